This is an optimization exercise on Yosys and OpenROAD, whose aim is small area, a short achievable clock period and few clock cycles per item, not a production implementation.
Function was checked by simulation only, so behaviour that the tests miss may differ from the original.
Runs are listed by start time; runs that overlapped did not see each other's results, and the first one shown may already differ from the original design.
Some runs may be left out. An edit can pass the tests and still lose a function that they never use.
Power and IR drop assume default switching activity.

==> design/flow/design.v <==
module mx_decode (
    input  wire [15:0]       lane,
    input  wire [1:0]        fmt,       
    output reg               sign,
    output reg               is_zero,
    output reg               is_special,  
    output reg signed [9:0]  exp,       
    output reg [7:0]         sig        
);
    reg [7:0] e;
    reg [6:0] f;
    reg [2:0] k;    
    integer   i;
    always @* begin
        sign       = 1'b0;
        is_zero    = 1'b0;
        is_special = 1'b0;
        exp        = 10'sd0;
        sig        = 8'd0;
        e          = 8'd0;
        f          = 7'd0;
        k          = 3'd0;
        case (fmt)
            2'd1: begin  
                sign = lane[7];
                e    = {4'd0, lane[6:3]};
                f    = {lane[2:0], 4'd0};
                if (lane[6:0] == 7'h7f) is_special = 1'b1;
                else if (e == 8'd0) begin
                    if (f == 7'd0) is_zero = 1'b1;
                    else begin
                        for (i = 0; i < 7; i = i + 1)
                            if (f[i]) k = i[2:0];
                        exp = $signed({7'd0, k}) - 10'sd13;
                        sig = {1'b0, f} << (3'd7 - k);
                    end
                end else begin
                    exp = $signed({2'd0, e}) - 10'sd7;
                    sig = {1'b1, f};
                end
            end
            2'd2: begin  
                sign = lane[7];
                e    = {3'd0, lane[6:2]};
                f    = {lane[1:0], 5'd0};
                if (e == 8'd31) is_special = 1'b1;
                else if (e == 8'd0) begin
                    if (f == 7'd0) is_zero = 1'b1;
                    else begin
                        for (i = 0; i < 7; i = i + 1)
                            if (f[i]) k = i[2:0];
                        exp = $signed({7'd0, k}) - 10'sd21;
                        sig = {1'b0, f} << (3'd7 - k);
                    end
                end else begin
                    exp = $signed({2'd0, e}) - 10'sd15;
                    sig = {1'b1, f};
                end
            end
            default: begin  
                sign = lane[15];
                e    = lane[14:7];
                f    = lane[6:0];
                if (e == 8'd255) is_special = 1'b1;
                else if (e == 8'd0) begin
                    if (f == 7'd0) is_zero = 1'b1;
                    else begin
                        for (i = 0; i < 7; i = i + 1)
                            if (f[i]) k = i[2:0];
                        exp = $signed({7'd0, k}) - 10'sd133;
                        sig = {1'b0, f} << (3'd7 - k);
                    end
                end else begin
                    exp = $signed({2'd0, e}) - 10'sd127;
                    sig = {1'b1, f};
                end
            end
        endcase
    end
endmodule
module mx_round (
    input  wire              sign,
    input  wire              is_zero,
    input  wire signed [9:0] exp,
    input  wire [7:0]        sig,
    input  wire signed [9:0] s,        
    input  wire              elem,     
    output reg  [7:0]        code,     
    output reg               sat
);
    reg signed [10:0] eq;      
    reg signed [10:0] bexp;    
    reg [10:0]        sh;      
    reg [3:0]         shc;     
    reg [16:0]        wide;    
    reg [16:0]        kept;
    reg [4:0]         m;       
    reg               half, sticky;
    reg [4:0]         ebase;   
    reg [6:0]         mag;
    always @* begin
        eq     = {exp[9], exp} - {s[9], s};
        sat    = 1'b0;
        code   = 8'd0;
        m      = 5'd0;
        half   = 1'b0;
        sticky = 1'b0;
        kept   = 17'd0;
        ebase  = 5'd0;
        mag    = 7'd0;
        if (elem == 1'b0) begin
            bexp = eq + 11'sd7;
            if (bexp >= 11'sd1) sh = 11'd4;
            else                sh = 11'd5 - bexp;    
        end else begin
            bexp = eq + 11'sd1;
            if (bexp >= 11'sd1) sh = 11'd6;
            else                sh = 11'd7 - bexp;    
        end
        shc  = (sh > 11'd9) ? 4'd9 : sh[3:0];
        wide = {sig, 9'd0};
        kept = wide >> shc;                  
        m    = kept[13:9];
        half = kept[8];
        sticky = |kept[7:0];
        if (half && (sticky || m[0])) m = m + 5'd1;
        ebase = (bexp >= 11'sd1) ? bexp[4:0] - 5'd1 : 5'd0;
        if (elem == 1'b0) begin
            mag = {ebase[3:0], 3'd0} + {2'd0, m};
            if (eq > 11'sd8 || (eq == 11'sd8 && sig > 8'he0)) begin
                sat = 1'b1;
                mag = 7'h7e;
            end
            if (is_zero) mag = 7'd0;
            code = {sign, mag};
        end else begin
            mag = {4'd0, ebase[1:0], 1'b0} + {2'd0, m};
            if (eq > 11'sd2 || (eq == 11'sd2 && sig > 8'hc0)) begin
                sat = 1'b1;
                mag = 7'd7;
            end
            if (is_zero) mag = 7'd0;
            code = {4'd0, sign, mag[2:0]};
        end
        if (is_zero) sat = 1'b0;
    end
endmodule
module mx_quant (
    input  wire         clk,
    input  wire         rst,
    input  wire         in_valid,
    output wire         in_ready,
    input  wire [511:0] in_data,    
    input  wire [1:0]   in_fmt,     
    input  wire         in_elem,    
    input  wire [1:0]   in_shift,   
    output reg          out_valid,
    input  wire         out_ready,
    output reg  [255:0] out_elems,  
    output reg  [15:0]  out_entry   
);
    wire [31:0]  l_sign, l_zero, l_special, l_sat;
    wire [319:0] l_exp;
    wire [255:0] l_sig;
    wire [255:0] l_code;
    genvar g;
    generate
        for (g = 0; g < 32; g = g + 1) begin : lane
            mx_decode u_dec (
                .lane       (in_data[16*g +: 16]),
                .fmt        (in_fmt),
                .sign       (l_sign[g]),
                .is_zero    (l_zero[g]),
                .is_special (l_special[g]),
                .exp        (l_exp[10*g +: 10]),
                .sig        (l_sig[8*g +: 8])
            );
        end
    endgenerate
    reg signed [9:0] lvl [0:62];    
    reg signed [9:0] emax_in;
    reg              any_nonzero;
    integer          i;
    always @* begin
        for (i = 0; i < 32; i = i + 1)
            lvl[i] = l_zero[i] ? -10'sd512 : $signed(l_exp[10*i +: 10]);
        for (i = 0; i < 31; i = i + 1)
            lvl[32 + i] = (lvl[2*i] > lvl[2*i + 1]) ? lvl[2*i] : lvl[2*i + 1];
        emax_in     = lvl[62];
        any_nonzero = !(&l_zero);
    end
    reg signed [10:0] x;
    reg [7:0]         scale;
    reg signed [9:0]  s;
    always @* begin
        x = {emax_in[9], emax_in} - (in_elem ? 11'sd2 : 11'sd8) - {9'd0, in_shift} + 11'sd127;
        if (x < 11'sd0)        scale = 8'd0;
        else if (x > 11'sd254) scale = 8'd254;
        else                   scale = x[7:0];
        s = $signed({2'd0, scale}) - 10'sd127;
    end
    generate
        for (g = 0; g < 32; g = g + 1) begin : quant
            mx_round u_rnd (
                .sign    (l_sign[g]),
                .is_zero (l_zero[g]),
                .exp     (l_exp[10*g +: 10]),
                .sig     (l_sig[8*g +: 8]),
                .s       (s),
                .elem    (in_elem),
                .code    (l_code[8*g +: 8]),
                .sat     (l_sat[g])
            );
        end
    endgenerate
    wire any_special = |l_special;
    reg [255:0] next_elems;
    reg [15:0]  next_entry;
    always @* begin
        if (any_special) begin
            next_elems = 256'd0;
            next_entry = 16'h02ff;
        end else if (!any_nonzero) begin
            next_elems = l_code;             
            next_entry = 16'h017f;
        end else begin
            next_elems = l_code;
            next_entry = {5'd0, |l_sat, 2'b00, scale};
        end
    end
    assign in_ready = !out_valid || out_ready;
    always @(posedge clk) begin
        if (rst) begin
            out_valid <= 1'b0;
        end else if (in_ready) begin
            out_valid <= in_valid;
        end
    end
    always @(posedge clk) begin
        if (in_valid && in_ready) begin
            out_elems <= next_elems;
            out_entry <= next_entry;
        end
    end
endmodule
==> design/flow/run.sh <==
#!/bin/bash
# synth_recipe.tcl (not shown) runs the flow's synth.tcl, then flattens the netlist and writes it again
# the make line also repeats each setting of config.mk as NAME=value (left out here)
make -C /OpenROAD-flow-scripts/flow DESIGN_CONFIG=/design/flow/config.mk WORK_HOME=/design/flow/orfs CLKGATE_MAP_FILE= SYNTH_SCRIPT=/design/flow/synth_recipe.tcl finish
==> design/flow/config.mk <==
export PLATFORM = sky130hd
export DESIGN_NAME = mx_quant
export DESIGN_NICKNAME = mx_quant
export VERILOG_FILES = /design/flow/design.v
export SDC_FILE = /design/flow/constraint.sdc
export NUM_CORES = 4
export LEC_CHECK = 0
export CAP_MARGIN = 20
export CORE_MARGIN = 2
export CORE_UTILIZATION = 30
export SLEW_MARGIN = 20
==> design/flow/constraint.sdc <==
create_clock -name core_clock -period 34.0 [get_ports {clk}]
set_input_delay 6.8000 -clock core_clock [delete_from_list [all_inputs] [get_ports {clk}]]
set_output_delay 6.8000 -clock core_clock [all_outputs]
set_load 0.01 [all_outputs]
==> impl_metrics.env, run 1 <==
export IMPL_required_ns=34.49
export IMPL_fin_tns_setup_ns=0
export IMPL_r2r_end="out_elems[30]"
export IMPL_arrival_ns=32.91
export IMPL_clock_latency_ns=0.79
export IMPL_cp_slowest_cell="clkdlybuf4s50_1"
export IMPL_dp_cells=25037
export IMPL_die_y_um=659.8
export IMPL_yosysTopAreaCell="ha_1"
export IMPL_cts_sinks=268
export IMPL_synthMuxAreaShare_pct=6.876
export IMPL_synth_top_area_share_pct=13.06
export IMPL_synth_adder_area_share_pct=14.19
export IMPL_cts_tree="built"
export IMPL_wire_per_inst_um=23.52
export IMPL_synth_main_ff_cell="edfxtp_1"
export IMPL_core_um2=427900
export IMPL_min_path_type="reg2reg"
export IMPL_cp_startpoint="in_data[50]"
export IMPL_synth_cells=19049
export IMPL_synth_most_common_cell="nor2_1"
export IMPL_nets=21358
export IMPL_gp_congestion=1.001
export IMPL_antenna_found_initial=149
export IMPL_grt_setup_unrepaired="false"
export IMPL_rows=240
export IMPL_tightest_slew_ns=1.244
export IMPL_synth_compound_area_share_pct=28.07
export IMPL_viasPerCell=5.882
export IMPL_slew_headroom_pct=16.16
export IMPL_grt_pass1_vias=135723
export IMPL_synth_common_cells="nor2_1 (1,936), nand2_1 (1,889), a21oi_1 (1,422)"
export IMPL_setup_viol=0
export IMPL_ant_nets=0
export IMPL_synth_edf_count=267
export IMPL_synth_cell_types=124
export IMPL_grt_max_degree=126
export IMPL_critPathMaxStageDelay_ns=0.87
export IMPL_async_flop_share_pct=0
export IMPL_dp_hpwl_um=480000
export IMPL_min_period_over_period_pct=95.37
export IMPL_worstSetupPathType="in2reg"
export IMPL_synth_comb_area_leader="simple AND/OR/NAND/NOR gates"
export IMPL_reg2reg_depth=5
export IMPL_synth_xor_area_share_pct=8.897
export IMPL_overflow=0
export IMPL_pin_count=795
export IMPL_path_clk_slew_ns=0.06
export IMPL_cts_root_buf="clkbuf_16"
export IMPL_r2r_slack_ns=30.17
export IMPL_initialDrtViolationCount=14694
export IMPL_fillers=46169
export IMPL_ys_ff_latch=268
export IMPL_firstDrtPassIters=10
export IMPL_synth_seq_area_share_pct=6.229
export IMPL_cts_buffers=45
export IMPL_drive_gt1_share_pct=5.894
export IMPL_register_area_um2=8038
export IMPL_cp_start_kind="primary input"
export IMPL_min_delay_start="out_valid"
export IMPL_instances_no_fill=25246
export IMPL_cap_violations=0
export IMPL_totalWireLength_um=593700
export IMPL_slew_viol_final=0
export IMPL_multi_input_area_um2=113800
export IMPL_drc_errors=0
export IMPL_finalHoldViolations=0
export IMPL_status="finished clean"
export IMPL_period_needed_ns=32.43
export IMPL_path_common_cell="ha_1"
export IMPL_synthTopCellsByArea="ha_1 (13%), edfxtp_1 (6.2%), nor2_1 (5.6%)"
export IMPL_end_kind="flip-flop"
export IMPL_yosys_area_share_simple_pct=29.72
export IMPL_path_max_fanout=18
export IMPL_vias=148506
export IMPL_syn_avg_cell_area_um2=6.774
export IMPL_r2r_start="out_valid"
export IMPL_cts_max_level=2
export IMPL_synth_area_um2=129000
export IMPL_io_buffers=789
export IMPL_start_util_pct=30.15
export IMPL_finalClockSkew_ns=0.04738
export IMPL_endpoint="out_elems[118]"
export IMPL_cts_buffer_depth=3
export IMPL_hold_buffers=0
export IMPL_yosysWarnings=4
export IMPL_track_usage_pct=25.72
export IMPL_die_x_um=659.8
export IMPL_grt_pass1_wl_um=867200
export IMPL_syn_to_final_growth_pct=13.37
export IMPL_dieArea_um2=435400
export IMPL_fmax_mhz=30.84
export IMPL_fin_hold_ws_ns=0.5303
## flip-flops by register name (all words and copies together), names as in the netlist
name	count
out_entry	11
out_valid	1
out_elems	256
## how the worst min path moves through the flow
stage / cells after the start / to
2_1_floorplan: 2 / out_valid
6_report: 2 / out_valid
3_3_place_gp: 2 / out_valid
3_5_place_dp: 2 / out_valid
5_1_grt: 2 / out_valid
4_1_cts: 2 / out_valid
## cells in the final DEF, fill, tap and decap left out, drive strengths merged, types with 299 or more instances in the layout
| cell | n |
|---|---|
| and2 | 303 |
| o21ai | 1163 |
| nand4 | 299 |
| nor2 | 1936 |
| ha | 1347 |
| clkdlybuf4s50 | 787 |
| xnor2 | 802 |
| buf | 402 |
| nand3 | 733 |
| mux2i | 609 |
| a21oi | 1422 |
| xor2 | 396 |
| inv | 1185 |
| nand2 | 1889 |
| a31oi | 324 |
| nor3 | 640 |
## critical path, delay by kind of cell
kind | cells | cell delay [ns]
fa+ha+maj | 13 | 3.60
xor+xnor | 3 | 0.47
buf+inv | 12 | 3.24
mux | 5 | 1.76
simple gates | 31 | 6.27
compound gates | 42 | 10.74
## area by class of cell
cell class                      count  area share [%]
Clock buffer                       49          0.7946
Antenna cell                       99          0.1694
Inverter                         1180           3.042
Sequential cell                   268           5.495
Multi-Input combinational cell  16739           77.76
Timing Repair Buffer             1190           7.601
Clock inverter                     34          0.2720
Tap cell                         5687           4.864
## metrics by stage
| stage | instance area, um^2 | utilization, % | worst slack (ns) |
|---|---|---|---|
| 6_report | 146300 | 34.19 | 1.573 |
| 5_1_grt | 146200 | 34.17 | 0.004260 |
| 4_1_cts | 145600 | 34.03 | 1.032 |
| 3_5_place_dp | 144100 | 33.67 | 0.2310 |
| 3_3_place_gp | 144000 | 33.66 | 0.3585 |
| 2_1_floorplan | 129000 | - | 0.4996 |
## layer usage
layer / share of wire (%) / global-route usage, % / vias to the layer above
li1: - / - / 71310
met1: 42 / 32.88 / 70060
met2: 44 / 40.22 / 5911
met3: 7.1 / 3.904 / 1157
met4: 7.0 / 16.53 / 68
met5: 0.077 / 0 / -
## kinds of logic (layout without fill, tap and decap cells)
group / after synthesis / count (layout)
other: 1 / 104
and+or+nand+nor: 7712 / 7712
buffers and inverters: 2046 / 2453
xor gates and xnor gates: 1241 / 1241
DFF: 268 / 268
muxes: 841 / 841
adders and majority gates: 1426 / 1426
AOI/OAI and AO/OA: 5514 / 5514
## what timing repair did
item                                    in CTS  in global routing
gates resized for setup                      0                 36
endpoints found under the setup margin       0                148
setup buffers                                0                 27
Testbench counts, summed over its fixed seeds: cycles 3,208, items 3,200.
Power of run 1 is not shown: default switching activity piles up to over one toggle a cycle in this logic, so the estimate is an artifact.
==> inputs of run 2 (changes only) <==
==> design/flow/design.v (replaced) <==
module mx_decode (
    input  wire [15:0]       lane,
    input  wire              e43,       
    input  wire              e52,       
    input  wire              kill,
    output wire              sign,
    output wire [7:0]        e,
    output wire [6:0]        f,
    output wire              is_special,
    output wire              is_zero,
    output wire signed [8:0] enorm,
    output wire [6:0]        mn
);
    wire fp8 = e43 | e52;
    assign sign = !kill && (fp8 ? lane[7] : lane[15]);
    assign e    = e43 ? {4'd0, lane[6:3]} : e52 ? {3'd0, lane[6:2]} : lane[14:7];
    assign f    = e43 ? {lane[2:0], 4'd0} : e52 ? {lane[1:0], 5'd0} : lane[6:0];
    assign is_special = e43 ? (lane[6:0] == 7'h7f) : e52 ? (lane[6:2] == 5'h1f) : (lane[14:7] == 8'hff);
    wire h = |e;
    assign is_zero = !h && (f == 7'd0);
    reg [2:0] lz;
    always @* begin
        casez (f)
            7'b1??????: lz = 3'd0;
            7'b01?????: lz = 3'd1;
            7'b001????: lz = 3'd2;
            7'b0001???: lz = 3'd3;
            7'b00001??: lz = 3'd4;
            7'b000001?: lz = 3'd5;
            default:    lz = 3'd6;
        endcase
    end
    wire [6:0] fs = f << lz;
    assign enorm = (is_zero || kill) ? -9'sd256 : h ? $signed({1'b0, e}) : -$signed({6'd0, lz});
    assign mn    = h ? f : {fs[5:0], 1'b0};
endmodule
module mx_round (
    input  wire              sign,
    input  wire signed [8:0] enorm,
    input  wire [6:0]        mn,
    input  wire signed [8:0] t,
    input  wire              elem,     
    output wire [7:0]        code,     
    output wire              sat
);
    wire signed [9:0] w1 = {enorm[8], enorm} - {t[8], t};
    wire pos  = (w1 > 10'sd0);
    wire far  = (w1 < -10'sd6);
    wire [2:0] rs = pos ? 3'd0 : far ? 3'd7 : 3'd1 - w1[2:0];
    wire [7:0] y0 = {1'b1, mn};
    wire [7:0] y1 = rs[0] ? {1'b0, y0[7:1]} : y0;
    wire       s1 = rs[0] & y0[0];
    wire [7:0] y2 = rs[1] ? {2'b0, y1[7:2]} : y1;
    wire       s2 = s1 | (rs[1] & |y1[1:0]);
    wire [7:0] x  = rs[2] ? {4'b0, y2[7:4]} : y2;
    wire       lost = s2 | (rs[2] & |y2[3:0]);
    wire st4 = |x[2:0] | lost;
    wire r4  = x[3] & (x[4] | st4);
    wire r2  = x[5] & (x[6] | x[4] | x[3] | st4);
    wire [3:0] ex = pos ? w1[3:0] : 4'd0;
    wire [6:0] m4 = {ex, x[6:4]} + {6'd0, r4};
    wire [2:0] m2 = {ex[1:0], x[6]} + {2'd0, r2};
    wire nz4 = |mn[4:0];
    wire sat4 = (w1 > 10'sd15) | ((w1 == 10'sd15) & mn[6] & mn[5] & nz4);
    wire sat2 = (w1 > 10'sd3)  | ((w1 == 10'sd3) & mn[6] & (mn[5] | nz4));
    assign sat  = elem ? sat2 : sat4;
    wire [6:0] mag = elem ? (sat2 ? 7'd7 : {4'd0, m2}) : (sat4 ? 7'h7e : m4);
    assign code = elem ? {4'd0, sign, mag[2:0]} : {sign, mag};
endmodule
module mx_quant (
    input  wire         clk,
    input  wire         rst,
    input  wire         in_valid,
    output wire         in_ready,
    input  wire [511:0] in_data,
    input  wire [1:0]   in_fmt,
    input  wire         in_elem,
    input  wire [1:0]   in_shift,
    output wire         out_valid,
    input  wire         out_ready,
    output wire [255:0] out_elems,
    output wire [15:0]  out_entry
);
    localparam NRP = 16;         
    reg            v1, v2;       
    reg            full;         
    reg            nfull;        
    reg            ov;           
    reg            wp;           
    reg  [NRP-1:0] rp;           
    wire           adv     = !full;
    wire           write   = v2 && !full;
    wire           deliver = ov && out_ready;
    wire           full_n  = (write && !deliver) ? ov : (deliver && !write) ? 1'b0 : full;
    wire           ov_n    = (write && !deliver) ? 1'b1 : (deliver && !write) ? full : ov;
    assign in_ready  = nfull;
    assign out_valid = ov;
    integer k;
    always @(posedge clk) begin
        if (rst) begin
            v1 <= 1'b0; v2 <= 1'b0; full <= 1'b0; nfull <= 1'b1; ov <= 1'b0; wp <= 1'b0;
        end else begin
            if (adv) begin
                v1 <= in_valid;
                v2 <= v1;
            end
            wp    <= wp ^ write;
            full  <= full_n;
            nfull <= !full_n;
            ov    <= ov_n;
        end
    end
    always @(posedge clk) begin
        for (k = 0; k < NRP; k = k + 1)
            if (rst) rp[k] <= 1'b0;
            else     rp[k] <= rp[k] ^ deliver;
    end
    reg [511:0] r1_data;
    reg         r1_bf, r1_e43, r1_e52;
    reg         r1_elem;
    reg [1:0]   r1_shn;
    always @(posedge clk) begin
        if (adv) begin
            r1_data <= in_data;
            r1_bf   <= (in_fmt != 2'd1) && (in_fmt != 2'd2);
            r1_e43  <= (in_fmt == 2'd1);
            r1_e52  <= (in_fmt == 2'd2);
            r1_elem <= in_elem;
            r1_shn  <= in_shift;
        end
    end
    wire [31:0]  l_sign, l_special, l_zero;
    wire [223:0] l_mn;
    wire [287:0] l_en;
    wire         any_special;
    integer      i;
    genvar g;
    generate
        for (g = 0; g < 32; g = g + 1) begin : lane
            wire [7:0] e_unused;
            wire [6:0] f_unused;
            mx_decode u_dec (
                .lane (r1_data[16*g +: 16]), .e43 (r1_e43), .e52 (r1_e52), .kill (any_special),
                .sign (l_sign[g]), .e (e_unused), .f (f_unused),
                .is_special (l_special[g]), .is_zero (l_zero[g]),
                .enorm (l_en[9*g +: 9]), .mn (l_mn[7*g +: 7])
            );
        end
    endgenerate
    assign any_special = |l_special;
    wire all_zero = &l_zero;
    wire [255:0] key;
            wire [223:0] frac_all;
    genvar b;
    generate
        for (g = 0; g < 32; g = g + 1) begin : kd
            assign key[8*g +: 8] = r1_bf ? r1_data[16*g + 7 +: 8] : {1'b0, r1_data[16*g +: 7]};
        end
    endgenerate
    function [3:0] lod16;        
        input [15:0] v;
        reg   [7:0]  v8;
        reg   [3:0]  v4;
        reg   [1:0]  v2;
        begin
            lod16[3] = |v[15:8];
            v8       = lod16[3] ? v[15:8] : v[7:0];
            lod16[2] = |v8[7:4];
            v4       = lod16[2] ? v8[7:4] : v8[3:0];
            lod16[1] = |v4[3:2];
            v2       = lod16[1] ? v4[3:2] : v4[1:0];
            lod16[0] = v2[1];
        end
    endfunction
    wire [15:0] ohh, ohl;
    wire [3:0]  mh, ml;
    wire [31:0] cand;
    generate
        for (b = 0; b < 16; b = b + 1) begin : hb
            wire [31:0] hv;
            for (g = 0; g < 32; g = g + 1) begin : hl
                assign hv[g] = (key[8*g + 4 +: 4] == b);
            end
            assign ohh[b] = |hv;
        end
    endgenerate
    assign mh = lod16(ohh);
    generate
        for (g = 0; g < 32; g = g + 1) begin : cd
            assign cand[g] = (key[8*g + 4 +: 4] == mh);
        end
        for (b = 0; b < 16; b = b + 1) begin : lb
            wire [31:0] lv;
            for (g = 0; g < 32; g = g + 1) begin : ll
                assign lv[g] = cand[g] && (key[8*g +: 4] == b);
            end
            assign ohl[b] = |lv;
        end
    endgenerate
    assign ml = lod16(ohl);
    generate
        for (g = 0; g < 32; g = g + 1) begin : fa
            assign frac_all[7*g +: 7] = r1_data[16*g +: 7];
        end
    endgenerate
    reg [6:0] forall;
    always @* begin
        forall = 7'd0;
        for (i = 0; i < 7; i = i + 1)
            forall[i] = |(frac_all & ({32{7'd1 << i}}));
    end
    wire [7:0] kmx = {mh, ml};
    wire [7:0] emx = r1_bf ? kmx : r1_e43 ? {4'd0, kmx[6:3]} : {3'd0, kmx[6:2]};
    wire [6:0] fsub = r1_bf ? forall : r1_e43 ? {kmx[2:0], 4'd0} : {kmx[1:0], 5'd0};
    reg [2:0] lzt;
    always @* begin
        casez (fsub)
            7'b1??????: lzt = 3'd0;
            7'b01?????: lzt = 3'd1;
            7'b001????: lzt = 3'd2;
            7'b0001???: lzt = 3'd3;
            7'b00001??: lzt = 3'd4;
            7'b000001?: lzt = 3'd5;
            default:    lzt = 3'd6;
        endcase
    end
    wire        nzmx = (emx != 8'd0);
    wire [4:0]  a    = (r1_elem ? 5'd3 : 5'd15) + {3'd0, r1_shn};
    wire [9:0]  ta_n = {2'd0, emx} - {5'd0, a};
    wire [9:0]  ta_s = -{7'd0, lzt} - {5'd0, a};
    wire [4:0]  ab   = r1_elem ? {3'd0, r1_shn} + 5'd2 : {3'd0, r1_shn} + 5'd8;    
    wire        clmp = r1_bf && (!nzmx || (emx <= {3'd0, ab}));
    wire [9:0]  bv   = r1_elem ? 10'h3ff : 10'h3f9;                                 
    wire [9:0]  tt   = clmp ? bv : nzmx ? ta_n : ta_s;
    reg [31:0]  r2_sign;
    reg [287:0] r2_en;
    reg [223:0] r2_mn;
    reg [8:0]   r2_t;
    reg         r2_elem;
    reg         r2_bf, r2_e43, r2_spec, r2_zero;
    always @(posedge clk) begin
        if (adv) begin
            r2_sign  <= l_sign;
            r2_en    <= l_en;
            r2_mn    <= l_mn;
            r2_t     <= tt[8:0];
            r2_elem  <= r1_elem;
            r2_bf    <= r1_bf;
            r2_e43   <= r1_e43;
            r2_spec  <= any_special;
            r2_zero  <= all_zero;
        end
    end
    wire [8:0] r2_b = r2_bf ? (r2_elem ? -9'sd1 : -9'sd7) :
                      r2_e43 ? (r2_elem ? -9'sd121 : -9'sd127) :
                               (r2_elem ? -9'sd113 : -9'sd119);
    wire [8:0] r2_sc = r2_t - r2_b;
    wire [9:0] r2_entry = r2_spec ? 10'h2ff : r2_zero ? 10'h17f : {2'b00, r2_sc[7:0]};
    wire [255:0] l_code;
    wire [31:0]  l_sat;
    generate
        for (g = 0; g < 32; g = g + 1) begin : quant
            mx_round u_rnd (
                .sign (r2_sign[g]), .enorm (r2_en[9*g +: 9]), .mn (r2_mn[7*g +: 7]),
                .t (r2_t), .elem (r2_elem),
                .code (l_code[8*g +: 8]), .sat (l_sat[g])
            );
        end
    endgenerate
    wire [266:0] result = {|l_sat, r2_entry, l_code};
    reg [266:0] qa, qb;
    always @(posedge clk) begin
        if (write && !wp) qa <= result;
        if (write &&  wp) qb <= result;
    end
    wire [266:0] head_w;
    genvar j;
    generate
        for (j = 0; j < 267; j = j + 1) begin : omux
            assign head_w[j] = rp[j % NRP] ? qb[j] : qa[j];
        end
    endgenerate
    assign out_elems = head_w[255:0];
    assign out_entry = {5'd0, head_w[266:256]};
endmodule
--- a/design/flow/config.mk
+++ b/design/flow/config.mk
@@ -7,5 +7,5 @@
 export LEC_CHECK = 0
-export CAP_MARGIN = 20
+export CAP_MARGIN = 50
 export CORE_MARGIN = 2
-export CORE_UTILIZATION = 30
-export SLEW_MARGIN = 20
+export CORE_UTILIZATION = 55
+export SLEW_MARGIN = 70
==> impl_metrics.env, run 2 <==
export IMPL_die_y_um=472.6
export IMPL_cts_max_level=4
export IMPL_die_x_um=472.6
export IMPL_synth_main_ff_cell="edfxtp_1"
export IMPL_syn_avg_cell_area_um2=9.000
export IMPL_io_buffers=789
export IMPL_cts_sinks=1632
export IMPL_antenna_found_initial=177
export IMPL_synth_top_area_share_pct=40.03
export IMPL_async_flop_share_pct=0
export IMPL_dp_hpwl_um=578800
export IMPL_cts_root_buf="clkbuf_16"
export IMPL_yosysTopAreaCell="edfxtp_1"
export IMPL_overflow=9
export IMPL_error="[ERROR GRT-0232] Routing congestion too high. Check the congestion heatmap in the GUI."
export IMPL_synthTopCellsByArea="edfxtp_1 (40%), ha_1 (4.8%), a21oi_1 (4.7%)"
export IMPL_yosysWarnings=2
export IMPL_gp_congestion=1.316
export IMPL_cts_resized_gates=0
export IMPL_synth_area_um2=120800
export IMPL_stop_stage="global routing (5_1_grt)"
export IMPL_synth_edf_count=1610
export IMPL_track_usage_pct=79.25
export IMPL_hold_buffers=0
export IMPL_start_util_pct=55.13
export IMPL_synth_common_cells="edfxtp_1 (1,610), nor2_1 (1,305), nand2_1 (1,267)"
export IMPL_synth_most_common_cell="edfxtp_1"
export IMPL_postCtsSetupRepairBufs=0
export IMPL_synth_cell_types=111
export IMPL_synth_cells=13421
export IMPL_cts_buffer_depth=3
export IMPL_grt_max_degree=79
export IMPL_synth_seq_area_share_pct=40.39
export IMPL_status="did not finish"
export IMPL_pin_count=795
export IMPL_ys_ff_latch=1632
export IMPL_cts_buffers=171
export IMPL_rows=172
-- run 2: changes by cell type after synthesis, moves of 217 or more --
cell,previous run,this run
ha_1,1347,460
nor2_1,1936,1305
xnor2_1,801,239
xor2_1,396,179
o21ai_0,1111,661
and2_1,289,69
a21oi_1,1422,1131
nand3_1,733,312
inv_1,1172,603
edfxtp_1,267,1610
nand2_1,1889,1267
-- run 2: metal layers --
metal  track usage [%]  GRT overflow
met1             80.56             1
met2             90.66             2
met3             69.77             0
met4             73.74             6
met5             47.93             0
-- run 2: logic make-up after synthesis --
group | share of synthesized area [%]
AO/OA/AOI/OAI | 19.33
multiplexers | 6.402
flip-flops | 40.39
AND/OR/NAND/NOR | 20.68
buffers and inverters | 4.824
adder cells (fa/ha/maj) | 5.345
XOR/XNOR | 3.031
other | 0.003105
-- run 2: how the worst min path moves through the flow --
stage / slack [ns] / end
CTS: 0.55 / v1
detailed placement: 0.51 / v2
global placement: 0.47 / v2
floorplan: 0.42 / r2_e43
-- run 2: through the flow --
step	hold slack, ns	area, um^2	util (%)	setup WS, ns	std cells
floorplan	0.4244	120800	-	4.226	13425
global placement	0.4731	132300	60.38	21.62	16653
detailed placement	0.5066	142300	64.97	22.71	17357
CTS	0.5517	148000	67.58	22.68	17670
Testbench counts for the RTL of run 2, summed over its fixed seeds: cycles 3,224, items 3,200.
==> inputs of run 3 (changes only) <==
--- a/design/flow/design.v
+++ b/design/flow/design.v
@@ -38,5 +38,5 @@
     input  wire              sign,
-    input  wire signed [8:0] enorm,
+    input  wire signed [9:0] ena,      
     input  wire [6:0]        mn,
-    input  wire signed [8:0] t,
+    input  wire signed [9:0] s,        
     input  wire              elem,     
@@ -45,3 +45,3 @@
 );
-    wire signed [9:0] w1 = {enorm[8], enorm} - {t[8], t};
+    wire signed [9:0] w1 = ena - s;
     wire pos  = (w1 > 10'sd0);
@@ -93,4 +93,4 @@
     wire           deliver = ov && out_ready;
-    wire           full_n  = (write && !deliver) ? ov : (deliver && !write) ? 1'b0 : full;
-    wire           ov_n    = (write && !deliver) ? 1'b1 : (deliver && !write) ? full : ov;
+    wire           full_n  = full ? !deliver : (write && ov && !deliver);
+    wire           ov_n    = full ? 1'b1 : (write || (ov && !deliver));
     assign in_ready  = nfull;
@@ -115,6 +115,6 @@
             if (rst) rp[k] <= 1'b0;
-            else     rp[k] <= rp[k] ^ deliver;
+            else if (out_ready) rp[k] <= rp[k] ^ ov;
     end
     reg [511:0] r1_data;
-    reg         r1_bf, r1_e43, r1_e52;
+    reg         r1_bf, r1_fp8, r1_e43, r1_e52;
     reg         r1_elem;
@@ -125,2 +125,3 @@
             r1_bf   <= (in_fmt != 2'd1) && (in_fmt != 2'd2);
+            r1_fp8  <= (in_fmt == 2'd1) || (in_fmt == 2'd2);
             r1_e43  <= (in_fmt == 2'd1);
@@ -156,3 +157,7 @@
         for (g = 0; g < 32; g = g + 1) begin : kd
-            assign key[8*g +: 8] = r1_bf ? r1_data[16*g + 7 +: 8] : {1'b0, r1_data[16*g +: 7]};
+            if (g < 16) begin : kb
+                assign key[8*g +: 8] = r1_bf ? r1_data[16*g + 7 +: 8] : {1'b0, r1_data[16*g +: 7]};
+            end else begin : kf
+                assign key[8*g +: 8] = r1_fp8 ? {1'b0, r1_data[16*g +: 7]} : r1_data[16*g + 7 +: 8];
+            end
         end
@@ -228,14 +233,18 @@
     wire [4:0]  a    = (r1_elem ? 5'd3 : 5'd15) + {3'd0, r1_shn};
-    wire [9:0]  ta_n = {2'd0, emx} - {5'd0, a};
-    wire [9:0]  ta_s = -{7'd0, lzt} - {5'd0, a};
-    wire [4:0]  ab   = r1_elem ? {3'd0, r1_shn} + 5'd2 : {3'd0, r1_shn} + 5'd8;    
+    wire [4:0]  ab   = (r1_elem ? 5'd2 : 5'd8) + {3'd0, r1_shn};     
     wire        clmp = r1_bf && (!nzmx || (emx <= {3'd0, ab}));
-    wire [9:0]  bv   = r1_elem ? 10'h3ff : 10'h3f9;                                 
-    wire [9:0]  tt   = clmp ? bv : nzmx ? ta_n : ta_s;
+    wire [9:0]  etop = nzmx ? {2'd0, emx} : -{7'd0, lzt};
+    wire [9:0]  sv   = clmp ? {5'd0, ab} : etop;
+    wire [319:0] l_ena;
+    generate
+        for (g = 0; g < 32; g = g + 1) begin : ea
+            assign l_ena[10*g +: 10] = {l_en[9*g + 8], l_en[9*g +: 9]} + {5'd0, a};
+        end
+    endgenerate
     reg [31:0]  r2_sign;
-    reg [287:0] r2_en;
+    reg [319:0] r2_ena;
     reg [223:0] r2_mn;
-    reg [8:0]   r2_t;
-    reg         r2_elem;
-    reg         r2_bf, r2_e43, r2_spec, r2_zero;
+    reg [9:0]   r2_s;
+    reg [4:0]   r2_ab;
+    reg         r2_elem, r2_bf, r2_e43, r2_clmp, r2_spec, r2_zero;
     always @(posedge clk) begin
@@ -243,5 +252,6 @@
             r2_sign  <= l_sign;
-            r2_en    <= l_en;
+            r2_ena   <= l_ena;
             r2_mn    <= l_mn;
-            r2_t     <= tt[8:0];
+            r2_s     <= sv;
+            r2_ab    <= {3'd0, r1_shn} + (r1_elem ? 5'd2 : 5'd8);
             r2_elem  <= r1_elem;
@@ -249,2 +259,3 @@
             r2_e43   <= r1_e43;
+            r2_clmp  <= clmp;
             r2_spec  <= any_special;
@@ -253,6 +264,5 @@
     end
-    wire [8:0] r2_b = r2_bf ? (r2_elem ? -9'sd1 : -9'sd7) :
-                      r2_e43 ? (r2_elem ? -9'sd121 : -9'sd127) :
-                               (r2_elem ? -9'sd113 : -9'sd119);
-    wire [8:0] r2_sc = r2_t - r2_b;
+    wire [9:0] r2_abf = r2_bf ? {5'd0, r2_ab} :
+                        r2_e43 ? {5'd0, r2_ab} - 10'd120 : {5'd0, r2_ab} - 10'd112;
+    wire [9:0] r2_sc  = r2_clmp ? 10'd0 : r2_s - r2_abf;
     wire [9:0] r2_entry = r2_spec ? 10'h2ff : r2_zero ? 10'h17f : {2'b00, r2_sc[7:0]};
@@ -263,4 +273,4 @@
             mx_round u_rnd (
-                .sign (r2_sign[g]), .enorm (r2_en[9*g +: 9]), .mn (r2_mn[7*g +: 7]),
-                .t (r2_t), .elem (r2_elem),
+                .sign (r2_sign[g]), .ena (r2_ena[10*g +: 10]), .mn (r2_mn[7*g +: 7]),
+                .s (r2_s), .elem (r2_elem),
                 .code (l_code[8*g +: 8]), .sat (l_sat[g])
--- a/design/flow/config.mk
+++ b/design/flow/config.mk
@@ -7,5 +7,6 @@
 export LEC_CHECK = 0
+export ABC_AREA = 1
 export CAP_MARGIN = 50
 export CORE_MARGIN = 2
-export CORE_UTILIZATION = 55
+export CORE_UTILIZATION = 40
 export SLEW_MARGIN = 70
==> impl_metrics.env, run 3 <==
export IMPL_status="finished clean"
export IMPL_fillers=31361
export IMPL_antenna_found_initial=46
export IMPL_slew_headroom_pct=63.62
export IMPL_fmax_mhz=101.9
export IMPL_postCtsSetupRepairBufs=0
export IMPL_peakVddDrop_mv=0.04758
export IMPL_power_frac_seq_pct=24.6
export IMPL_finalPower_mw=11.98
export IMPL_fin_tns_setup_ns=0
export IMPL_synth_main_ff_cell="edfxtp_1"
export IMPL_period_needed_ns=9.811
export IMPL_cts_resized_gates=0
export IMPL_highest_layer="met5"
export IMPL_grt_max_degree=104
export IMPL_arrival_ns=3.01
export IMPL_p_clk_share_pct=18.0
export IMPL_hold_buffers=0
export IMPL_cts_max_level=4
export IMPL_setup_viol=0
export IMPL_placed_area_um2=146200
export IMPL_nets=19276
export IMPL_worstSetupPathType="reg2out"
export IMPL_track_usage_pct=38.36
export IMPL_dp_cells=22024
export IMPL_synth_cells=17026
export IMPL_cts_buffer_depth=4
export IMPL_synth_common_cells="nand2_1 (3,892), inv_1 (2,400), nor2_1 (2,138)"
export IMPL_syn_to_final_growth_pct=20.71
export IMPL_start_util_pct=40.16
export IMPL_pin_count=795
export IMPL_post_route_util_pct=48.48
export IMPL_multi_input_area_um2=70340
export IMPL_drc_errors=0
export IMPL_io_buffers=789
export IMPL_wire_per_inst_um=28.68
export IMPL_synth_seq_area_share_pct=39.14
export IMPL_ys_ff_latch=1671
export IMPL_cts_buffers=193
export IMPL_layout_commonest_cell="nand2_1"
export IMPL_grt_setup_unrepaired="false"
export IMPL_post_place_ws_ns=25.11
export IMPL_register_area_um2=49970
export IMPL_required_ns=27.20
export IMPL_synth_area_um2=127600
export IMPL_rows=207
export IMPL_r2r_slack_ns=24.80
export IMPL_end_kind="output pin"
export IMPL_reg2reg_depth=53
export IMPL_totalWireLength_um=643500
export IMPL_path_clk_slew_ns=0.07
export IMPL_instances_no_fill=22439
export IMPL_overflow=0
export IMPL_syn_avg_cell_area_um2=7.497
export IMPL_min_path_type="reg2reg"
export IMPL_yosysWarnings=2
export IMPL_total_leakage_power_nw=67.79
export IMPL_clock_latency_ns=0.92
export IMPL_dp_hpwl_um=534400
export IMPL_p_comb_share_pct=57.3
export IMPL_wl_met3_um=82610
export IMPL_cp_startpoint="rp[4]"
export IMPL_finalClockSkew_ns=0.06154
export IMPL_holdPathStages=2
export IMPL_r2r_end="r2_s[3]"
export IMPL_path_max_fanout=18
export IMPL_p_sw_mw=5.831
export IMPL_viasPerCell=5.794
export IMPL_reg_top3="r1_data (512), r2_ena (320)"
export IMPL_wl_met1_um=292600
export IMPL_wl_met2_um=240400
export IMPL_sw_frac_of_total_pct=48.68
export IMPL_initialDrtViolationCount=18875
export IMPL_cts_sinks=1671
export IMPL_finalHoldViolations=0
export IMPL_fin_hold_ws_ns=0.4949
export IMPL_largest_register_ffs=512
export IMPL_cp_start_kind="flip-flop"
export IMPL_synth_top_area_share_pct=38.80
export IMPL_tightest_slew_ns=0.5421
export IMPL_min_delay_start="v1"
export IMPL_slew_viol_final=0
export IMPL_top_register="r1_data"
export IMPL_die_x_um=568.9
export IMPL_async_flop_share_pct=0
export IMPL_core_um2=317800
export IMPL_synth_most_common_cell="nand2_1"
export IMPL_synthTopCellsByArea="edfxtp_1 (39%), nand2_1 (11%), inv_1 (7.1%)"
export IMPL_worst_slack_ns=24.19
export IMPL_p_int_mw=6.148
export IMPL_vias=130014
export IMPL_min_to="v1"
export IMPL_grt_pass1_vias=113819
export IMPL_min_period_over_period_pct=28.85
export IMPL_drive_gt1_share_pct=8.902
export IMPL_firstDrtPassIters=6
export IMPL_synth_edf_count=1649
export IMPL_die_y_um=568.9
export IMPL_r2r_start="r1_bf"
export IMPL_yosysTopAreaCell="edfxtp_1"
export IMPL_gp_congestion=1.077
export IMPL_cap_violations=0
export IMPL_grt_pass1_wl_um=881800
export IMPL_synth_cell_types=77
export IMPL_design_area_um2=154100
export IMPL_layout_common_cells="nand2_1 (3,875), inv_1 (2,353), nor2_1 (2,065)"
export IMPL_ant_nets=0
export IMPL_cts_root_buf="clkbuf_16"
export IMPL_cts_tree="built"
export IMPL_p_per_area_nw_per_um2=77.75
export IMPL_dieArea_um2=323600
==> run 3: cell type report <==
cell class	instances	share of cell area [%]
Tap cell	4180	3.395
Antenna cell	16	0.02599
Clock buffer	229	3.270
Clock inverter	121	0.9177
Inverter	2448	6.067
Timing Repair Buffer	1249	8.238
Multi-Input combinational cell	12525	45.65
Sequential cell	1671	32.43
==> run 3: worst max-delay path, cell delays in order (launching register included) <==
cell and delay [ns]:
dfxtp_1 0.33, buf_6 0.31, clkinv_1 0.35, buf_6 0.30
nand2_1 0.10, nand2_1 0.11, clkdlybuf4s50_1 0.51
==> run 3: per-layer routing <==
metal	up-vias	global-route usage, %
li1	59790	-
met1	61537	58.69
met2	7763	49.61
met3	902	11.04
met4	22	14.54
met5	-	0
==> run 3: worst max-delay path by stage <==
stage                         end  slack (ns)
CTS                  out_entry[4]       24.15
global placement    out_elems[44]       24.16
global route         out_entry[4]       24.17
detailed placement        r2_s[3]       25.11
floorplan                    full        9.59
finish               out_entry[4]       24.19
==> run 3: cell families (layout without fill, tap and decap cells) <==
| kind of cell | count (synthesis) | after routing | synth area share [%] |
|---|---|---|---|
| DFF | 1671 | 1671 | 39.14 |
| AOI/OAI and AO/OA | 3322 | 3322 | 15.31 |
| other | 1 | 21 | 0.002938 |
| buffers and inverters | 2834 | 4047 | 8.540 |
| muxes | 6 | 6 | 0.04706 |
| adders and majority gates | 667 | 667 | 6.921 |
| and+or+nand+nor | 7934 | 7934 | 25.98 |
| xor gates and xnor gates | 591 | 591 | 4.055 |
==> run 3: power groups by stage <==
stage	combinational, mW	sequential, mW	clock, mW
floorplan	4.37	2.87	0
global placement	6.26	3.00	0
detailed placement	6.55	2.98	0
CTS	6.59	2.94	2.19
global route	7.56	2.96	2.26
finish	6.87	2.95	2.16
Testbench counts for the RTL of run 3, summed over its fixed seeds: cycles 3,224, items 3,200.
==> inputs of run 4 (changes only) <==
--- a/design/flow/design.v
+++ b/design/flow/design.v
@@ -89,3 +89,3 @@
     reg            wp;           
-    reg  [NRP-1:0] rp;           
+    reg  [NRP-1:0] rpa, rpb;     
     wire           adv     = !full;
@@ -114,4 +114,9 @@
         for (k = 0; k < NRP; k = k + 1)
-            if (rst) rp[k] <= 1'b0;
-            else if (out_ready) rp[k] <= rp[k] ^ ov;
+            if (rst) begin
+                rpa[k] <= 1'b0;
+                rpb[k] <= 1'b1;
+            end else if (out_ready) begin
+                rpa[k] <= rpa[k] ^ ov;
+                rpb[k] <= rpb[k] ^ ov;
+            end
     end
@@ -216,5 +221,34 @@
     end
-    wire [7:0] kmx = {mh, ml};
-    wire [7:0] emx = r1_bf ? kmx : r1_e43 ? {4'd0, kmx[6:3]} : {3'd0, kmx[6:2]};
-    wire [6:0] fsub = r1_bf ? forall : r1_e43 ? {kmx[2:0], 4'd0} : {kmx[1:0], 5'd0};
+    wire [4:0]  a    = (r1_elem ? 5'd3 : 5'd15) + {3'd0, r1_shn};
+    wire [319:0] l_ena;
+    generate
+        for (g = 0; g < 32; g = g + 1) begin : ea
+            assign l_ena[10*g +: 10] = {l_en[9*g + 8], l_en[9*g +: 9]} + {5'd0, a};
+        end
+    endgenerate
+    reg [31:0]  r2_sign;
+    reg [319:0] r2_ena;
+    reg [223:0] r2_mn;
+    reg [7:0]   r2_kmx;
+    reg [6:0]   r2_forall;
+    reg [1:0]   r2_shn;
+    reg         r2_elem, r2_bf, r2_e43, r2_spec, r2_zero;
+    always @(posedge clk) begin
+        if (adv) begin
+            r2_sign   <= l_sign;
+            r2_ena    <= l_ena;
+            r2_mn     <= l_mn;
+            r2_kmx    <= {mh, ml};
+            r2_forall <= forall;
+            r2_shn    <= r1_shn;
+            r2_elem   <= r1_elem;
+            r2_bf     <= r1_bf;
+            r2_e43    <= r1_e43;
+            r2_spec   <= any_special;
+            r2_zero   <= all_zero;
+        end
+    end
+    wire [7:0] kmx = r2_kmx;
+    wire [7:0] emx = r2_bf ? kmx : r2_e43 ? {4'd0, kmx[6:3]} : {3'd0, kmx[6:2]};
+    wire [6:0] fsub = r2_bf ? r2_forall : r2_e43 ? {kmx[2:0], 4'd0} : {kmx[1:0], 5'd0};
     reg [2:0] lzt;
@@ -232,38 +266,9 @@
     wire        nzmx = (emx != 8'd0);
-    wire [4:0]  a    = (r1_elem ? 5'd3 : 5'd15) + {3'd0, r1_shn};
-    wire [4:0]  ab   = (r1_elem ? 5'd2 : 5'd8) + {3'd0, r1_shn};     
-    wire        clmp = r1_bf && (!nzmx || (emx <= {3'd0, ab}));
+    wire [4:0]  ab   = (r2_elem ? 5'd2 : 5'd8) + {3'd0, r2_shn};     
+    wire        clmp = r2_bf && (!nzmx || (emx <= {3'd0, ab}));
     wire [9:0]  etop = nzmx ? {2'd0, emx} : -{7'd0, lzt};
     wire [9:0]  sv   = clmp ? {5'd0, ab} : etop;
-    wire [319:0] l_ena;
-    generate
-        for (g = 0; g < 32; g = g + 1) begin : ea
-            assign l_ena[10*g +: 10] = {l_en[9*g + 8], l_en[9*g +: 9]} + {5'd0, a};
-        end
-    endgenerate
-    reg [31:0]  r2_sign;
-    reg [319:0] r2_ena;
-    reg [223:0] r2_mn;
-    reg [9:0]   r2_s;
-    reg [4:0]   r2_ab;
-    reg         r2_elem, r2_bf, r2_e43, r2_clmp, r2_spec, r2_zero;
-    always @(posedge clk) begin
-        if (adv) begin
-            r2_sign  <= l_sign;
-            r2_ena   <= l_ena;
-            r2_mn    <= l_mn;
-            r2_s     <= sv;
-            r2_ab    <= {3'd0, r1_shn} + (r1_elem ? 5'd2 : 5'd8);
-            r2_elem  <= r1_elem;
-            r2_bf    <= r1_bf;
-            r2_e43   <= r1_e43;
-            r2_clmp  <= clmp;
-            r2_spec  <= any_special;
-            r2_zero  <= all_zero;
-        end
-    end
-    wire [9:0] r2_abf = r2_bf ? {5'd0, r2_ab} :
-                        r2_e43 ? {5'd0, r2_ab} - 10'd120 : {5'd0, r2_ab} - 10'd112;
-    wire [9:0] r2_sc  = r2_clmp ? 10'd0 : r2_s - r2_abf;
-    wire [9:0] r2_entry = r2_spec ? 10'h2ff : r2_zero ? 10'h17f : {2'b00, r2_sc[7:0]};
+    wire [9:0] abf  = r2_bf ? {5'd0, ab} : r2_e43 ? {5'd0, ab} - 10'd120 : {5'd0, ab} - 10'd112;
+    wire [9:0] sc   = clmp ? 10'd0 : etop - abf;
+    wire [9:0] r2_entry = r2_spec ? 10'h2ff : r2_zero ? 10'h17f : {2'b00, sc[7:0]};
     wire [255:0] l_code;
@@ -274,3 +279,3 @@
                 .sign (r2_sign[g]), .ena (r2_ena[10*g +: 10]), .mn (r2_mn[7*g +: 7]),
-                .s (r2_s), .elem (r2_elem),
+                .s (sv), .elem (r2_elem),
                 .code (l_code[8*g +: 8]), .sat (l_sat[g])
@@ -289,3 +294,3 @@
         for (j = 0; j < 267; j = j + 1) begin : omux
-            assign head_w[j] = rp[j % NRP] ? qb[j] : qa[j];
+            assign head_w[j] = (rpb[j % NRP] & qa[j]) | (rpa[j % NRP] & qb[j]);
         end
==> design/flow/flow/run.sh (new file) <==
#!/bin/bash
# Layout flow: the standard ORFS flow (standard.sh, unchanged synthesis),
# with one difference: the input and output ports are buffered with
# sky130_fd_sc_hd__buf_2 instead of the cell buffer_ports picks by default.
set -euo pipefail
here=$(pwd)
cp config.mk flow_config.mk
echo 'export BUFFER_PORTS_ARGS = -buffer_cell sky130_fd_sc_hd__buf_2' >> flow_config.mk
sed "s#DESIGN_CONFIG=[^ ]*#DESIGN_CONFIG=$here/flow_config.mk#" standard.sh > flow_standard.sh
bash flow_standard.sh finish > flow_make.log 2>&1
==> design/flow/standard.sh (new file) <==
#!/bin/bash
# synth_recipe.tcl (not shown) runs the flow's synth.tcl, then flattens the netlist and writes it again
# the make line also repeats each setting of config.mk as NAME=value (left out here)
make -C /OpenROAD-flow-scripts/flow DESIGN_CONFIG=/design/flow/config.mk WORK_HOME=/design/flow/orfs CLKGATE_MAP_FILE= SYNTH_SCRIPT=/design/flow/synth_recipe.tcl "${@:-finish}"
removed: design/flow/run.sh
==> impl_metrics.env, run 4 <==
export IMPL_status="finished clean"
export IMPL_cts_resized_gates=0
export IMPL_synth_cell_types=85
export IMPL_io_buffers=789
export IMPL_fillers=32673
export IMPL_ys_ff_latch=1688
export IMPL_firstDrtPassIters=8
export IMPL_fmax_mhz=109.0
export IMPL_path_buf_inv=2
export IMPL_critPathMaxStageDelay_ns=0.59
export IMPL_wire_per_inst_um=30.61
export IMPL_slew_headroom_pct=62.95
export IMPL_grt_max_degree=68
export IMPL_largest_register_ffs=512
export IMPL_cp_start_kind="flip-flop"
export IMPL_period_needed_ns=9.178
export IMPL_yosysTopAreaCell="edfxtp_1"
export IMPL_required_ns=27.20
export IMPL_drive_gt1_share_pct=14.64
export IMPL_end_kind="output pin"
export IMPL_grt_setup_unrepaired="false"
export IMPL_synth_edf_count=1650
export IMPL_tightest_slew_ns=0.5537
export IMPL_cts_root_buf="clkbuf_16"
export IMPL_cts_buffers=195
export IMPL_die_x_um=576.3
export IMPL_fin_tns_setup_ns=0
export IMPL_postCtsSetupRepairBufs=0
export IMPL_finalHoldViolations=0
export IMPL_synth_top_area_share_pct=37.82
export IMPL_cts_tree="built"
export IMPL_crit_chain="buf_4, a22o_1, buf_2"
export IMPL_cts_sinks=1688
export IMPL_reg_top3="r1_data (512), r2_ena (320)"
export IMPL_rows=210
export IMPL_overflow=0
export IMPL_hold_buffers=0
export IMPL_peakVddDrop_mv=0.05914
export IMPL_cap_violations=0
export IMPL_total_leakage_power_nw=71.36
export IMPL_viasPerCell=5.803
export IMPL_gp_congestion=1.126
export IMPL_syn_avg_cell_area_um2=7.338
export IMPL_crit_family="flip-flops"
export IMPL_synth_area_um2=131000
export IMPL_post_place_ws_ns=25.66
export IMPL_layout_common_cells="nand2_1 (4,053), inv_1 (2,394), nor2_1 (2,078)"
export IMPL_grt_pass1_wl_um=968100
export IMPL_synth_seq_area_share_pct=38.40
export IMPL_synth_most_common_cell="nand2_1"
export IMPL_slew_viol_final=0
export IMPL_cts_buffer_depth=4
export IMPL_path_clk_slew_ns=0.06
export IMPL_vias=137023
export IMPL_clock_latency_ns=0.97
export IMPL_layout_commonest_cell="nand2_1"
export IMPL_worstSetupPathType="reg2out"
export IMPL_grt_pass1_vias=119336
export IMPL_syn_to_final_growth_pct=18.29
export IMPL_start_util_pct=40.11
export IMPL_arrival_ns=2.38
export IMPL_path_max_fanout=13
export IMPL_initialDrtViolationCount=21240
export IMPL_pin_count=795
export IMPL_synth_cells=17853
export IMPL_register_area_um2=50390
export IMPL_min_path_type="reg2reg"
export IMPL_drc_errors=0
export IMPL_dp_hpwl_um=610000
export IMPL_core_um2=326600
export IMPL_synthTopCellsByArea="edfxtp_1 (38%), nand2_1 (12%), inv_1 (7.0%)"
export IMPL_antenna_found_initial=96
export IMPL_placed_area_um2=147400
export IMPL_p_per_area_nw_per_um2=75.60
export IMPL_design_area_um2=155000
export IMPL_setup_viol=0
export IMPL_yosysWarnings=2
export IMPL_finalClockSkew_ns=0.1096
export IMPL_async_flop_share_pct=0
export IMPL_cp_slowest_cell="dfxtp_2"
export IMPL_totalWireLength_um=722900
export IMPL_track_usage_pct=41.94
export IMPL_synth_common_cells="nand2_1 (4,102), inv_1 (2,447), nor2_1 (2,170)"
export IMPL_synth_main_ff_cell="edfxtp_1"
export IMPL_min_period_over_period_pct=26.99
export IMPL_top_register="r1_data"
export IMPL_nets=20199
export IMPL_ant_nets=0
export IMPL_dieArea_um2=332100
export IMPL_worst_slack_ns=24.82
export IMPL_die_y_um=576.3
export IMPL_multi_input_area_um2=72810
export IMPL_cts_max_level=4
## run 4: cell type report
cell class                      count  area share, %
Timing Repair Buffer             1414          6.549
Inverter                         2556          6.256
Tap cell                         4346          3.509
Antenna cell                       59        0.09528
Multi-Input combinational cell  13192          46.99
Sequential cell                  1688          32.52
Clock inverter                    132         0.8454
Clock buffer                      227          3.240
## run 4: cell families after synthesis
logic type | share of synthesized area [%]
flip-flops | 38.40
other | 0.002863
multiplexers | 0.007641
AO/OA/AOI/OAI | 14.46
AND/OR/NAND/NOR | 28.97
XOR/XNOR | 3.164
buffers and inverters | 8.769
adder cells (fa/ha/maj) | 6.216
## run 4: worst register-to-register path, delay by kind of cell, from the launching register on
family | cells | cell delay [ns]
AND/OR/NAND/NOR | 30 | 5.43
buffers and inverters | 7 | 2.17
flip-flops | 1 | 0.41
AO/OA/AOI/OAI | 2 | 0.51
## run 4: power breakdown
part | internal [mW] | switching (mW) | leakage, nW
registers | 2.70 | 0.209 | 17.3
clock network | 1.20 | 0.934 | 3.07
logic | 2.02 | 4.65 | 51.0
total | 5.93 | 5.79 | 71.4
## run 4: final timing paths
path	startpoint	end	slack (ns)	depth (start not counted)
min reg2reg	rpa[14]	rpa[14]	0.47	1
max	rpb[2]	out_elems[114]	24.82	3
min	rpa[14]	rpa[14]	0.47	1
max reg2reg	r1_fp8	r2_kmx[0]	25.22	39
## run 4: stage by stage
step | instances | util, % | total power [mW] | hold slack (ns)
6_report | 23614 | 47.45 | 11.72 | 0.4746
2_1_floorplan | 17857 | - | 7.271 | 0.4244
3_3_place_gp | 22766 | 42.95 | 9.162 | 0.4372
4_1_cts | 23512 | 47.06 | 11.50 | 0.4753
3_5_place_dp | 23153 | 45.13 | 9.349 | 0.4653
5_1_grt | 23581 | 47.42 | 12.50 | 0.4934
## run 4: metal layers
metal / GRT usage [%] / wire, um / vias up / part of all wire [%]
met2: 54.78 / 271900 / 8139 / 38
met5: 0 / 331 / - / 0.046
met3: 11.34 / 88610 / 1065 / 12
li1: - / - / 62900 / -
met1: 62.34 / 320600 / 64895 / 44
met4: 20.75 / 41390 / 24 / 5.7
Testbench counts for the RTL of run 4, summed over its fixed seeds: cycles 3,224, items 3,200.
==> inputs of run 5 (changes only) <==
--- a/design/flow/design.v
+++ b/design/flow/design.v
@@ -45,6 +45,7 @@
 );
-    wire signed [9:0] w1 = ena - s;
-    wire pos  = (w1 > 10'sd0);
-    wire far  = (w1 < -10'sd6);
-    wire [2:0] rs = pos ? 3'd0 : far ? 3'd7 : 3'd1 - w1[2:0];
+    wire [9:0] w1 = ena - s;
+    wire neg  = w1[9];
+    wire pos  = !neg && (w1[4:0] != 5'd0);
+    wire near = neg && (w1[8:3] == 6'h3f) && (w1[2:1] != 2'b00);    
+    wire [2:0] rs = pos ? 3'd0 : near ? 3'd1 - w1[2:0] : (neg ? 3'd7 : 3'd1);
     wire [7:0] y0 = {1'b1, mn};
@@ -63,4 +64,4 @@
     wire nz4 = |mn[4:0];
-    wire sat4 = (w1 > 10'sd15) | ((w1 == 10'sd15) & mn[6] & mn[5] & nz4);
-    wire sat2 = (w1 > 10'sd3)  | ((w1 == 10'sd3) & mn[6] & (mn[5] | nz4));
+    wire sat4 = !neg & (w1[4] | ((w1[3:0] == 4'hf) & mn[6] & mn[5] & nz4));
+    wire sat2 = !neg & ((w1[4:2] != 3'd0) | ((w1[1:0] == 2'd3) & mn[6] & (mn[5] | nz4)));
     assign sat  = elem ? sat2 : sat4;
@@ -83,3 +84,3 @@
 );
-    localparam NRP = 16;         
+    localparam NRP = 24;         
     reg            v1, v2;       
@@ -222,2 +223,5 @@
     wire [4:0]  a    = (r1_elem ? 5'd3 : 5'd15) + {3'd0, r1_shn};
+    wire [7:0]  kmx1  = {mh, ml};
+    wire [7:0]  emx1  = r1_bf ? kmx1 : r1_e43 ? {4'd0, kmx1[6:3]} : {3'd0, kmx1[6:2]};
+    wire [6:0]  fsub1 = r1_bf ? forall : r1_e43 ? {kmx1[2:0], 4'd0} : {kmx1[1:0], 5'd0};
     wire [319:0] l_ena;
@@ -231,4 +235,4 @@
     reg [223:0] r2_mn;
-    reg [7:0]   r2_kmx;
-    reg [6:0]   r2_forall;
+    reg [7:0]   r2_emx;
+    reg [6:0]   r2_fsub;
     reg [1:0]   r2_shn;
@@ -240,4 +244,4 @@
             r2_mn     <= l_mn;
-            r2_kmx    <= {mh, ml};
-            r2_forall <= forall;
+            r2_emx    <= emx1;
+            r2_fsub   <= fsub1;
             r2_shn    <= r1_shn;
@@ -250,5 +254,4 @@
     end
-    wire [7:0] kmx = r2_kmx;
-    wire [7:0] emx = r2_bf ? kmx : r2_e43 ? {4'd0, kmx[6:3]} : {3'd0, kmx[6:2]};
-    wire [6:0] fsub = r2_bf ? r2_forall : r2_e43 ? {kmx[2:0], 4'd0} : {kmx[1:0], 5'd0};
+    wire [7:0] emx  = r2_emx;
+    wire [6:0] fsub = r2_fsub;
     reg [2:0] lzt;
==> impl_metrics.env, run 5 <==
export IMPL_status="finished clean"
export IMPL_synth_main_ff_cell="edfxtp_1"
export IMPL_worstSetupPathType="reg2out"
export IMPL_fin_hold_ws_ns=0.4963
export IMPL_cp_start_kind="flip-flop"
export IMPL_cap_violations=0
export IMPL_cts_tree="built"
export IMPL_wire_per_inst_um=29.81
export IMPL_arrival_ns=2.04
export IMPL_viasPerCell=5.811
export IMPL_total_leakage_power_nw=69.27
export IMPL_rows=209
export IMPL_cp_startpoint="rpb[1]"
export IMPL_synth_edf_count=1650
export IMPL_multi_input_area_um2=71380
export IMPL_synth_most_common_cell="nand2_1"
export IMPL_reg_top3="r1_data (512), r2_ena (320)"
export IMPL_dieArea_um2=329000
export IMPL_dp_hpwl_um=573000
export IMPL_die_y_um=573.6
export IMPL_path_max_fanout=14
export IMPL_hold_buffers=0
export IMPL_overflow=0
export IMPL_period_needed_ns=8.841
export IMPL_slew_viol_final=0
export IMPL_grt_max_degree=70
export IMPL_min_path_type="reg2reg"
export IMPL_min_delay_start="v1"
export IMPL_holdPathStages=2
export IMPL_cts_sinks=1704
export IMPL_top_register="r1_data"
export IMPL_critPathMaxStageDelay_ns=0.51
export IMPL_post_route_util_pct=47.08
export IMPL_reg2reg_depth=43
export IMPL_gp_congestion=1.129
export IMPL_peakVddDrop_mv=0.05035
export IMPL_path_clk_slew_ns=0.06
export IMPL_ant_nets=0
export IMPL_p_per_area_nw_per_um2=82.11
export IMPL_yosysWarnings=2
export IMPL_drive_gt1_share_pct=13.54
export IMPL_synth_seq_area_share_pct=39.01
export IMPL_r2r_start="r1_bf"
export IMPL_layout_commonest_cell="nand2_1"
export IMPL_finalHoldViolations=0
export IMPL_crit_chain="a22o_1, buf_2"
export IMPL_io_buffers=789
export IMPL_finalClockSkew_ns=0.06523
export IMPL_start_util_pct=40.12
export IMPL_grt_pass1_vias=117586
export IMPL_totalWireLength_um=683300
export IMPL_end_kind="output pin"
export IMPL_syn_avg_cell_area_um2=7.491
export IMPL_syn_to_final_growth_pct=17.36
export IMPL_layout_common_cells="nand2_1 (3,782), inv_1 (2,373), nor2_1 (1,992)"
export IMPL_ys_ff_latch=1704
export IMPL_synth_cells=17324
export IMPL_cts_buffer_depth=4
export IMPL_cts_root_buf="clkbuf_16"
export IMPL_synth_top_area_share_pct=38.18
export IMPL_vias=133171
export IMPL_yosysTopAreaCell="edfxtp_1"
export IMPL_async_flop_share_pct=0
export IMPL_tightest_slew_ns=0.5666
export IMPL_antenna_found_initial=74
export IMPL_drc_errors=0
export IMPL_fillers=32523
export IMPL_grt_pass1_wl_um=926200
export IMPL_firstDrtPassIters=9
export IMPL_postCtsSetupRepairBufs=0
export IMPL_core_um2=323500
export IMPL_grt_setup_unrepaired="false"
export IMPL_required_ns=27.20
export IMPL_placed_area_um2=144700
export IMPL_fmax_mhz=113.1
export IMPL_slew_headroom_pct=62.09
export IMPL_setup_viol=0
export IMPL_dp_cells=22494
export IMPL_die_x_um=573.6
export IMPL_min_period_over_period_pct=26.00
export IMPL_instances_no_fill=22919
export IMPL_pin_count=795
export IMPL_cts_max_level=4
export IMPL_synth_area_um2=129800
export IMPL_cp_slowest_cell="dfxtp_4"
export IMPL_synthTopCellsByArea="edfxtp_1 (38%), nand2_1 (11%), inv_1 (7.0%)"
export IMPL_largest_register_ffs=512
export IMPL_initialDrtViolationCount=18444
export IMPL_cts_resized_gates=0
export IMPL_design_area_um2=152300
export IMPL_synth_common_cells="nand2_1 (3,810), inv_1 (2,432), nor2_1 (2,089)"
export IMPL_synth_cell_types=82
export IMPL_cts_buffers=199
export IMPL_clock_latency_ns=0.95
export IMPL_nets=19559
export IMPL_fin_tns_setup_ns=0
export IMPL_register_area_um2=50770
export IMPL_track_usage_pct=39.95
-- run 5: cell types whose count changed in the layout (fill, tap and decap cells not counted), sizes merged, moves of 30 or more --
cell	delta
nand2	-372
nand3	-182
nor2	-122
buf	-112
inv	-85
xor2	+85
or2	+46
nand4	+45
nor3	-40
o211ai	+38
a22oi	+35
xnor2	-35
diode	-30
-- run 5: kinds of logic after synthesis --
kind of cell | Yosys count | share of synthesized area, %
multiplexers | 3 | 0.02314
flip-flops | 1704 | 39.01
other | 1 | 0.002890
AND/OR/NAND/NOR | 8267 | 27.14
XOR/XNOR | 519 | 3.508
AO/OA/AOI/OAI | 3313 | 15.42
buffers and inverters | 2881 | 8.581
adder cells (fa/ha/maj) | 636 | 6.317
-- run 5: power by group --
part	switching (mW)	leakage (nW)	total (mW)	internal, mW
sequential	0.253	17.5	3.06	2.81
clock	0.971	3.21	2.23	1.26
combinational	5.07	48.6	7.21	2.14
total	6.30	69.3	12.5	6.21
-- run 5: cell type report --
class | instances | area share, %
flip-flops and latches | 1704 | 33.34
well taps | 4325 | 3.553
diodes | 29 | 0.04765
clock buffers | 230 | 3.374
repair buffers | 1286 | 5.702
multi-input cells | 12743 | 46.87
inverters | 2468 | 6.143
clock inverters | 134 | 0.9751
-- run 5: metrics by stage --
stage	power (mW)	setup WS (ns)
2_1_floorplan	7.395	9.572
3_3_place_gp	9.749	24.79
3_5_place_dp	9.993	25.66
4_1_cts	12.25	25.08
5_1_grt	13.28	25.11
6_report	12.51	25.16
-- run 5: worst paths after layout --
check	endpoint	slack [ns]
setup / recovery	out_elems[169]	25.16
hold / removal	v1	0.50
setup reg to reg	r2_fsub[4]	25.45
hold reg to reg	v1	0.50
-- run 5: worst max-delay path, delay by kind of cell (launching register included) --
family,cells,cell delay [ns]
buf+inv,1,0.20
flops,1,0.51
compound gates,1,0.39
-- run 5: layer usage --
metal  vias to the layer above  routed length, um  global-route usage (%)
li1                      61218                  -                       -
met4                        12              39850                   19.18
met1                     63418             300300                   58.01
met2                      7391             268900                   55.10
met5                         -                 79                       0
met3                      1132              74150                   9.450
Testbench counts for the RTL of run 5, summed over its fixed seeds: cycles 3,224, items 3,200.
==> inputs of run 6 (changes only) <==
--- a/design/flow/design.v
+++ b/design/flow/design.v
@@ -38,5 +38,5 @@
     input  wire              sign,
-    input  wire signed [9:0] ena,      
+    input  wire signed [8:0] enorm,
     input  wire [6:0]        mn,
-    input  wire signed [9:0] s,        
+    input  wire signed [9:0] t,
     input  wire              elem,     
@@ -45,3 +45,3 @@
 );
-    wire [9:0] w1 = ena - s;
+    wire [9:0] w1 = {enorm[8], enorm} - t;
     wire neg  = w1[9];
@@ -84,20 +84,15 @@
 );
-    localparam NRP = 24;         
     reg            v1, v2;       
+    reg            ov;           
     reg            full;         
     reg            nfull;        
-    reg            ov;           
-    reg            wp;           
-    reg  [NRP-1:0] rpa, rpb;     
-    wire           adv     = !full;
-    wire           write   = v2 && !full;
-    wire           deliver = ov && out_ready;
-    wire           full_n  = full ? !deliver : (write && ov && !deliver);
-    wire           ov_n    = full ? 1'b1 : (write || (ov && !deliver));
+    wire           adv      = !full;
+    wire           write    = v2 && !full;
+    wire           hfree    = !ov || out_ready;      
+    wire           full_n   = !hfree && (full || write);
     assign in_ready  = nfull;
     assign out_valid = ov;
-    integer k;
     always @(posedge clk) begin
         if (rst) begin
-            v1 <= 1'b0; v2 <= 1'b0; full <= 1'b0; nfull <= 1'b1; ov <= 1'b0; wp <= 1'b0;
+            v1 <= 1'b0; v2 <= 1'b0; ov <= 1'b0; full <= 1'b0; nfull <= 1'b1;
         end else begin
@@ -107,17 +102,6 @@
             end
-            wp    <= wp ^ write;
+            ov    <= hfree ? (full || write) : 1'b1;
             full  <= full_n;
             nfull <= !full_n;
-            ov    <= ov_n;
-        end
-    end
-    always @(posedge clk) begin
-        for (k = 0; k < NRP; k = k + 1)
-            if (rst) begin
-                rpa[k] <= 1'b0;
-                rpb[k] <= 1'b1;
-            end else if (out_ready) begin
-                rpa[k] <= rpa[k] ^ ov;
-                rpb[k] <= rpb[k] ^ ov;
-            end
+        end
     end
@@ -222,3 +206,2 @@
     end
-    wire [4:0]  a    = (r1_elem ? 5'd3 : 5'd15) + {3'd0, r1_shn};
     wire [7:0]  kmx1  = {mh, ml};
@@ -226,10 +209,4 @@
     wire [6:0]  fsub1 = r1_bf ? forall : r1_e43 ? {kmx1[2:0], 4'd0} : {kmx1[1:0], 5'd0};
-    wire [319:0] l_ena;
-    generate
-        for (g = 0; g < 32; g = g + 1) begin : ea
-            assign l_ena[10*g +: 10] = {l_en[9*g + 8], l_en[9*g +: 9]} + {5'd0, a};
-        end
-    endgenerate
     reg [31:0]  r2_sign;
-    reg [319:0] r2_ena;
+    reg [287:0] r2_en;
     reg [223:0] r2_mn;
@@ -242,3 +219,3 @@
             r2_sign   <= l_sign;
-            r2_ena    <= l_ena;
+            r2_en     <= l_en;
             r2_mn     <= l_mn;
@@ -269,2 +246,3 @@
     wire        nzmx = (emx != 8'd0);
+    wire [4:0]  a    = (r2_elem ? 5'd3 : 5'd15) + {3'd0, r2_shn};
     wire [4:0]  ab   = (r2_elem ? 5'd2 : 5'd8) + {3'd0, r2_shn};     
@@ -272,3 +250,3 @@
     wire [9:0]  etop = nzmx ? {2'd0, emx} : -{7'd0, lzt};
-    wire [9:0]  sv   = clmp ? {5'd0, ab} : etop;
+    wire [9:0]  tv   = clmp ? (r2_elem ? 10'h3ff : 10'h3f9) : etop - {5'd0, a};
     wire [9:0] abf  = r2_bf ? {5'd0, ab} : r2_e43 ? {5'd0, ab} - 10'd120 : {5'd0, ab} - 10'd112;
@@ -281,4 +259,4 @@
             mx_round u_rnd (
-                .sign (r2_sign[g]), .ena (r2_ena[10*g +: 10]), .mn (r2_mn[7*g +: 7]),
-                .s (sv), .elem (r2_elem),
+                .sign (r2_sign[g]), .enorm (r2_en[9*g +: 9]), .mn (r2_mn[7*g +: 7]),
+                .t (tv), .elem (r2_elem),
                 .code (l_code[8*g +: 8]), .sat (l_sat[g])
@@ -288,16 +266,9 @@
     wire [266:0] result = {|l_sat, r2_entry, l_code};
-    reg [266:0] qa, qb;
-    always @(posedge clk) begin
-        if (write && !wp) qa <= result;
-        if (write &&  wp) qb <= result;
-    end
-    wire [266:0] head_w;
-    genvar j;
-    generate
-        for (j = 0; j < 267; j = j + 1) begin : omux
-            assign head_w[j] = (rpb[j % NRP] & qa[j]) | (rpa[j % NRP] & qb[j]);
-        end
-    endgenerate
-    assign out_elems = head_w[255:0];
-    assign out_entry = {5'd0, head_w[266:256]};
+    reg [266:0] qh, qs;
+    always @(posedge clk) begin
+        if (write) qs <= result;
+        if (hfree) qh <= full ? qs : result;
+    end
+    assign out_elems = qh[255:0];
+    assign out_entry = {5'd0, qh[266:256]};
 endmodule
==> impl_metrics.env, run 6 <==
export IMPL_status="finished clean"
export IMPL_die_y_um=550.9
export IMPL_synth_cell_types=75
export IMPL_total_leakage_power_nw=64.53
export IMPL_drive_gt1_share_pct=12.45
export IMPL_multi_input_area_um2=62190
export IMPL_grt_busiest_layer="met1"
export IMPL_path_clk_slew_ns=0.09
export IMPL_cap_violations=0
export IMPL_cts_max_level=4
export IMPL_nets=18499
export IMPL_slew_viol_final=0
export IMPL_post_route_util_pct=47.01
export IMPL_register_area_um2=48690
export IMPL_setup_viol=0
export IMPL_end_kind="flip-flop"
export IMPL_cp_slowest_cell="or3b_2"
export IMPL_syn_avg_cell_area_um2=7.275
export IMPL_fin_hold_ws_ns=0.4808
export IMPL_instances_no_fill=21609
export IMPL_overflow=0
export IMPL_ant_nets=0
export IMPL_layout_common_cells="nand2_1 (4,243), inv_1 (2,278), nor2_1 (1,948)"
export IMPL_finalHoldViolations=0
export IMPL_viasPerCell=5.661
export IMPL_fillers=29976
export IMPL_min_path_type="reg2reg"
export IMPL_synth_main_ff_cell="edfxtp_1"
export IMPL_grt_setup_unrepaired="false"
export IMPL_critPathMaxStageDelay_ns=0.46
export IMPL_cts_tree="built"
export IMPL_cts_sinks=1623
export IMPL_initialDrtViolationCount=18354
export IMPL_worstSetupPathType="reg2reg"
export IMPL_dieArea_um2=303500
export IMPL_dp_hpwl_um=460000
export IMPL_io_buffers=789
export IMPL_syn_to_final_growth_pct=16.81
export IMPL_grt_pass1_wl_um=778600
export IMPL_vias=122327
export IMPL_cts_resized_gates=0
export IMPL_path_common_cell="nand2_1"
export IMPL_r2r_slack_ns=25.36
export IMPL_synth_seq_area_share_pct=40.69
export IMPL_grt_pass1_vias=106876
export IMPL_path_max_fanout=21
export IMPL_die_x_um=550.9
export IMPL_largest_register_ffs=512
export IMPL_slew_headroom_pct=62.36
export IMPL_arrival_ns=9.37
export IMPL_firstDrtPassIters=7
export IMPL_grt_use_met1_pct=56.94
export IMPL_totalWireLength_um=560400
export IMPL_gp_congestion=1.085
export IMPL_rows=200
export IMPL_grt_util_met3_pct=7.661
export IMPL_layout_commonest_cell="nand2_1"
export IMPL_post_place_ws_ns=25.42
export IMPL_tightest_slew_ns=0.5647
export IMPL_yosysWarnings=2
export IMPL_fin_tns_setup_ns=0
export IMPL_dp_cells=21220
export IMPL_postCtsSetupRepairBufs=0
export IMPL_synth_edf_count=1618
export IMPL_finalClockSkew_ns=0.07304
export IMPL_yosysTopAreaCell="edfxtp_1"
export IMPL_finalPower_mw=12.67
export IMPL_met2_usage_pct=45.49
export IMPL_peakVddDrop_mv=0.07271
export IMPL_p_per_area_nw_per_um2=90.63
export IMPL_synth_area_um2=119700
export IMPL_placed_area_um2=132500
export IMPL_synth_cells=16446
export IMPL_cts_buffers=190
export IMPL_fmax_mhz=115.8
export IMPL_core_um2=297300
export IMPL_reg_top3="r1_data (512), r2_en (288)"
export IMPL_antenna_found_initial=47
export IMPL_clock_latency_ns=0.95
export IMPL_synth_common_cells="nand2_1 (4,260), inv_1 (2,315), nor2_1 (1,995)"
export IMPL_drc_errors=0
export IMPL_synth_top_area_share_pct=40.61
export IMPL_pin_count=795
export IMPL_design_area_um2=139800
export IMPL_track_usage_pct=35.63
export IMPL_synthTopCellsByArea="edfxtp_1 (41%), nand2_1 (13%), inv_1 (7.3%)"
export IMPL_async_flop_share_pct=0
export IMPL_wire_per_inst_um=25.94
export IMPL_min_period_over_period_pct=25.40
export IMPL_synth_most_common_cell="nand2_1"
export IMPL_top_register="r1_data"
export IMPL_start_util_pct=40.25
export IMPL_cts_buffer_depth=4
export IMPL_hold_buffers=0
export IMPL_grt_max_degree=81
export IMPL_cp_start_kind="flip-flop"
export IMPL_cts_root_buf="clkbuf_16"
export IMPL_required_ns=34.73
export IMPL_worst_slack_ns=25.36
export IMPL_period_needed_ns=8.636
export IMPL_ys_ff_latch=1623
==> run 6: cell types whose count changed after synthesis, sizes merged, moves of 48 or more <==
cell	delta
nand2	+431
a22o	-261
xor2	-247
ha	-165
inv	-130
nor2	-94
nand4	-64
nor3	-63
o21ai	+59
xnor2	-52
nor4	-51
dfxtp	-49
a21oi	-48
==> run 6: routing by layer <==
metal  routed length [um]  part of all wire [%]
met2               206300                    37
met4                23550                   4.2
met1               266300                    48
met5                   88                 0.016
met3                64130                    11
==> run 6: worst max-delay path: cells and delay by family (launching register included) <==
| kind | cells | cell delay [ns] |
|---|---|---|
| buf+inv | 6 | 0.49 |
| flops | 1 | 0.44 |
| simple gates | 23 | 3.91 |
| fa+ha+maj | 6 | 1.60 |
| compound gates | 8 | 1.94 |
==> run 6: cell type report <==
class                      instances  share of cell area, %
tap                             3939                  3.526
sequential                      1623                  34.84
timing repair buffer            1269                  6.207
inverter                        2331                  6.336
antenna                           14                0.02507
clock buffer                     209                  3.453
clock inverter                   134                  1.115
multi-input combinational      12090                  44.50
==> run 6: worst paths after layout <==
path | from | to | depth (start not counted)
hold / removal | v1 | v1 | 2
setup reg to reg | r2_fsub[6] | qh[30] | 43
hold reg to reg | v1 | v1 | 2
setup / recovery | r2_fsub[6] | qh[30] | 43
==> run 6: kinds of logic (layout without fill, tap and decap cells) <==
group / after synthesis / after routing / share of synthesized area, %
AO/OA/AOI/OAI: 2980 / 2980 / 14.20
XOR/XNOR: 220 / 220 / 1.610
adder cells (fa/ha/maj): 473 / 473 / 5.160
buffers and inverters: 2737 / 3943 / 8.841
flip-flops: 1623 / 1623 / 40.69
other: 1 / 19 / 0.003134
AND/OR/NAND/NOR: 8412 / 8412 / 29.49
==> run 6: power breakdown <==
group / internal, mW / leakage, nW / switching, mW
Sequential: 2.76 / 17.3 / 0.197
Clock: 1.22 / 3.07 / 0.924
Combinational: 2.36 / 44.1 / 5.21
Total: 6.33 / 64.5 / 6.33
Testbench counts for the RTL of run 6, summed over its fixed seeds: cycles 3,224, items 3,200.
==> inputs of run 7 (changes only) <==
--- a/design/flow/design.v
+++ b/design/flow/design.v
@@ -214,3 +214,3 @@
     reg [6:0]   r2_fsub;
-    reg [1:0]   r2_shn;
+    reg [4:0]   r2_a, r2_ab;
     reg         r2_elem, r2_bf, r2_e43, r2_spec, r2_zero;
@@ -223,3 +223,4 @@
             r2_fsub   <= fsub1;
-            r2_shn    <= r1_shn;
+            r2_a      <= (r1_elem ? 5'd3 : 5'd15) + {3'd0, r1_shn};
+            r2_ab     <= (r1_elem ? 5'd2 : 5'd8) + {3'd0, r1_shn};
             r2_elem   <= r1_elem;
@@ -246,4 +247,4 @@
     wire        nzmx = (emx != 8'd0);
-    wire [4:0]  a    = (r2_elem ? 5'd3 : 5'd15) + {3'd0, r2_shn};
-    wire [4:0]  ab   = (r2_elem ? 5'd2 : 5'd8) + {3'd0, r2_shn};     
+    wire [4:0]  a    = r2_a;
+    wire [4:0]  ab   = r2_ab;     
     wire        clmp = r2_bf && (!nzmx || (emx <= {3'd0, ab}));
==> impl_metrics.env, run 7 <==
export IMPL_status="finished clean"
export IMPL_reg_top3="r1_data (512), r2_en (288)"
export IMPL_crit_chain="buf_2"
export IMPL_track_usage_pct=35.65
export IMPL_layout_common_cells="nand2_1 (4,030), inv_1 (2,138), nor2_1 (1,842)"
export IMPL_dp_hpwl_um=460700
export IMPL_viasPerCell=5.659
export IMPL_post_place_ws_ns=24.94
export IMPL_synth_cells=16119
export IMPL_finalHoldViolations=0
export IMPL_synth_common_cells="nand2_1 (4,039), inv_1 (2,170), nor2_1 (1,887)"
export IMPL_largest_register_ffs=512
export IMPL_synth_most_common_cell="nand2_1"
export IMPL_drc_errors=0
export IMPL_cp_startpoint="qh[256]"
export IMPL_ant_nets=0
export IMPL_min_period_over_period_pct=24.72
export IMPL_p_sw_mw=6.217
export IMPL_endpoint="out_entry[0]"
export IMPL_finalClockSkew_ns=0.08764
export IMPL_crit_family="flip-flops"
export IMPL_period_needed_ns=8.405
export IMPL_critPathMaxStageDelay_ns=0.52
export IMPL_fmax_mhz=119.0
export IMPL_p_comb_share_pct=59.8
export IMPL_synth_cell_types=76
export IMPL_arrival_ns=1.61
export IMPL_cts_buffer_depth=4
export IMPL_power_frac_seq_pct=23.7
export IMPL_wire_per_inst_um=26.23
export IMPL_r2r_end="qh[246]"
export IMPL_synthTopCellsByArea="edfxtp_1 (41%), nand2_1 (13%), inv_1 (6.9%)"
export IMPL_totalWireLength_um=558000
export IMPL_synth_seq_area_share_pct=41.15
export IMPL_worst_slack_ns=25.59
export IMPL_hold_buffers=0
export IMPL_antenna_found_initial=49
export IMPL_firstDrtPassIters=7
export IMPL_overflow=0
export IMPL_async_flop_share_pct=0
export IMPL_p_per_area_nw_per_um2=90.01
export IMPL_highest_layer="met5"
export IMPL_grt_setup_unrepaired="false"
export IMPL_dieArea_um2=301400
export IMPL_syn_avg_cell_area_um2=7.371
export IMPL_cts_buffers=189
export IMPL_design_area_um2=138600
export IMPL_path_clk_slew_ns=0.06
export IMPL_reg2reg_depth=47
export IMPL_cts_tree="built"
export IMPL_drive_gt1_share_pct=12.53
export IMPL_path_max_fanout=1
export IMPL_p_int_mw=6.258
export IMPL_nets=18156
export IMPL_tightest_slew_ns=0.5407
export IMPL_total_leakage_power_nw=63.11
export IMPL_cp_slowest_cell="edfxtp_1"
export IMPL_min_delay_start="v1"
export IMPL_wl_met3_um=65290
export IMPL_layout_commonest_cell="nand2_1"
export IMPL_r2r_start="r2_fsub[3]"
export IMPL_cap_violations=0
export IMPL_grt_max_degree=91
export IMPL_yosysTopAreaCell="edfxtp_1"
export IMPL_wl_met2_um=207000
export IMPL_syn_to_final_growth_pct=16.65
export IMPL_synth_main_ff_cell="edfxtp_1"
export IMPL_ys_ff_latch=1630
export IMPL_min_path_type="reg2reg"
export IMPL_core_um2=296300
export IMPL_slew_headroom_pct=63.86
export IMPL_postCtsSetupRepairBufs=0
export IMPL_cp_start_kind="flip-flop"
export IMPL_cts_max_level=4
export IMPL_required_ns=27.20
export IMPL_die_x_um=549.0
export IMPL_top_register="r1_data"
export IMPL_synth_area_um2=118800
export IMPL_cts_resized_gates=0
export IMPL_setup_viol=0
export IMPL_gp_congestion=1.070
export IMPL_pin_count=795
export IMPL_start_util_pct=40.10
export IMPL_vias=120370
export IMPL_grt_pass1_wl_um=774100
export IMPL_slew_viol_final=0
export IMPL_fin_tns_setup_ns=0
export IMPL_yosysWarnings=2
export IMPL_r2r_slack_ns=25.69
export IMPL_clock_latency_ns=0.92
export IMPL_cp_depth=1
export IMPL_grt_pass1_vias=106106
export IMPL_wl_met1_um=261500
export IMPL_synth_top_area_share_pct=41.07
export IMPL_end_kind="output pin"
export IMPL_die_y_um=549.0
export IMPL_synth_edf_count=1625
export IMPL_sw_frac_of_total_pct=49.84
export IMPL_initialDrtViolationCount=16922
export IMPL_p_clk_share_pct=16.5
export IMPL_cts_root_buf="clkbuf_16"
export IMPL_peakVddDrop_mv=0.06328
export IMPL_cts_sinks=1630
export IMPL_rows=200
export IMPL_placed_area_um2=131600
export IMPL_path_buf_inv=1
export IMPL_worstSetupPathType="reg2out"
export IMPL_io_buffers=789
-- run 7: worst min-delay path by stage --
stage               end  depth (start not counted)
floorplan            v1                          2
global placement     v1                          2
detailed placement   v1                          2
CTS                  v1                          2
global route         v1                          2
finish               v1                          2
-- run 7: cell type report --
class                      instances  area, um^2
antenna                           20       50.05
multi-input combinational      11892       61690
tap                             3939        4928
clock buffer                     216        4873
timing repair buffer            1255        8569
clock inverter                   126        1245
sequential                      1630       48900
fill                           29946      157700
inverter                        2192        8343
-- run 7: cells by family after synthesis --
family	after synthesis	share of synthesized area, %
XOR/XNOR	227	1.673
multiplexers	4	0.03370
AO/OA/AOI/OAI	3117	14.88
buffers and inverters	2601	8.474
flip-flops	1630	41.15
other	1	0.003156
adder cells (fa/ha/maj)	475	5.217
AND/OR/NAND/NOR	8064	28.56
-- run 7: power groups by stage --
| stage | clock (mW) | sequential [mW] | combinational [mW] |
|---|---|---|---|
| final | 2.05 | 2.96 | 7.46 |
| after global routing | 2.16 | 2.98 | 8.30 |
| after CTS | 2.09 | 2.96 | 7.24 |
| after detailed placement | 0 | 3.00 | 7.19 |
| after global placement | 0 | 3.03 | 6.96 |
| after floorplan | 0 | 2.99 | 4.73 |
-- run 7: routing by layer --
layer	GRT usage, %	vias up
met3	8.888	865
met2	46.01	6324
met4	13.17	16
met5	0	-
met1	55.72	56491
li1	-	56674
-- run 7: stage by stage --
stage	util, %	hold slack (ns)	instances	total power, mW
finish	46.78	0.4819	21270	12.48
CTS	46.50	0.4907	21227	12.28
global route	46.76	0.5194	21254	13.44
global placement	42.92	0.4594	20580	9.996
floorplan	-	0.4392	16123	7.721
detailed placement	44.43	0.4819	20885	10.19
Testbench counts for the RTL of run 7, summed over its fixed seeds: cycles 3,224, items 3,200.
==> inputs of run 8 (changes only) <==
--- a/design/flow/design.v
+++ b/design/flow/design.v
@@ -170,3 +170,3 @@
     wire [15:0] ohh, ohl;
-    wire [3:0]  mh, ml;
+    wire [3:0]  mh;
     wire [31:0] cand;
@@ -194,3 +194,2 @@
     endgenerate
-    assign ml = lod16(ohl);
     generate
@@ -206,5 +205,2 @@
     end
-    wire [7:0]  kmx1  = {mh, ml};
-    wire [7:0]  emx1  = r1_bf ? kmx1 : r1_e43 ? {4'd0, kmx1[6:3]} : {3'd0, kmx1[6:2]};
-    wire [6:0]  fsub1 = r1_bf ? forall : r1_e43 ? {kmx1[2:0], 4'd0} : {kmx1[1:0], 5'd0};
     reg [31:0]  r2_sign;
@@ -212,4 +208,5 @@
     reg [223:0] r2_mn;
-    reg [7:0]   r2_emx;
-    reg [6:0]   r2_fsub;
+    reg [3:0]   r2_mh;
+    reg [15:0]  r2_ohl;
+    reg [6:0]   r2_forall;
     reg [4:0]   r2_a, r2_ab;
@@ -221,4 +218,5 @@
             r2_mn     <= l_mn;
-            r2_emx    <= emx1;
-            r2_fsub   <= fsub1;
+            r2_mh     <= mh;
+            r2_ohl    <= ohl;
+            r2_forall <= forall;
             r2_a      <= (r1_elem ? 5'd3 : 5'd15) + {3'd0, r1_shn};
@@ -232,4 +230,6 @@
     end
-    wire [7:0] emx  = r2_emx;
-    wire [6:0] fsub = r2_fsub;
+    wire [3:0] ml   = lod16(r2_ohl);
+    wire [7:0] kmx  = {r2_mh, ml};
+    wire [7:0] emx  = r2_bf ? kmx : r2_e43 ? {4'd0, kmx[6:3]} : {3'd0, kmx[6:2]};
+    wire [6:0] fsub = r2_bf ? r2_forall : r2_e43 ? {kmx[2:0], 4'd0} : {kmx[1:0], 5'd0};
     reg [2:0] lzt;
==> impl_metrics.env, run 8 <==
export IMPL_cp_slowest_cell="or4_1"
export IMPL_vias=119556
export IMPL_cts_sinks=1641
export IMPL_crit_family="simple AND/OR/NAND/NOR gates"
export IMPL_synth_cell_types=69
export IMPL_track_usage_pct=35.78
export IMPL_cts_max_level=4
export IMPL_slew_viol_final=0
export IMPL_fin_tns_setup_ns=0
export IMPL_cts_tree="built"
export IMPL_fmax_mhz=101.2
export IMPL_synth_seq_area_share_pct=41.74
export IMPL_initialDrtViolationCount=16124
export IMPL_cts_buffer_depth=4
export IMPL_io_buffers=789
export IMPL_drive_gt1_share_pct=13.05
export IMPL_grt_pass1_wl_um=772700
export IMPL_antenna_found_initial=48
export IMPL_rows=199
export IMPL_synth_main_ff_cell="edfxtp_1"
export IMPL_synth_cells=15898
export IMPL_synthTopCellsByArea="edfxtp_1 (42%), nand2_1 (13%), inv_1 (7.2%)"
export IMPL_syn_to_final_growth_pct=17.60
export IMPL_top_register="r1_data"
export IMPL_clock_latency_ns=0.96
export IMPL_postCtsSetupRepairBufs=0
export IMPL_pin_count=795
export IMPL_dieArea_um2=299200
export IMPL_synth_area_um2=117900
export IMPL_layout_common_cells="nand2_1 (4,098), inv_1 (2,216), edfxtp_1 (1,636)"
export IMPL_cts_buffers=193
export IMPL_path_common_cell="nand2_1"
export IMPL_largest_register_ffs=512
export IMPL_nets=17996
export IMPL_synth_common_cells="nand2_1 (4,101), inv_1 (2,250), nor2_1 (1,642)"
export IMPL_finalPower_mw=14.02
export IMPL_total_leakage_power_nw=64.33
export IMPL_cap_violations=0
export IMPL_critPathMaxStageDelay_ns=0.51
export IMPL_min_delay_start="v1"
export IMPL_ant_nets=0
export IMPL_finalHoldViolations=0
export IMPL_synth_top_area_share_pct=41.66
export IMPL_instances_no_fill=21084
export IMPL_firstDrtPassIters=7
export IMPL_cts_resized_gates=0
export IMPL_drc_errors=0
export IMPL_tightest_slew_ns=0.5062
export IMPL_worstSetupPathType="reg2reg"
export IMPL_min_path_type="reg2reg"
export IMPL_path_clk_slew_ns=0.06
export IMPL_finalClockSkew_ns=0.1033
export IMPL_required_ns=34.63
export IMPL_die_x_um=547.0
export IMPL_arrival_ns=10.51
export IMPL_grt_pass1_vias=105205
export IMPL_setup_viol=0
export IMPL_viasPerCell=5.670
export IMPL_fin_hold_ws_ns=0.4773
export IMPL_post_place_ws_ns=24.35
export IMPL_ys_ff_latch=1641
export IMPL_gp_congestion=1.087
export IMPL_overflow=0
export IMPL_end_kind="flip-flop"
export IMPL_dp_hpwl_um=459600
export IMPL_min_period_over_period_pct=29.06
export IMPL_async_flop_share_pct=0
export IMPL_dp_cells=20692
export IMPL_path_buf_inv=8
export IMPL_grt_max_degree=77
export IMPL_p_per_area_nw_per_um2=101.1
export IMPL_status="finished clean"
export IMPL_cts_root_buf="clkbuf_16"
export IMPL_layout_commonest_cell="nand2_1"
export IMPL_synth_edf_count=1636
export IMPL_totalWireLength_um=556700
export IMPL_yosysWarnings=2
export IMPL_cp_start_kind="flip-flop"
export IMPL_fillers=29309
export IMPL_r2r_slack_ns=24.12
export IMPL_die_y_um=547.0
export IMPL_yosysTopAreaCell="edfxtp_1"
export IMPL_worst_slack_ns=24.12
export IMPL_period_needed_ns=9.880
export IMPL_grt_setup_unrepaired="false"
export IMPL_r2r_start="r2_ohl[14]"
export IMPL_synth_most_common_cell="nand2_1"
export IMPL_core_um2=293600
export IMPL_path_max_fanout=17
export IMPL_peakVddDrop_mv=0.08673
export IMPL_slew_headroom_pct=65.89
export IMPL_wire_per_inst_um=26.41
export IMPL_hold_buffers=0
export IMPL_cp_startpoint="r2_ohl[14]"
export IMPL_reg_top3="r1_data (512), r2_en (288)"
export IMPL_start_util_pct=40.17
export IMPL_syn_avg_cell_area_um2=7.418
## run 8: changes by cell type in the layout (fill, tap and decap cells not counted), sizes merged, moves of 30 or more
cell,before,now
nor3,296,255
o21ai,1596,1433
buf,1248,1281
or2,175,115
a21oi,829,865
nor2,1906,1656
a22o,2,39
nand4,287,317
inv,2194,2292
a221oi,2,41
nand3,1120,1229
## run 8: metal layers
layer  vias to the layer above  global-route usage (%)  part of all wire [%]
li1                      56021                       -                     -
met1                     56214                   53.47                    45
met2                      6389                   48.16                    39
met3                       898                   8.925                    12
met4                        34                   15.35                   5.0
met5                         -                       0                 0.039
## run 8: path summary, 6_finish.rpt
path | endpoint | cells after the start
worst max-delay path | qh[142] | 52
worst min-delay path | v1 | 2
worst max register to register | qh[142] | 52
worst min register to register | v1 | 2
## run 8: kinds of logic (layout without fill, tap and decap cells)
family,count (synthesis),in the layout,synth area share [%]
other,1,18,0.003180
adders and majority gates,476,476,5.267
buffers and inverters,2675,3925,8.662
DFF,1641,1641,41.74
xor gates and xnor gates,258,258,1.916
muxes,1,1,0.008488
and+or+nand+nor,7892,7892,28.32
AOI/OAI and AO/OA,2954,2954,14.08
## run 8: power by group
group	total, mW	switching, mW	internal [mW]
logic	8.89	6.01	2.87
clock network	2.11	0.910	1.20
registers	3.02	0.192	2.83
## run 8: tightest hold or removal path, delay by kind of cell, from the launching register on
kind            cells  cell delay, ns
compound gates      1            0.06
flops               1            0.31
simple gates        1            0.06
## run 8: metrics by stage
step           util, %  cell area (um^2)
4_1_cts          46.99            137900
5_1_grt          47.23            138700
2_1_floorplan        -            117900
3_5_place_dp     44.85            131700
3_3_place_gp     43.07            126400
6_report         47.24            138700
## run 8: layout make-up
type	count	area, um^2	share of cell area, %
Multi-Input combinational cell	11586	60690	43.76
Sequential cell	1641	49230	35.50
Timing Repair Buffer	1297	8931	6.440
Inverter	2280	8626	6.220
Clock buffer	224	4967	3.582
Tap cell	3919	4903	3.536
Clock inverter	124	1297	0.9356
Antenna cell	13	32.53	0.02346
Testbench counts for the RTL of run 8, summed over its fixed seeds: cycles 3,224, items 3,200.

port drivers added, routing unchanged:
How much do the figures lean on ideal ports? The routed layouts below were timed once more, with nothing changed but the port constraints.
Step 1 assumes that a clkbuf_16 drives the clock port and a buf_2 every other input.
Step 2 also shifts input and output timing later by t, the mid clock arrival at the registers, as if the neighbouring blocks saw the same clock.
Three values: no drivers, after step 1, after step 2; two values: the first two.
run | t (ns) | setup slack, ns | worst register clock-pin slew, ns | worst data-port slew with drivers (ns) | cell pins on the clock port's net
run 1 | 0.859 | 1.573 / 1.587 / 0.728 | 0.08 / 0.08 | 0.40 | 1
run 3 | 0.994 | 24.189 / 24.088 / 24.802 | 0.07 / 0.07 | 0.14 | 1
run 4 | 1.040 | 24.822 / 24.693 / 25.221 | 0.09 / 0.09 | 0.15 | 1
run 5 | 1.041 | 25.159 / 25.035 / 25.454 | 0.09 / 0.09 | 0.27 | 1
run 6 | 1.012 | 25.365 / 25.352 / 25.365 | 0.09 / 0.09 | 0.15 | 1
run 7 | 0.992 | 25.595 / 25.484 / 24.943 | 0.09 / 0.09 | 0.16 | 1
run 8 | 1.029 | 24.120 / 24.120 / 24.120 | 0.09 / 0.09 | 0.15 | 1
After both steps every run listed still meets setup and hold. For run 1, which loses most, drivers alone change the setup slack by +0.014 ns; drivers and shift together by -0.845 ns.
